From an optimization exercise on the open Yosys and OpenROAD flow, aimed at small area, a short achievable clock period and few clock cycles; shortcuts taken in it are not production practice.
Where RTL was checked, it was by simulation tests only, not by an equivalence proof against the original.
The runs stand in the order in which they began. Some may have run side by side, so a run need not build on the results above it, and the first need not be the original design.
Not every run is shown, and edits may drop behaviour that the tests do not exercise.
Function not checked in run 2: the RTL went through the layout flow alone.
No activity file was given, so power comes from the tool's default toggle rates.

`design/flow/config.mk`:
```
export PLATFORM = sky130hd
export DESIGN_NAME = ftr_fast_score
export DESIGN_NICKNAME = ftr_fast_score
export VERILOG_FILES = /design/flow/design.v
export SDC_FILE = /design/flow/constraint.sdc
export NUM_CORES = 4
export LEC_CHECK = 0
export CAP_MARGIN = 20
export CORE_MARGIN = 2
export CORE_UTILIZATION = 40
export SLEW_MARGIN = 20
```
`design/flow/constraint.sdc`:
```
create_clock -name core_clock -period 30.0 [get_ports {clk}]
set_input_delay 6.0000 -clock core_clock [delete_from_list [all_inputs] [get_ports {clk}]]
set_output_delay 6.0000 -clock core_clock [all_outputs]
set_load 0.01 [all_outputs]
```
`design/flow/design.v`:
```
module ftr_fast_score (
    input  wire         clk,
    input  wire         rst,
    input  wire         in_valid,
    input  wire [15:0]  in_center,
    input  wire [255:0] in_ring,       
    input  wire [15:0]  cfg_thresh,
    input  wire         cfg_arc12,     
    output reg          out_valid,
    output reg  [15:0]  out_score
);
    reg         s1_v;
    reg [15:0]  s1_c;
    reg [255:0] s1_ring;
    reg [15:0]  s1_t;
    reg         s1_arc12;
    always @(posedge clk) begin
        if (rst) s1_v <= 1'b0;
        else     s1_v <= in_valid;
        if (in_valid) begin
            s1_c     <= in_center;
            s1_ring  <= in_ring;
            s1_t     <= cfg_thresh;
            s1_arc12 <= cfg_arc12;
        end
    end
    reg [15:0] pix [0:15];
    reg [15:0] bright, dark;
    reg [16:0] hi_lim;
    reg [16:0] lo_lim;        
    reg [16:0] bterm, dterm;
    reg [20:0] bsum, dsum;
    reg        allok;
    reg        barc, darc;
    reg        run_b, run_d;
    reg [20:0] sum;
    reg [15:0] score;
    integer i, s, k;
    always @* begin
        allok  = (s1_c != 16'hFFFF);
        hi_lim = {1'b0, s1_c} + {1'b0, s1_t};
        lo_lim = {1'b0, s1_c} - {1'b0, s1_t};
        bsum   = 21'd0;
        dsum   = 21'd0;
        for (i = 0; i < 16; i = i + 1) begin
            pix[i] = s1_ring[16*i +: 16];
            if (pix[i] == 16'hFFFF) allok = 1'b0;
            bright[i] = ({1'b0, pix[i]} > hi_lim);
            dark[i]   = !lo_lim[16] && (pix[i] < lo_lim[15:0]);
            bterm = {1'b0, pix[i]} - hi_lim;
            dterm = lo_lim - {1'b0, pix[i]};
            if (bright[i]) bsum = bsum + {4'd0, bterm};
            if (dark[i])   dsum = dsum + {4'd0, dterm};
        end
        barc = 1'b0;
        darc = 1'b0;
        for (s = 0; s < 16; s = s + 1) begin
            run_b = 1'b1;
            run_d = 1'b1;
            for (k = 0; k < 12; k = k + 1) begin
                if (k < 9 || s1_arc12) begin
                    run_b = run_b & bright[(s + k) % 16];
                    run_d = run_d & dark[(s + k) % 16];
                end
            end
            barc = barc | run_b;
            darc = darc | run_d;
        end
        if (!allok)
            sum = 21'd0;
        else if (barc)
            sum = bsum;
        else if (darc)
            sum = dsum;
        else
            sum = 21'd0;
        score = (sum > 21'h00FFFF) ? 16'hFFFF : sum[15:0];
    end
    always @(posedge clk) begin
        if (rst) out_valid <= 1'b0;
        else     out_valid <= s1_v;
        if (s1_v)
            out_score <= score;
    end
endmodule
```
`design/flow/run.sh`:
```
#!/bin/bash
# synth_recipe.tcl (not shown) runs the flow's synth.tcl, then flattens the netlist and writes it again
# the make line also repeats each setting of config.mk as NAME=value (left out here)
make -C /OpenROAD-flow-scripts/flow DESIGN_CONFIG=/design/flow/config.mk WORK_HOME=/design/flow/orfs CLKGATE_MAP_FILE= SYNTH_SCRIPT=/design/flow/synth_recipe.tcl finish
```
==> run summary, run 1 <==
status=no timing/DRC/antenna violations; crit path max fanout=19; dpl cells=11500; number of synthesized flops with an enable pin=305; minimum clock period=26.70 ns; Site Rows=153; TNS Setup=0 ns; Area Growth Syn to Fin=10.9%; Worst Reg-to-Reg Cells=116; Starting Density=40.3%; most used cell, CP=ha_1; unrepaired setup endpoints after global routing=false; ys async rst share=0%; Post-DRT Antenna Nets=0; CTS H-Tree Depth=2; FF-to-FF setup slack=3.30 ns; cts hold-fix bufs=0; Final period util=89.0%; Max-slew headroom=20.2%; Finished Layout Cells=11600; warnings from Yosys=2; vias=71500; GP Congestion=1.02; RR Endpoint=out_score[4]; cells after synthesis=8967; drt pass-1 iters=6; Max Fclk=37.5 MHz; core region area=174000 sq um; total global-route track usage=35.2%; CTS Sinks=307; Port Buffer Count=308; DRC viols=0; # IOs=309; CTS tree=built; routed wire length=328000 um; final instance area=77800 sq um; post-DP HPWL=275000 um; vias in the first global route=65400; hold path startpoint=s1_v; first-pass GRT wire length=460000 um; worst hold path class=register to register; dpl cell area=76600 sq um; post_cts resized=0; Nets=10900; Yosys cell types=118; Avg Inst Size Synth=7.82 sq um; Die Y=423 um; initial antenna violation count=29; worst-margin pin slew=1.19 ns; register area=9200 sq um; ratio of cells with drive above 1 in the final layout=4.90%; Root Driver=clkbuf_16; crit path kind=register to register; max-cap violations=0; Synth Register Bits=307; ys flop type=edfxtp_1; Hold Path Cell Cnt=0; Worst Path Required=30.29 ns; postcts setup bufs=0; vias per std cell=6.15; Setup crit end kind=register; skew final=0.0309 ns; most frequent cells in the layout=ha_1, a21oi_1, inv_1, nor2_1, nand2_1; Clk pin slew, worst setup/hold paths=0.07 ns; die width=423 um; CP peak stage delay=0.77 ns; Arr. time, crit path=26.98 ns; largest net degree at the start of global routing=105; CTS Buf Count=34; Setup crit start kind=register; Finish-stage setup viols=0; DRT iter0 DRCs=8709; Seq/Total Area, Yosys=13.1%; die area=179000 sq um; CTS Buffer Depth=3; Multi-input gate area=57500 sq um; crit path max-delay cell type=nand2_1; FF-to-FF Start=s1_c[9]; Final Max Slew Viols=0; Worst-Skew Late Latency=0.61 ns; Hold EP=out_score[11]; synthesized area=70100 sq um; Fillers=17400; Overflow after GRT=0; Post-Syn Nets=10600; commonest non-fill, non-tap cell in the layout=ha_1; DR WL/cell=28.3 um; final hold vios=0
-- cells in the mapped netlist (29+ instances only) --
library cell     n  area, sq um
nand3_1        137          686
and2_1          59          369
a211o_1         30          263
o21a_1         150         1130
nand2_1        605         2270
nand2b_1       103          644
a211oi_1        92          691
xnor2_1        615         5390
nor2_1         734         2760
o21ai_0        547         2740
inv_1          798         3000
mux2_2         113         1270
o22ai_1         35          219
ha_1          1244        15600
a31oi_1         96          601
mux2i_1         37          370
a21boi_0        29          218
fa_1            64         1280
nor2b_1        113          707
clkbuf_1       117          439
or2_2           34          213
nand4_1        137          857
o211ai_1        72          541
and3_1          48          300
a21o_1         305         2290
edfxtp_1       305         9160
nor3_1         142          711
o31ai_1         64          480
or3_1           62          388
nor4_1          56          350
a21oi_1        931         4660
o21bai_1       237         1780
xor2_1         294         2570
-- layer usage --
layer	global-route usage, %	vias up	part of all wire (%)
met5	0	-	0.0021
met4	13.7	2	4.5
met3	4.99	423	9.3
met2	51.6	3249	41
met1	51.4	34500	45
li1	-	33200	-
-- state kept, by name (all words and copies together) (netlist names) --
register	flops
s1_t	16
s1_arc12	1
s1_c	16
out_valid	1
s1_v	1
out_score	16
s1_ring	256
-- stage by stage --
step / util (%) / hold slack (ns) / setup WS, ns
final: 44.7 / 0.830 / 3.30
after global routing: 44.7 / 0.861 / 1.67
after global placement: 44.0 / 0.808 / 3.78
after detailed placement: 44.0 / 0.817 / 3.58
after CTS: 44.7 / 0.822 / 3.48
after floorplan: - / 0.690 / 7.43
-- critical path: cells and delay by family (launching register included) --
family                   cells  cell delay [ns]
AND/OR/NAND/NOR             38             6.98
AO/OA/AOI/OAI               45            10.66
XOR/XNOR                     8             1.28
buffers and inverters        8             0.87
flip-flops                   1             0.44
adder cells (fa/ha/maj)     17             6.11
-- worst max-delay path by stage --
stage / startpoint / end
4_1_cts: s1_c[9] / out_score[4]
2_1_floorplan: s1_c[3] / out_score[12]
6_report: s1_c[9] / out_score[4]
3_3_place_gp: s1_c[9] / out_score[13]
5_1_grt: s1_c[9] / out_score[13]
3_5_place_dp: s1_c[9] / out_score[4]
-- cell families after synthesis --
kind of cell	count (synthesis)	synth area share [%]
multiplexers	156	2.48
XOR/XNOR	929	12.0
buffers and inverters	973	5.32
flip-flops	307	13.1
adder cells (fa/ha/maj)	1340	24.5
AO/OA/AOI/OAI	2930	26.7
AND/OR/NAND/NOR	2332	15.9
-- final cells by class --
type,instances,share of cell area (%)
antenna,11,0.0354
multi-input combinational,7687,74.0
timing repair buffer,422,5.07
sequential,307,11.8
inverter,801,3.87
clock buffer,37,1.14
tap,2325,3.74
clock inverter,20,0.339
Testbench counts, summed over its fixed seeds: cycles 8,008.
Power of run 1 is not shown: default switching activity piles up to over one toggle a cycle in this logic, so the estimate is an artifact.
==> run 2: changes to the inputs <==
==> design/flow/design.v (replaced) <==
module ftr_fast_score (
    input  wire         clk,
    input  wire         rst,
    input  wire         in_valid,
    input  wire [15:0]  in_center,
    input  wire [255:0] in_ring,       
    input  wire [15:0]  cfg_thresh,
    input  wire         cfg_arc12,     
    output reg          out_valid,
    output reg  [15:0]  out_score
);
    function gt16(input [15:0] a, input [15:0] k);
        reg [15:0] g, p;
        integer j, s;
        begin
            g = a & ~k;
            p = a | ~k;
            for (s = 1; s < 16; s = s * 2)
                for (j = 15; j >= 0; j = j - 1)
                    if ((j % (2 * s)) >= s) begin
                        g[j] = g[j] | (p[j] & g[j - (j % s) - 1]);
                        p[j] = p[j] & p[j - (j % s) - 1];
                    end
            gt16 = g[15];
        end
    endfunction
    reg         v0, v1;
    reg [15:0]  c0, t0;
    reg [255:0] r0;
    reg         a0;
    always @(posedge clk) begin
        v0 <= in_valid & ~rst;
        c0 <= in_center;
        t0 <= cfg_thresh;
        r0 <= in_ring;
        a0 <= cfg_arc12;
    end
    wire [16:0] hi = {1'b0, c0} + {1'b0, t0};
    wire [16:0] lo = {1'b0, c0} - {1'b0, t0};    
    reg  [15:0] bright, dark, sel;
    reg         allok, barc, darc, rb, rd;
    integer i, s, k;
    always @* begin
        allok = (c0 != 16'hFFFF);
        for (i = 0; i < 16; i = i + 1) begin
            if (r0[16*i +: 16] == 16'hFFFF) allok = 1'b0;
            bright[i] = !hi[16] && gt16(r0[16*i +: 16], hi[15:0]);
            dark[i]   = !lo[16] && gt16(lo[15:0], r0[16*i +: 16]);
        end
        barc = 1'b0;
        darc = 1'b0;
        for (s = 0; s < 16; s = s + 1) begin
            rb = 1'b1;
            rd = 1'b1;
            for (k = 0; k < 12; k = k + 1)
                if (k < 9 || a0) begin
                    rb = rb & bright[(s + k) % 16];
                    rd = rd & dark[(s + k) % 16];
                end
            barc = barc | rb;
            darc = darc | rd;
        end
        sel = barc ? bright : dark;
    end
    wire        dk   = ~barc;
    wire [19:0] kk   = dk ? {4'd0, lo[15:0]} : (20'd0 - {3'd0, hi});
    wire        cand = allok & (barc | darc);
    wire [255:0] q   = r0 & {{16{sel[15]}}, {16{sel[14]}}, {16{sel[13]}}, {16{sel[12]}}, {16{sel[11]}}, {16{sel[10]}}, {16{sel[9]}}, {16{sel[8]}}, {16{sel[7]}}, {16{sel[6]}}, {16{sel[5]}}, {16{sel[4]}}, {16{sel[3]}}, {16{sel[2]}}, {16{sel[1]}}, {16{sel[0]}}};
    wire pbs1 = bright[0] ^ bright[1] ^ bright[2];
    wire pbc2 = (bright[0] & bright[1]) | (bright[0] & bright[2]) | (bright[1] & bright[2]);
    wire pbs3 = bright[3] ^ bright[4] ^ bright[5];
    wire pbc4 = (bright[3] & bright[4]) | (bright[3] & bright[5]) | (bright[4] & bright[5]);
    wire pbs5 = bright[6] ^ bright[7] ^ bright[8];
    wire pbc6 = (bright[6] & bright[7]) | (bright[6] & bright[8]) | (bright[7] & bright[8]);
    wire pbs7 = bright[9] ^ bright[10] ^ bright[11];
    wire pbc8 = (bright[9] & bright[10]) | (bright[9] & bright[11]) | (bright[10] & bright[11]);
    wire pbs9 = bright[12] ^ bright[13] ^ bright[14];
    wire pbc10 = (bright[12] & bright[13]) | (bright[12] & bright[14]) | (bright[13] & bright[14]);
    wire pbs11 = pbs1 ^ pbs3 ^ pbs5;
    wire pbc12 = (pbs1 & pbs3) | (pbs1 & pbs5) | (pbs3 & pbs5);
    wire pbs13 = pbs7 ^ pbs9 ^ bright[15];
    wire pbc14 = (pbs7 & pbs9) | (pbs7 & bright[15]) | (pbs9 & bright[15]);
    wire pbs15 = pbc2 ^ pbc4 ^ pbc6;
    wire pbc16 = (pbc2 & pbc4) | (pbc2 & pbc6) | (pbc4 & pbc6);
    wire pbs17 = pbc8 ^ pbc10;
    wire pbc18 = pbc8 & pbc10;
    wire pbs19 = pbc12 ^ pbc14 ^ pbs15;
    wire pbc20 = (pbc12 & pbc14) | (pbc12 & pbs15) | (pbc14 & pbs15);
    wire pbs21 = pbc16 ^ pbc18;
    wire pbc22 = pbc16 & pbc18;
    wire [19:0] pbr0 = {1'b0, 1'b0, 1'b0, 1'b0, 1'b0, 1'b0, 1'b0, 1'b0, 1'b0, 1'b0, 1'b0, 1'b0, 1'b0, 1'b0, 1'b0, 1'b0, pbc22, pbc20, pbs19, pbs11};
    wire [19:0] pbr1 = {1'b0, 1'b0, 1'b0, 1'b0, 1'b0, 1'b0, 1'b0, 1'b0, 1'b0, 1'b0, 1'b0, 1'b0, 1'b0, 1'b0, 1'b0, 1'b0, 1'b0, pbs21, pbs17, pbs13};
    wire [4:0] pb23 = pbr0[4:0] + pbr1[4:0];
    wire pds24 = dark[0] ^ dark[1] ^ dark[2];
    wire pdc25 = (dark[0] & dark[1]) | (dark[0] & dark[2]) | (dark[1] & dark[2]);
    wire pds26 = dark[3] ^ dark[4] ^ dark[5];
    wire pdc27 = (dark[3] & dark[4]) | (dark[3] & dark[5]) | (dark[4] & dark[5]);
    wire pds28 = dark[6] ^ dark[7] ^ dark[8];
    wire pdc29 = (dark[6] & dark[7]) | (dark[6] & dark[8]) | (dark[7] & dark[8]);
    wire pds30 = dark[9] ^ dark[10] ^ dark[11];
    wire pdc31 = (dark[9] & dark[10]) | (dark[9] & dark[11]) | (dark[10] & dark[11]);
    wire pds32 = dark[12] ^ dark[13] ^ dark[14];
    wire pdc33 = (dark[12] & dark[13]) | (dark[12] & dark[14]) | (dark[13] & dark[14]);
    wire pds34 = pds24 ^ pds26 ^ pds28;
    wire pdc35 = (pds24 & pds26) | (pds24 & pds28) | (pds26 & pds28);
    wire pds36 = pds30 ^ pds32 ^ dark[15];
    wire pdc37 = (pds30 & pds32) | (pds30 & dark[15]) | (pds32 & dark[15]);
    wire pds38 = pdc25 ^ pdc27 ^ pdc29;
    wire pdc39 = (pdc25 & pdc27) | (pdc25 & pdc29) | (pdc27 & pdc29);
    wire pds40 = pdc31 ^ pdc33;
    wire pdc41 = pdc31 & pdc33;
    wire pds42 = pdc35 ^ pdc37 ^ pds38;
    wire pdc43 = (pdc35 & pdc37) | (pdc35 & pds38) | (pdc37 & pds38);
    wire pds44 = pdc39 ^ pdc41;
    wire pdc45 = pdc39 & pdc41;
    wire [19:0] pdr0 = {1'b0, 1'b0, 1'b0, 1'b0, 1'b0, 1'b0, 1'b0, 1'b0, 1'b0, 1'b0, 1'b0, 1'b0, 1'b0, 1'b0, 1'b0, 1'b0, pdc45, pdc43, pds42, pds34};
    wire [19:0] pdr1 = {1'b0, 1'b0, 1'b0, 1'b0, 1'b0, 1'b0, 1'b0, 1'b0, 1'b0, 1'b0, 1'b0, 1'b0, 1'b0, 1'b0, 1'b0, 1'b0, 1'b0, pds44, pds40, pds36};
    wire [4:0] pd46 = pdr0[4:0] + pdr1[4:0];
    wire [4:0] n = dk ? pd46 : pb23;
    wire as47 = q[0] ^ q[16] ^ q[32];
    wire ac48 = (q[0] & q[16]) | (q[0] & q[32]) | (q[16] & q[32]);
    wire as49 = q[48] ^ q[64] ^ q[80];
    wire ac50 = (q[48] & q[64]) | (q[48] & q[80]) | (q[64] & q[80]);
    wire as51 = q[96] ^ q[112] ^ q[128];
    wire ac52 = (q[96] & q[112]) | (q[96] & q[128]) | (q[112] & q[128]);
    wire as53 = q[144] ^ q[160] ^ q[176];
    wire ac54 = (q[144] & q[160]) | (q[144] & q[176]) | (q[160] & q[176]);
    wire as55 = q[192] ^ q[208] ^ q[224];
    wire ac56 = (q[192] & q[208]) | (q[192] & q[224]) | (q[208] & q[224]);
    wire as57 = q[1] ^ q[17] ^ q[33];
    wire ac58 = (q[1] & q[17]) | (q[1] & q[33]) | (q[17] & q[33]);
    wire as59 = q[49] ^ q[65] ^ q[81];
    wire ac60 = (q[49] & q[65]) | (q[49] & q[81]) | (q[65] & q[81]);
    wire as61 = q[97] ^ q[113] ^ q[129];
    wire ac62 = (q[97] & q[113]) | (q[97] & q[129]) | (q[113] & q[129]);
    wire as63 = q[145] ^ q[161] ^ q[177];
    wire ac64 = (q[145] & q[161]) | (q[145] & q[177]) | (q[161] & q[177]);
    wire as65 = q[193] ^ q[209] ^ q[225];
    wire ac66 = (q[193] & q[209]) | (q[193] & q[225]) | (q[209] & q[225]);
    wire as67 = q[2] ^ q[18] ^ q[34];
    wire ac68 = (q[2] & q[18]) | (q[2] & q[34]) | (q[18] & q[34]);
    wire as69 = q[50] ^ q[66] ^ q[82];
    wire ac70 = (q[50] & q[66]) | (q[50] & q[82]) | (q[66] & q[82]);
    wire as71 = q[98] ^ q[114] ^ q[130];
    wire ac72 = (q[98] & q[114]) | (q[98] & q[130]) | (q[114] & q[130]);
    wire as73 = q[146] ^ q[162] ^ q[178];
    wire ac74 = (q[146] & q[162]) | (q[146] & q[178]) | (q[162] & q[178]);
    wire as75 = q[194] ^ q[210] ^ q[226];
    wire ac76 = (q[194] & q[210]) | (q[194] & q[226]) | (q[210] & q[226]);
    wire as77 = q[3] ^ q[19] ^ q[35];
    wire ac78 = (q[3] & q[19]) | (q[3] & q[35]) | (q[19] & q[35]);
    wire as79 = q[51] ^ q[67] ^ q[83];
    wire ac80 = (q[51] & q[67]) | (q[51] & q[83]) | (q[67] & q[83]);
    wire as81 = q[99] ^ q[115] ^ q[131];
    wire ac82 = (q[99] & q[115]) | (q[99] & q[131]) | (q[115] & q[131]);
    wire as83 = q[147] ^ q[163] ^ q[179];
    wire ac84 = (q[147] & q[163]) | (q[147] & q[179]) | (q[163] & q[179]);
    wire as85 = q[195] ^ q[211] ^ q[227];
    wire ac86 = (q[195] & q[211]) | (q[195] & q[227]) | (q[211] & q[227]);
    wire as87 = q[4] ^ q[20] ^ q[36];
    wire ac88 = (q[4] & q[20]) | (q[4] & q[36]) | (q[20] & q[36]);
    wire as89 = q[52] ^ q[68] ^ q[84];
    wire ac90 = (q[52] & q[68]) | (q[52] & q[84]) | (q[68] & q[84]);
    wire as91 = q[100] ^ q[116] ^ q[132];
    wire ac92 = (q[100] & q[116]) | (q[100] & q[132]) | (q[116] & q[132]);
    wire as93 = q[148] ^ q[164] ^ q[180];
    wire ac94 = (q[148] & q[164]) | (q[148] & q[180]) | (q[164] & q[180]);
    wire as95 = q[196] ^ q[212] ^ q[228];
    wire ac96 = (q[196] & q[212]) | (q[196] & q[228]) | (q[212] & q[228]);
    wire as97 = q[5] ^ q[21] ^ q[37];
    wire ac98 = (q[5] & q[21]) | (q[5] & q[37]) | (q[21] & q[37]);
    wire as99 = q[53] ^ q[69] ^ q[85];
    wire ac100 = (q[53] & q[69]) | (q[53] & q[85]) | (q[69] & q[85]);
    wire as101 = q[101] ^ q[117] ^ q[133];
    wire ac102 = (q[101] & q[117]) | (q[101] & q[133]) | (q[117] & q[133]);
    wire as103 = q[149] ^ q[165] ^ q[181];
    wire ac104 = (q[149] & q[165]) | (q[149] & q[181]) | (q[165] & q[181]);
    wire as105 = q[197] ^ q[213] ^ q[229];
    wire ac106 = (q[197] & q[213]) | (q[197] & q[229]) | (q[213] & q[229]);
    wire as107 = q[6] ^ q[22] ^ q[38];
    wire ac108 = (q[6] & q[22]) | (q[6] & q[38]) | (q[22] & q[38]);
    wire as109 = q[54] ^ q[70] ^ q[86];
    wire ac110 = (q[54] & q[70]) | (q[54] & q[86]) | (q[70] & q[86]);
    wire as111 = q[102] ^ q[118] ^ q[134];
    wire ac112 = (q[102] & q[118]) | (q[102] & q[134]) | (q[118] & q[134]);
    wire as113 = q[150] ^ q[166] ^ q[182];
    wire ac114 = (q[150] & q[166]) | (q[150] & q[182]) | (q[166] & q[182]);
    wire as115 = q[198] ^ q[214] ^ q[230];
    wire ac116 = (q[198] & q[214]) | (q[198] & q[230]) | (q[214] & q[230]);
    wire as117 = q[7] ^ q[23] ^ q[39];
    wire ac118 = (q[7] & q[23]) | (q[7] & q[39]) | (q[23] & q[39]);
    wire as119 = q[55] ^ q[71] ^ q[87];
    wire ac120 = (q[55] & q[71]) | (q[55] & q[87]) | (q[71] & q[87]);
    wire as121 = q[103] ^ q[119] ^ q[135];
    wire ac122 = (q[103] & q[119]) | (q[103] & q[135]) | (q[119] & q[135]);
    wire as123 = q[151] ^ q[167] ^ q[183];
    wire ac124 = (q[151] & q[167]) | (q[151] & q[183]) | (q[167] & q[183]);
    wire as125 = q[199] ^ q[215] ^ q[231];
    wire ac126 = (q[199] & q[215]) | (q[199] & q[231]) | (q[215] & q[231]);
    wire as127 = q[8] ^ q[24] ^ q[40];
    wire ac128 = (q[8] & q[24]) | (q[8] & q[40]) | (q[24] & q[40]);
    wire as129 = q[56] ^ q[72] ^ q[88];
    wire ac130 = (q[56] & q[72]) | (q[56] & q[88]) | (q[72] & q[88]);
    wire as131 = q[104] ^ q[120] ^ q[136];
    wire ac132 = (q[104] & q[120]) | (q[104] & q[136]) | (q[120] & q[136]);
    wire as133 = q[152] ^ q[168] ^ q[184];
    wire ac134 = (q[152] & q[168]) | (q[152] & q[184]) | (q[168] & q[184]);
    wire as135 = q[200] ^ q[216] ^ q[232];
    wire ac136 = (q[200] & q[216]) | (q[200] & q[232]) | (q[216] & q[232]);
    wire as137 = q[9] ^ q[25] ^ q[41];
    wire ac138 = (q[9] & q[25]) | (q[9] & q[41]) | (q[25] & q[41]);
    wire as139 = q[57] ^ q[73] ^ q[89];
    wire ac140 = (q[57] & q[73]) | (q[57] & q[89]) | (q[73] & q[89]);
    wire as141 = q[105] ^ q[121] ^ q[137];
    wire ac142 = (q[105] & q[121]) | (q[105] & q[137]) | (q[121] & q[137]);
    wire as143 = q[153] ^ q[169] ^ q[185];
    wire ac144 = (q[153] & q[169]) | (q[153] & q[185]) | (q[169] & q[185]);
    wire as145 = q[201] ^ q[217] ^ q[233];
    wire ac146 = (q[201] & q[217]) | (q[201] & q[233]) | (q[217] & q[233]);
    wire as147 = q[10] ^ q[26] ^ q[42];
    wire ac148 = (q[10] & q[26]) | (q[10] & q[42]) | (q[26] & q[42]);
    wire as149 = q[58] ^ q[74] ^ q[90];
    wire ac150 = (q[58] & q[74]) | (q[58] & q[90]) | (q[74] & q[90]);
    wire as151 = q[106] ^ q[122] ^ q[138];
    wire ac152 = (q[106] & q[122]) | (q[106] & q[138]) | (q[122] & q[138]);
    wire as153 = q[154] ^ q[170] ^ q[186];
    wire ac154 = (q[154] & q[170]) | (q[154] & q[186]) | (q[170] & q[186]);
    wire as155 = q[202] ^ q[218] ^ q[234];
    wire ac156 = (q[202] & q[218]) | (q[202] & q[234]) | (q[218] & q[234]);
    wire as157 = q[11] ^ q[27] ^ q[43];
    wire ac158 = (q[11] & q[27]) | (q[11] & q[43]) | (q[27] & q[43]);
    wire as159 = q[59] ^ q[75] ^ q[91];
    wire ac160 = (q[59] & q[75]) | (q[59] & q[91]) | (q[75] & q[91]);
    wire as161 = q[107] ^ q[123] ^ q[139];
    wire ac162 = (q[107] & q[123]) | (q[107] & q[139]) | (q[123] & q[139]);
    wire as163 = q[155] ^ q[171] ^ q[187];
    wire ac164 = (q[155] & q[171]) | (q[155] & q[187]) | (q[171] & q[187]);
    wire as165 = q[203] ^ q[219] ^ q[235];
    wire ac166 = (q[203] & q[219]) | (q[203] & q[235]) | (q[219] & q[235]);
    wire as167 = q[12] ^ q[28] ^ q[44];
    wire ac168 = (q[12] & q[28]) | (q[12] & q[44]) | (q[28] & q[44]);
    wire as169 = q[60] ^ q[76] ^ q[92];
    wire ac170 = (q[60] & q[76]) | (q[60] & q[92]) | (q[76] & q[92]);
    wire as171 = q[108] ^ q[124] ^ q[140];
    wire ac172 = (q[108] & q[124]) | (q[108] & q[140]) | (q[124] & q[140]);
    wire as173 = q[156] ^ q[172] ^ q[188];
    wire ac174 = (q[156] & q[172]) | (q[156] & q[188]) | (q[172] & q[188]);
    wire as175 = q[204] ^ q[220] ^ q[236];
    wire ac176 = (q[204] & q[220]) | (q[204] & q[236]) | (q[220] & q[236]);
    wire as177 = q[13] ^ q[29] ^ q[45];
    wire ac178 = (q[13] & q[29]) | (q[13] & q[45]) | (q[29] & q[45]);
    wire as179 = q[61] ^ q[77] ^ q[93];
    wire ac180 = (q[61] & q[77]) | (q[61] & q[93]) | (q[77] & q[93]);
    wire as181 = q[109] ^ q[125] ^ q[141];
    wire ac182 = (q[109] & q[125]) | (q[109] & q[141]) | (q[125] & q[141]);
    wire as183 = q[157] ^ q[173] ^ q[189];
    wire ac184 = (q[157] & q[173]) | (q[157] & q[189]) | (q[173] & q[189]);
    wire as185 = q[205] ^ q[221] ^ q[237];
    wire ac186 = (q[205] & q[221]) | (q[205] & q[237]) | (q[221] & q[237]);
    wire as187 = q[14] ^ q[30] ^ q[46];
    wire ac188 = (q[14] & q[30]) | (q[14] & q[46]) | (q[30] & q[46]);
    wire as189 = q[62] ^ q[78] ^ q[94];
    wire ac190 = (q[62] & q[78]) | (q[62] & q[94]) | (q[78] & q[94]);
    wire as191 = q[110] ^ q[126] ^ q[142];
    wire ac192 = (q[110] & q[126]) | (q[110] & q[142]) | (q[126] & q[142]);
    wire as193 = q[158] ^ q[174] ^ q[190];
    wire ac194 = (q[158] & q[174]) | (q[158] & q[190]) | (q[174] & q[190]);
    wire as195 = q[206] ^ q[222] ^ q[238];
    wire ac196 = (q[206] & q[222]) | (q[206] & q[238]) | (q[222] & q[238]);
    wire as197 = q[15] ^ q[31] ^ q[47];
    wire ac198 = (q[15] & q[31]) | (q[15] & q[47]) | (q[31] & q[47]);
    wire as199 = q[63] ^ q[79] ^ q[95];
    wire ac200 = (q[63] & q[79]) | (q[63] & q[95]) | (q[79] & q[95]);
    wire as201 = q[111] ^ q[127] ^ q[143];
    wire ac202 = (q[111] & q[127]) | (q[111] & q[143]) | (q[127] & q[143]);
    wire as203 = q[159] ^ q[175] ^ q[191];
    wire ac204 = (q[159] & q[175]) | (q[159] & q[191]) | (q[175] & q[191]);
    wire as205 = q[207] ^ q[223] ^ q[239];
    wire ac206 = (q[207] & q[223]) | (q[207] & q[239]) | (q[223] & q[239]);
    wire as207 = as47 ^ as49 ^ as51;
    wire ac208 = (as47 & as49) | (as47 & as51) | (as49 & as51);
    wire as209 = as53 ^ as55 ^ q[240];
    wire ac210 = (as53 & as55) | (as53 & q[240]) | (as55 & q[240]);
    wire as211 = ac48 ^ ac50 ^ ac52;
    wire ac212 = (ac48 & ac50) | (ac48 & ac52) | (ac50 & ac52);
    wire as213 = ac54 ^ ac56 ^ as57;
    wire ac214 = (ac54 & ac56) | (ac54 & as57) | (ac56 & as57);
    wire as215 = as59 ^ as61 ^ as63;
    wire ac216 = (as59 & as61) | (as59 & as63) | (as61 & as63);
    wire as217 = as65 ^ q[241];
    wire ac218 = as65 & q[241];
    wire as219 = ac58 ^ ac60 ^ ac62;
    wire ac220 = (ac58 & ac60) | (ac58 & ac62) | (ac60 & ac62);
    wire as221 = ac64 ^ ac66 ^ as67;
    wire ac222 = (ac64 & ac66) | (ac64 & as67) | (ac66 & as67);
    wire as223 = as69 ^ as71 ^ as73;
    wire ac224 = (as69 & as71) | (as69 & as73) | (as71 & as73);
    wire as225 = as75 ^ q[242];
    wire ac226 = as75 & q[242];
    wire as227 = ac68 ^ ac70 ^ ac72;
    wire ac228 = (ac68 & ac70) | (ac68 & ac72) | (ac70 & ac72);
    wire as229 = ac74 ^ ac76 ^ as77;
    wire ac230 = (ac74 & ac76) | (ac74 & as77) | (ac76 & as77);
    wire as231 = as79 ^ as81 ^ as83;
    wire ac232 = (as79 & as81) | (as79 & as83) | (as81 & as83);
    wire as233 = as85 ^ q[243];
    wire ac234 = as85 & q[243];
    wire as235 = ac78 ^ ac80 ^ ac82;
    wire ac236 = (ac78 & ac80) | (ac78 & ac82) | (ac80 & ac82);
    wire as237 = ac84 ^ ac86 ^ as87;
    wire ac238 = (ac84 & ac86) | (ac84 & as87) | (ac86 & as87);
    wire as239 = as89 ^ as91 ^ as93;
    wire ac240 = (as89 & as91) | (as89 & as93) | (as91 & as93);
    wire as241 = as95 ^ q[244];
    wire ac242 = as95 & q[244];
    wire as243 = ac88 ^ ac90 ^ ac92;
    wire ac244 = (ac88 & ac90) | (ac88 & ac92) | (ac90 & ac92);
    wire as245 = ac94 ^ ac96 ^ as97;
    wire ac246 = (ac94 & ac96) | (ac94 & as97) | (ac96 & as97);
    wire as247 = as99 ^ as101 ^ as103;
    wire ac248 = (as99 & as101) | (as99 & as103) | (as101 & as103);
    wire as249 = as105 ^ q[245];
    wire ac250 = as105 & q[245];
    wire as251 = ac98 ^ ac100 ^ ac102;
    wire ac252 = (ac98 & ac100) | (ac98 & ac102) | (ac100 & ac102);
    wire as253 = ac104 ^ ac106 ^ as107;
    wire ac254 = (ac104 & ac106) | (ac104 & as107) | (ac106 & as107);
    wire as255 = as109 ^ as111 ^ as113;
    wire ac256 = (as109 & as111) | (as109 & as113) | (as111 & as113);
    wire as257 = as115 ^ q[246];
    wire ac258 = as115 & q[246];
    wire as259 = ac108 ^ ac110 ^ ac112;
    wire ac260 = (ac108 & ac110) | (ac108 & ac112) | (ac110 & ac112);
    wire as261 = ac114 ^ ac116 ^ as117;
    wire ac262 = (ac114 & ac116) | (ac114 & as117) | (ac116 & as117);
    wire as263 = as119 ^ as121 ^ as123;
    wire ac264 = (as119 & as121) | (as119 & as123) | (as121 & as123);
    wire as265 = as125 ^ q[247];
    wire ac266 = as125 & q[247];
    wire as267 = ac118 ^ ac120 ^ ac122;
    wire ac268 = (ac118 & ac120) | (ac118 & ac122) | (ac120 & ac122);
    wire as269 = ac124 ^ ac126 ^ as127;
    wire ac270 = (ac124 & ac126) | (ac124 & as127) | (ac126 & as127);
    wire as271 = as129 ^ as131 ^ as133;
    wire ac272 = (as129 & as131) | (as129 & as133) | (as131 & as133);
    wire as273 = as135 ^ q[248];
    wire ac274 = as135 & q[248];
    wire as275 = ac128 ^ ac130 ^ ac132;
    wire ac276 = (ac128 & ac130) | (ac128 & ac132) | (ac130 & ac132);
    wire as277 = ac134 ^ ac136 ^ as137;
    wire ac278 = (ac134 & ac136) | (ac134 & as137) | (ac136 & as137);
    wire as279 = as139 ^ as141 ^ as143;
    wire ac280 = (as139 & as141) | (as139 & as143) | (as141 & as143);
    wire as281 = as145 ^ q[249];
    wire ac282 = as145 & q[249];
    wire as283 = ac138 ^ ac140 ^ ac142;
    wire ac284 = (ac138 & ac140) | (ac138 & ac142) | (ac140 & ac142);
    wire as285 = ac144 ^ ac146 ^ as147;
    wire ac286 = (ac144 & ac146) | (ac144 & as147) | (ac146 & as147);
    wire as287 = as149 ^ as151 ^ as153;
    wire ac288 = (as149 & as151) | (as149 & as153) | (as151 & as153);
    wire as289 = as155 ^ q[250];
    wire ac290 = as155 & q[250];
    wire as291 = ac148 ^ ac150 ^ ac152;
    wire ac292 = (ac148 & ac150) | (ac148 & ac152) | (ac150 & ac152);
    wire as293 = ac154 ^ ac156 ^ as157;
    wire ac294 = (ac154 & ac156) | (ac154 & as157) | (ac156 & as157);
    wire as295 = as159 ^ as161 ^ as163;
    wire ac296 = (as159 & as161) | (as159 & as163) | (as161 & as163);
    wire as297 = as165 ^ q[251];
    wire ac298 = as165 & q[251];
    wire as299 = ac158 ^ ac160 ^ ac162;
    wire ac300 = (ac158 & ac160) | (ac158 & ac162) | (ac160 & ac162);
    wire as301 = ac164 ^ ac166 ^ as167;
    wire ac302 = (ac164 & ac166) | (ac164 & as167) | (ac166 & as167);
    wire as303 = as169 ^ as171 ^ as173;
    wire ac304 = (as169 & as171) | (as169 & as173) | (as171 & as173);
    wire as305 = as175 ^ q[252];
    wire ac306 = as175 & q[252];
    wire as307 = ac168 ^ ac170 ^ ac172;
    wire ac308 = (ac168 & ac170) | (ac168 & ac172) | (ac170 & ac172);
    wire as309 = ac174 ^ ac176 ^ as177;
    wire ac310 = (ac174 & ac176) | (ac174 & as177) | (ac176 & as177);
    wire as311 = as179 ^ as181 ^ as183;
    wire ac312 = (as179 & as181) | (as179 & as183) | (as181 & as183);
    wire as313 = as185 ^ q[253];
    wire ac314 = as185 & q[253];
    wire as315 = ac178 ^ ac180 ^ ac182;
    wire ac316 = (ac178 & ac180) | (ac178 & ac182) | (ac180 & ac182);
    wire as317 = ac184 ^ ac186 ^ as187;
    wire ac318 = (ac184 & ac186) | (ac184 & as187) | (ac186 & as187);
    wire as319 = as189 ^ as191 ^ as193;
    wire ac320 = (as189 & as191) | (as189 & as193) | (as191 & as193);
    wire as321 = as195 ^ q[254];
    wire ac322 = as195 & q[254];
    wire as323 = ac188 ^ ac190 ^ ac192;
    wire ac324 = (ac188 & ac190) | (ac188 & ac192) | (ac190 & ac192);
    wire as325 = ac194 ^ ac196 ^ as197;
    wire ac326 = (ac194 & ac196) | (ac194 & as197) | (ac196 & as197);
    wire as327 = as199 ^ as201 ^ as203;
    wire ac328 = (as199 & as201) | (as199 & as203) | (as201 & as203);
    wire as329 = as205 ^ q[255];
    wire ac330 = as205 & q[255];
    wire as331 = ac198 ^ ac200 ^ ac202;
    wire ac332 = (ac198 & ac200) | (ac198 & ac202) | (ac200 & ac202);
    wire as333 = ac204 ^ ac206;
    wire ac334 = ac204 & ac206;
    wire as335 = ac208 ^ ac210 ^ as211;
    wire ac336 = (ac208 & ac210) | (ac208 & as211) | (ac210 & as211);
    wire as337 = as213 ^ as215 ^ as217;
    wire ac338 = (as213 & as215) | (as213 & as217) | (as215 & as217);
    wire as339 = ac212 ^ ac214 ^ ac216;
    wire ac340 = (ac212 & ac214) | (ac212 & ac216) | (ac214 & ac216);
    wire as341 = ac218 ^ as219 ^ as221;
    wire ac342 = (ac218 & as219) | (ac218 & as221) | (as219 & as221);
    wire as343 = as223 ^ as225;
    wire ac344 = as223 & as225;
    wire as345 = ac220 ^ ac222 ^ ac224;
    wire ac346 = (ac220 & ac222) | (ac220 & ac224) | (ac222 & ac224);
    wire as347 = ac226 ^ as227 ^ as229;
    wire ac348 = (ac226 & as227) | (ac226 & as229) | (as227 & as229);
    wire as349 = as231 ^ as233;
    wire ac350 = as231 & as233;
    wire as351 = ac228 ^ ac230 ^ ac232;
    wire ac352 = (ac228 & ac230) | (ac228 & ac232) | (ac230 & ac232);
    wire as353 = ac234 ^ as235 ^ as237;
    wire ac354 = (ac234 & as235) | (ac234 & as237) | (as235 & as237);
    wire as355 = as239 ^ as241;
    wire ac356 = as239 & as241;
    wire as357 = ac236 ^ ac238 ^ ac240;
    wire ac358 = (ac236 & ac238) | (ac236 & ac240) | (ac238 & ac240);
    wire as359 = ac242 ^ as243 ^ as245;
    wire ac360 = (ac242 & as243) | (ac242 & as245) | (as243 & as245);
    wire as361 = as247 ^ as249;
    wire ac362 = as247 & as249;
    wire as363 = ac244 ^ ac246 ^ ac248;
    wire ac364 = (ac244 & ac246) | (ac244 & ac248) | (ac246 & ac248);
    wire as365 = ac250 ^ as251 ^ as253;
    wire ac366 = (ac250 & as251) | (ac250 & as253) | (as251 & as253);
    wire as367 = as255 ^ as257;
    wire ac368 = as255 & as257;
    wire as369 = ac252 ^ ac254 ^ ac256;
    wire ac370 = (ac252 & ac254) | (ac252 & ac256) | (ac254 & ac256);
    wire as371 = ac258 ^ as259 ^ as261;
    wire ac372 = (ac258 & as259) | (ac258 & as261) | (as259 & as261);
    wire as373 = as263 ^ as265;
    wire ac374 = as263 & as265;
    wire as375 = ac260 ^ ac262 ^ ac264;
    wire ac376 = (ac260 & ac262) | (ac260 & ac264) | (ac262 & ac264);
    wire as377 = ac266 ^ as267 ^ as269;
    wire ac378 = (ac266 & as267) | (ac266 & as269) | (as267 & as269);
    wire as379 = as271 ^ as273;
    wire ac380 = as271 & as273;
    wire as381 = ac268 ^ ac270 ^ ac272;
    wire ac382 = (ac268 & ac270) | (ac268 & ac272) | (ac270 & ac272);
    wire as383 = ac274 ^ as275 ^ as277;
    wire ac384 = (ac274 & as275) | (ac274 & as277) | (as275 & as277);
    wire as385 = as279 ^ as281;
    wire ac386 = as279 & as281;
    wire as387 = ac276 ^ ac278 ^ ac280;
    wire ac388 = (ac276 & ac278) | (ac276 & ac280) | (ac278 & ac280);
    wire as389 = ac282 ^ as283 ^ as285;
    wire ac390 = (ac282 & as283) | (ac282 & as285) | (as283 & as285);
    wire as391 = as287 ^ as289;
    wire ac392 = as287 & as289;
    wire as393 = ac284 ^ ac286 ^ ac288;
    wire ac394 = (ac284 & ac286) | (ac284 & ac288) | (ac286 & ac288);
    wire as395 = ac290 ^ as291 ^ as293;
    wire ac396 = (ac290 & as291) | (ac290 & as293) | (as291 & as293);
    wire as397 = as295 ^ as297;
    wire ac398 = as295 & as297;
    wire as399 = ac292 ^ ac294 ^ ac296;
    wire ac400 = (ac292 & ac294) | (ac292 & ac296) | (ac294 & ac296);
    wire as401 = ac298 ^ as299 ^ as301;
    wire ac402 = (ac298 & as299) | (ac298 & as301) | (as299 & as301);
    wire as403 = as303 ^ as305;
    wire ac404 = as303 & as305;
    wire as405 = ac300 ^ ac302 ^ ac304;
    wire ac406 = (ac300 & ac302) | (ac300 & ac304) | (ac302 & ac304);
    wire as407 = ac306 ^ as307 ^ as309;
    wire ac408 = (ac306 & as307) | (ac306 & as309) | (as307 & as309);
    wire as409 = as311 ^ as313;
    wire ac410 = as311 & as313;
    wire as411 = ac308 ^ ac310 ^ ac312;
    wire ac412 = (ac308 & ac310) | (ac308 & ac312) | (ac310 & ac312);
    wire as413 = ac314 ^ as315 ^ as317;
    wire ac414 = (ac314 & as315) | (ac314 & as317) | (as315 & as317);
    wire as415 = as319 ^ as321;
    wire ac416 = as319 & as321;
    wire as417 = ac316 ^ ac318 ^ ac320;
    wire ac418 = (ac316 & ac318) | (ac316 & ac320) | (ac318 & ac320);
    wire as419 = ac322 ^ as323 ^ as325;
    wire ac420 = (ac322 & as323) | (ac322 & as325) | (as323 & as325);
    wire as421 = as327 ^ as329;
    wire ac422 = as327 & as329;
    wire as423 = ac324 ^ ac326 ^ ac328;
    wire ac424 = (ac324 & ac326) | (ac324 & ac328) | (ac326 & ac328);
    wire as425 = ac330 ^ as331 ^ as333;
    wire ac426 = (ac330 & as331) | (ac330 & as333) | (as331 & as333);
    wire as427 = ac332 ^ ac334;
    wire ac428 = ac332 & ac334;
    wire as429 = ac336 ^ ac338 ^ as339;
    wire ac430 = (ac336 & ac338) | (ac336 & as339) | (ac338 & as339);
    wire as431 = ac340 ^ ac342 ^ ac344;
    wire ac432 = (ac340 & ac342) | (ac340 & ac344) | (ac342 & ac344);
    wire as433 = as345 ^ as347 ^ as349;
    wire ac434 = (as345 & as347) | (as345 & as349) | (as347 & as349);
    wire as435 = ac346 ^ ac348 ^ ac350;
    wire ac436 = (ac346 & ac348) | (ac346 & ac350) | (ac348 & ac350);
    wire as437 = as351 ^ as353 ^ as355;
    wire ac438 = (as351 & as353) | (as351 & as355) | (as353 & as355);
    wire as439 = ac352 ^ ac354 ^ ac356;
    wire ac440 = (ac352 & ac354) | (ac352 & ac356) | (ac354 & ac356);
    wire as441 = as357 ^ as359 ^ as361;
    wire ac442 = (as357 & as359) | (as357 & as361) | (as359 & as361);
    wire as443 = ac358 ^ ac360 ^ ac362;
    wire ac444 = (ac358 & ac360) | (ac358 & ac362) | (ac360 & ac362);
    wire as445 = as363 ^ as365 ^ as367;
    wire ac446 = (as363 & as365) | (as363 & as367) | (as365 & as367);
    wire as447 = ac364 ^ ac366 ^ ac368;
    wire ac448 = (ac364 & ac366) | (ac364 & ac368) | (ac366 & ac368);
    wire as449 = as369 ^ as371 ^ as373;
    wire ac450 = (as369 & as371) | (as369 & as373) | (as371 & as373);
    wire as451 = ac370 ^ ac372 ^ ac374;
    wire ac452 = (ac370 & ac372) | (ac370 & ac374) | (ac372 & ac374);
    wire as453 = as375 ^ as377 ^ as379;
    wire ac454 = (as375 & as377) | (as375 & as379) | (as377 & as379);
    wire as455 = ac376 ^ ac378 ^ ac380;
    wire ac456 = (ac376 & ac378) | (ac376 & ac380) | (ac378 & ac380);
    wire as457 = as381 ^ as383 ^ as385;
    wire ac458 = (as381 & as383) | (as381 & as385) | (as383 & as385);
    wire as459 = ac382 ^ ac384 ^ ac386;
    wire ac460 = (ac382 & ac384) | (ac382 & ac386) | (ac384 & ac386);
    wire as461 = as387 ^ as389 ^ as391;
    wire ac462 = (as387 & as389) | (as387 & as391) | (as389 & as391);
    wire as463 = ac388 ^ ac390 ^ ac392;
    wire ac464 = (ac388 & ac390) | (ac388 & ac392) | (ac390 & ac392);
    wire as465 = as393 ^ as395 ^ as397;
    wire ac466 = (as393 & as395) | (as393 & as397) | (as395 & as397);
    wire as467 = ac394 ^ ac396 ^ ac398;
    wire ac468 = (ac394 & ac396) | (ac394 & ac398) | (ac396 & ac398);
    wire as469 = as399 ^ as401 ^ as403;
    wire ac470 = (as399 & as401) | (as399 & as403) | (as401 & as403);
    wire as471 = ac400 ^ ac402 ^ ac404;
    wire ac472 = (ac400 & ac402) | (ac400 & ac404) | (ac402 & ac404);
    wire as473 = as405 ^ as407 ^ as409;
    wire ac474 = (as405 & as407) | (as405 & as409) | (as407 & as409);
    wire as475 = ac406 ^ ac408 ^ ac410;
    wire ac476 = (ac406 & ac408) | (ac406 & ac410) | (ac408 & ac410);
    wire as477 = as411 ^ as413 ^ as415;
    wire ac478 = (as411 & as413) | (as411 & as415) | (as413 & as415);
    wire as479 = ac412 ^ ac414 ^ ac416;
    wire ac480 = (ac412 & ac414) | (ac412 & ac416) | (ac414 & ac416);
    wire as481 = as417 ^ as419 ^ as421;
    wire ac482 = (as417 & as419) | (as417 & as421) | (as419 & as421);
    wire as483 = ac418 ^ ac420 ^ ac422;
    wire ac484 = (ac418 & ac420) | (ac418 & ac422) | (ac420 & ac422);
    wire as485 = as423 ^ as425;
    wire ac486 = as423 & as425;
    wire as487 = ac424 ^ ac426 ^ as427;
    wire ac488 = (ac424 & ac426) | (ac424 & as427) | (ac426 & as427);
    wire as489 = ac432 ^ ac434 ^ as435;
    wire ac490 = (ac432 & ac434) | (ac432 & as435) | (ac434 & as435);
    wire as491 = ac436 ^ ac438 ^ as439;
    wire ac492 = (ac436 & ac438) | (ac436 & as439) | (ac438 & as439);
    wire as493 = ac440 ^ ac442 ^ as443;
    wire ac494 = (ac440 & ac442) | (ac440 & as443) | (ac442 & as443);
    wire as495 = ac444 ^ ac446 ^ as447;
    wire ac496 = (ac444 & ac446) | (ac444 & as447) | (ac446 & as447);
    wire as497 = ac448 ^ ac450 ^ as451;
    wire ac498 = (ac448 & ac450) | (ac448 & as451) | (ac450 & as451);
    wire as499 = ac452 ^ ac454 ^ as455;
    wire ac500 = (ac452 & ac454) | (ac452 & as455) | (ac454 & as455);
    wire as501 = ac456 ^ ac458 ^ as459;
    wire ac502 = (ac456 & ac458) | (ac456 & as459) | (ac458 & as459);
    wire as503 = ac460 ^ ac462 ^ as463;
    wire ac504 = (ac460 & ac462) | (ac460 & as463) | (ac462 & as463);
    wire as505 = ac464 ^ ac466 ^ as467;
    wire ac506 = (ac464 & ac466) | (ac464 & as467) | (ac466 & as467);
    wire as507 = ac468 ^ ac470 ^ as471;
    wire ac508 = (ac468 & ac470) | (ac468 & as471) | (ac470 & as471);
    wire as509 = ac472 ^ ac474 ^ as475;
    wire ac510 = (ac472 & ac474) | (ac472 & as475) | (ac474 & as475);
    wire as511 = ac476 ^ ac478 ^ as479;
    wire ac512 = (ac476 & ac478) | (ac476 & as479) | (ac478 & as479);
    wire as513 = ac480 ^ ac482 ^ as483;
    wire ac514 = (ac480 & ac482) | (ac480 & as483) | (ac482 & as483);
    wire as515 = ac484 ^ ac486 ^ as487;
    wire ac516 = (ac484 & ac486) | (ac484 & as487) | (ac486 & as487);
    wire [19:0] xa0 = {1'b0, ac516, ac514, ac512, ac510, ac508, ac506, ac504, ac502, ac500, ac498, ac496, ac494, ac492, ac490, as489, ac430, as429, as335, as207};
    wire [19:0] xa1 = {1'b0, ac488, as515, as513, as511, as509, as507, as505, as503, as501, as499, as497, as495, as493, as491, as437, as431, as341, as337, as209};
    wire [19:0] xa2 = {1'b0, ac428, 1'b0, as485, as481, as477, as473, as469, as465, as461, as457, as453, as449, as445, as441, 1'b0, as433, as343, 1'b0, 1'b0};
    reg [19:0] x0, x1, x2;
    reg [19:0] k1;
    reg        dk1, cand1;
    reg [4:0]  n1;
    always @(posedge clk) begin
        v1 <= v0 & ~rst;
        x0 <= xa0;
        x1 <= xa1;
        x2 <= xa2;
        k1 <= kk;
        dk1 <= dk;
        cand1 <= cand;
        n1 <= n;
    end
    wire [19:0] y0 = x0 ^ {20{dk1}};
    wire [19:0] y1 = x1 ^ {20{dk1}};
    wire [19:0] y2 = x2 ^ {20{dk1}};
    wire [19:0] pp0 = {20{n1[0]}} & k1;
    wire [19:0] pp1 = {20{n1[1]}} & k1;
    wire [19:0] pp2 = {20{n1[2]}} & k1;
    wire [19:0] pp3 = {20{n1[3]}} & k1;
    wire [19:0] pp4 = {20{n1[4]}} & k1;
    wire bs517 = y0[0] ^ y1[0] ^ y2[0];
    wire bc518 = (y0[0] & y1[0]) | (y0[0] & y2[0]) | (y1[0] & y2[0]);
    wire bs519 = pp0[0] ^ dk1;
    wire bc520 = pp0[0] & dk1;
    wire bs521 = y0[1] ^ y1[1] ^ y2[1];
    wire bc522 = (y0[1] & y1[1]) | (y0[1] & y2[1]) | (y1[1] & y2[1]);
    wire bs523 = pp0[1] ^ pp1[0] ^ dk1;
    wire bc524 = (pp0[1] & pp1[0]) | (pp0[1] & dk1) | (pp1[0] & dk1);
    wire bs525 = y0[2] ^ y1[2] ^ y2[2];
    wire bc526 = (y0[2] & y1[2]) | (y0[2] & y2[2]) | (y1[2] & y2[2]);
    wire bs527 = pp0[2] ^ pp1[1] ^ pp2[0];
    wire bc528 = (pp0[2] & pp1[1]) | (pp0[2] & pp2[0]) | (pp1[1] & pp2[0]);
    wire bs529 = y0[3] ^ y1[3] ^ y2[3];
    wire bc530 = (y0[3] & y1[3]) | (y0[3] & y2[3]) | (y1[3] & y2[3]);
    wire bs531 = pp0[3] ^ pp1[2] ^ pp2[1];
    wire bc532 = (pp0[3] & pp1[2]) | (pp0[3] & pp2[1]) | (pp1[2] & pp2[1]);
    wire bs533 = y0[4] ^ y1[4] ^ y2[4];
    wire bc534 = (y0[4] & y1[4]) | (y0[4] & y2[4]) | (y1[4] & y2[4]);
    wire bs535 = pp0[4] ^ pp1[3] ^ pp2[2];
    wire bc536 = (pp0[4] & pp1[3]) | (pp0[4] & pp2[2]) | (pp1[3] & pp2[2]);
    wire bs537 = pp3[1] ^ pp4[0];
    wire bc538 = pp3[1] & pp4[0];
    wire bs539 = y0[5] ^ y1[5] ^ y2[5];
    wire bc540 = (y0[5] & y1[5]) | (y0[5] & y2[5]) | (y1[5] & y2[5]);
    wire bs541 = pp0[5] ^ pp1[4] ^ pp2[3];
    wire bc542 = (pp0[5] & pp1[4]) | (pp0[5] & pp2[3]) | (pp1[4] & pp2[3]);
    wire bs543 = pp3[2] ^ pp4[1];
    wire bc544 = pp3[2] & pp4[1];
    wire bs545 = y0[6] ^ y1[6] ^ y2[6];
    wire bc546 = (y0[6] & y1[6]) | (y0[6] & y2[6]) | (y1[6] & y2[6]);
    wire bs547 = pp0[6] ^ pp1[5] ^ pp2[4];
    wire bc548 = (pp0[6] & pp1[5]) | (pp0[6] & pp2[4]) | (pp1[5] & pp2[4]);
    wire bs549 = pp3[3] ^ pp4[2];
    wire bc550 = pp3[3] & pp4[2];
    wire bs551 = y0[7] ^ y1[7] ^ y2[7];
    wire bc552 = (y0[7] & y1[7]) | (y0[7] & y2[7]) | (y1[7] & y2[7]);
    wire bs553 = pp0[7] ^ pp1[6] ^ pp2[5];
    wire bc554 = (pp0[7] & pp1[6]) | (pp0[7] & pp2[5]) | (pp1[6] & pp2[5]);
    wire bs555 = pp3[4] ^ pp4[3];
    wire bc556 = pp3[4] & pp4[3];
    wire bs557 = y0[8] ^ y1[8] ^ y2[8];
    wire bc558 = (y0[8] & y1[8]) | (y0[8] & y2[8]) | (y1[8] & y2[8]);
    wire bs559 = pp0[8] ^ pp1[7] ^ pp2[6];
    wire bc560 = (pp0[8] & pp1[7]) | (pp0[8] & pp2[6]) | (pp1[7] & pp2[6]);
    wire bs561 = pp3[5] ^ pp4[4];
    wire bc562 = pp3[5] & pp4[4];
    wire bs563 = y0[9] ^ y1[9] ^ y2[9];
    wire bc564 = (y0[9] & y1[9]) | (y0[9] & y2[9]) | (y1[9] & y2[9]);
    wire bs565 = pp0[9] ^ pp1[8] ^ pp2[7];
    wire bc566 = (pp0[9] & pp1[8]) | (pp0[9] & pp2[7]) | (pp1[8] & pp2[7]);
    wire bs567 = pp3[6] ^ pp4[5];
    wire bc568 = pp3[6] & pp4[5];
    wire bs569 = y0[10] ^ y1[10] ^ y2[10];
    wire bc570 = (y0[10] & y1[10]) | (y0[10] & y2[10]) | (y1[10] & y2[10]);
    wire bs571 = pp0[10] ^ pp1[9] ^ pp2[8];
    wire bc572 = (pp0[10] & pp1[9]) | (pp0[10] & pp2[8]) | (pp1[9] & pp2[8]);
    wire bs573 = pp3[7] ^ pp4[6];
    wire bc574 = pp3[7] & pp4[6];
    wire bs575 = y0[11] ^ y1[11] ^ y2[11];
    wire bc576 = (y0[11] & y1[11]) | (y0[11] & y2[11]) | (y1[11] & y2[11]);
    wire bs577 = pp0[11] ^ pp1[10] ^ pp2[9];
    wire bc578 = (pp0[11] & pp1[10]) | (pp0[11] & pp2[9]) | (pp1[10] & pp2[9]);
    wire bs579 = pp3[8] ^ pp4[7];
    wire bc580 = pp3[8] & pp4[7];
    wire bs581 = y0[12] ^ y1[12] ^ y2[12];
    wire bc582 = (y0[12] & y1[12]) | (y0[12] & y2[12]) | (y1[12] & y2[12]);
    wire bs583 = pp0[12] ^ pp1[11] ^ pp2[10];
    wire bc584 = (pp0[12] & pp1[11]) | (pp0[12] & pp2[10]) | (pp1[11] & pp2[10]);
    wire bs585 = pp3[9] ^ pp4[8];
    wire bc586 = pp3[9] & pp4[8];
    wire bs587 = y0[13] ^ y1[13] ^ y2[13];
    wire bc588 = (y0[13] & y1[13]) | (y0[13] & y2[13]) | (y1[13] & y2[13]);
    wire bs589 = pp0[13] ^ pp1[12] ^ pp2[11];
    wire bc590 = (pp0[13] & pp1[12]) | (pp0[13] & pp2[11]) | (pp1[12] & pp2[11]);
    wire bs591 = pp3[10] ^ pp4[9];
    wire bc592 = pp3[10] & pp4[9];
    wire bs593 = y0[14] ^ y1[14] ^ y2[14];
    wire bc594 = (y0[14] & y1[14]) | (y0[14] & y2[14]) | (y1[14] & y2[14]);
    wire bs595 = pp0[14] ^ pp1[13] ^ pp2[12];
    wire bc596 = (pp0[14] & pp1[13]) | (pp0[14] & pp2[12]) | (pp1[13] & pp2[12]);
    wire bs597 = pp3[11] ^ pp4[10];
    wire bc598 = pp3[11] & pp4[10];
    wire bs599 = y0[15] ^ y1[15] ^ y2[15];
    wire bc600 = (y0[15] & y1[15]) | (y0[15] & y2[15]) | (y1[15] & y2[15]);
    wire bs601 = pp0[15] ^ pp1[14] ^ pp2[13];
    wire bc602 = (pp0[15] & pp1[14]) | (pp0[15] & pp2[13]) | (pp1[14] & pp2[13]);
    wire bs603 = pp3[12] ^ pp4[11];
    wire bc604 = pp3[12] & pp4[11];
    wire bs605 = y0[16] ^ y1[16] ^ y2[16];
    wire bc606 = (y0[16] & y1[16]) | (y0[16] & y2[16]) | (y1[16] & y2[16]);
    wire bs607 = pp0[16] ^ pp1[15] ^ pp2[14];
    wire bc608 = (pp0[16] & pp1[15]) | (pp0[16] & pp2[14]) | (pp1[15] & pp2[14]);
    wire bs609 = pp3[13] ^ pp4[12];
    wire bc610 = pp3[13] & pp4[12];
    wire bs611 = y0[17] ^ y1[17] ^ y2[17];
    wire bc612 = (y0[17] & y1[17]) | (y0[17] & y2[17]) | (y1[17] & y2[17]);
    wire bs613 = pp0[17] ^ pp1[16] ^ pp2[15];
    wire bc614 = (pp0[17] & pp1[16]) | (pp0[17] & pp2[15]) | (pp1[16] & pp2[15]);
    wire bs615 = pp3[14] ^ pp4[13];
    wire bc616 = pp3[14] & pp4[13];
    wire bs617 = y0[18] ^ y1[18] ^ y2[18];
    wire bc618 = (y0[18] & y1[18]) | (y0[18] & y2[18]) | (y1[18] & y2[18]);
    wire bs619 = pp0[18] ^ pp1[17] ^ pp2[16];
    wire bc620 = (pp0[18] & pp1[17]) | (pp0[18] & pp2[16]) | (pp1[17] & pp2[16]);
    wire bs621 = pp3[15] ^ pp4[14];
    wire bc622 = pp3[15] & pp4[14];
    wire bs623 = y0[19] ^ y1[19] ^ y2[19];
    wire bc624 = (y0[19] & y1[19]) | (y0[19] & y2[19]) | (y1[19] & y2[19]);
    wire bs625 = pp0[19] ^ pp1[18] ^ pp2[17];
    wire bc626 = (pp0[19] & pp1[18]) | (pp0[19] & pp2[17]) | (pp1[18] & pp2[17]);
    wire bs627 = pp3[16] ^ pp4[15];
    wire bc628 = pp3[16] & pp4[15];
    wire bs629 = bc518 ^ bc520 ^ bs521;
    wire bc630 = (bc518 & bc520) | (bc518 & bs521) | (bc520 & bs521);
    wire bs631 = bc522 ^ bc524 ^ bs525;
    wire bc632 = (bc522 & bc524) | (bc522 & bs525) | (bc524 & bs525);
    wire bs633 = bc526 ^ bc528 ^ bs529;
    wire bc634 = (bc526 & bc528) | (bc526 & bs529) | (bc528 & bs529);
    wire bs635 = bs531 ^ pp3[0];
    wire bc636 = bs531 & pp3[0];
    wire bs637 = bc530 ^ bc532 ^ bs533;
    wire bc638 = (bc530 & bc532) | (bc530 & bs533) | (bc532 & bs533);
    wire bs639 = bs535 ^ bs537;
    wire bc640 = bs535 & bs537;
    wire bs641 = bc534 ^ bc536 ^ bc538;
    wire bc642 = (bc534 & bc536) | (bc534 & bc538) | (bc536 & bc538);
    wire bs643 = bs539 ^ bs541 ^ bs543;
    wire bc644 = (bs539 & bs541) | (bs539 & bs543) | (bs541 & bs543);
    wire bs645 = bc540 ^ bc542 ^ bc544;
    wire bc646 = (bc540 & bc542) | (bc540 & bc544) | (bc542 & bc544);
    wire bs647 = bs545 ^ bs547 ^ bs549;
    wire bc648 = (bs545 & bs547) | (bs545 & bs549) | (bs547 & bs549);
    wire bs649 = bc546 ^ bc548 ^ bc550;
    wire bc650 = (bc546 & bc548) | (bc546 & bc550) | (bc548 & bc550);
    wire bs651 = bs551 ^ bs553 ^ bs555;
    wire bc652 = (bs551 & bs553) | (bs551 & bs555) | (bs553 & bs555);
    wire bs653 = bc552 ^ bc554 ^ bc556;
    wire bc654 = (bc552 & bc554) | (bc552 & bc556) | (bc554 & bc556);
    wire bs655 = bs557 ^ bs559 ^ bs561;
    wire bc656 = (bs557 & bs559) | (bs557 & bs561) | (bs559 & bs561);
    wire bs657 = bc558 ^ bc560 ^ bc562;
    wire bc658 = (bc558 & bc560) | (bc558 & bc562) | (bc560 & bc562);
    wire bs659 = bs563 ^ bs565 ^ bs567;
    wire bc660 = (bs563 & bs565) | (bs563 & bs567) | (bs565 & bs567);
    wire bs661 = bc564 ^ bc566 ^ bc568;
    wire bc662 = (bc564 & bc566) | (bc564 & bc568) | (bc566 & bc568);
    wire bs663 = bs569 ^ bs571 ^ bs573;
    wire bc664 = (bs569 & bs571) | (bs569 & bs573) | (bs571 & bs573);
    wire bs665 = bc570 ^ bc572 ^ bc574;
    wire bc666 = (bc570 & bc572) | (bc570 & bc574) | (bc572 & bc574);
    wire bs667 = bs575 ^ bs577 ^ bs579;
    wire bc668 = (bs575 & bs577) | (bs575 & bs579) | (bs577 & bs579);
    wire bs669 = bc576 ^ bc578 ^ bc580;
    wire bc670 = (bc576 & bc578) | (bc576 & bc580) | (bc578 & bc580);
    wire bs671 = bs581 ^ bs583 ^ bs585;
    wire bc672 = (bs581 & bs583) | (bs581 & bs585) | (bs583 & bs585);
    wire bs673 = bc582 ^ bc584 ^ bc586;
    wire bc674 = (bc582 & bc584) | (bc582 & bc586) | (bc584 & bc586);
    wire bs675 = bs587 ^ bs589 ^ bs591;
    wire bc676 = (bs587 & bs589) | (bs587 & bs591) | (bs589 & bs591);
    wire bs677 = bc588 ^ bc590 ^ bc592;
    wire bc678 = (bc588 & bc590) | (bc588 & bc592) | (bc590 & bc592);
    wire bs679 = bs593 ^ bs595 ^ bs597;
    wire bc680 = (bs593 & bs595) | (bs593 & bs597) | (bs595 & bs597);
    wire bs681 = bc594 ^ bc596 ^ bc598;
    wire bc682 = (bc594 & bc596) | (bc594 & bc598) | (bc596 & bc598);
    wire bs683 = bs599 ^ bs601 ^ bs603;
    wire bc684 = (bs599 & bs601) | (bs599 & bs603) | (bs601 & bs603);
    wire bs685 = bc600 ^ bc602 ^ bc604;
    wire bc686 = (bc600 & bc602) | (bc600 & bc604) | (bc602 & bc604);
    wire bs687 = bs605 ^ bs607 ^ bs609;
    wire bc688 = (bs605 & bs607) | (bs605 & bs609) | (bs607 & bs609);
    wire bs689 = bc606 ^ bc608 ^ bc610;
    wire bc690 = (bc606 & bc608) | (bc606 & bc610) | (bc608 & bc610);
    wire bs691 = bs611 ^ bs613 ^ bs615;
    wire bc692 = (bs611 & bs613) | (bs611 & bs615) | (bs613 & bs615);
    wire bs693 = bc612 ^ bc614 ^ bc616;
    wire bc694 = (bc612 & bc614) | (bc612 & bc616) | (bc614 & bc616);
    wire bs695 = bs617 ^ bs619 ^ bs621;
    wire bc696 = (bs617 & bs619) | (bs617 & bs621) | (bs619 & bs621);
    wire bs697 = bc618 ^ bc620 ^ bc622;
    wire bc698 = (bc618 & bc620) | (bc618 & bc622) | (bc620 & bc622);
    wire bs699 = bs623 ^ bs625 ^ bs627;
    wire bc700 = (bs623 & bs625) | (bs623 & bs627) | (bs625 & bs627);
    wire bs701 = bc630 ^ bs631 ^ bs527;
    wire bc702 = (bc630 & bs631) | (bc630 & bs527) | (bs631 & bs527);
    wire bs703 = bc632 ^ bs633 ^ bs635;
    wire bc704 = (bc632 & bs633) | (bc632 & bs635) | (bs633 & bs635);
    wire bs705 = bc634 ^ bc636 ^ bs637;
    wire bc706 = (bc634 & bc636) | (bc634 & bs637) | (bc636 & bs637);
    wire bs707 = bc638 ^ bc640 ^ bs641;
    wire bc708 = (bc638 & bc640) | (bc638 & bs641) | (bc640 & bs641);
    wire bs709 = bc642 ^ bc644 ^ bs645;
    wire bc710 = (bc642 & bc644) | (bc642 & bs645) | (bc644 & bs645);
    wire bs711 = bc646 ^ bc648 ^ bs649;
    wire bc712 = (bc646 & bc648) | (bc646 & bs649) | (bc648 & bs649);
    wire bs713 = bc650 ^ bc652 ^ bs653;
    wire bc714 = (bc650 & bc652) | (bc650 & bs653) | (bc652 & bs653);
    wire bs715 = bc654 ^ bc656 ^ bs657;
    wire bc716 = (bc654 & bc656) | (bc654 & bs657) | (bc656 & bs657);
    wire bs717 = bc658 ^ bc660 ^ bs661;
    wire bc718 = (bc658 & bc660) | (bc658 & bs661) | (bc660 & bs661);
    wire bs719 = bc662 ^ bc664 ^ bs665;
    wire bc720 = (bc662 & bc664) | (bc662 & bs665) | (bc664 & bs665);
    wire bs721 = bc666 ^ bc668 ^ bs669;
    wire bc722 = (bc666 & bc668) | (bc666 & bs669) | (bc668 & bs669);
    wire bs723 = bc670 ^ bc672 ^ bs673;
    wire bc724 = (bc670 & bc672) | (bc670 & bs673) | (bc672 & bs673);
    wire bs725 = bc674 ^ bc676 ^ bs677;
    wire bc726 = (bc674 & bc676) | (bc674 & bs677) | (bc676 & bs677);
    wire bs727 = bc678 ^ bc680 ^ bs681;
    wire bc728 = (bc678 & bc680) | (bc678 & bs681) | (bc680 & bs681);
    wire bs729 = bc682 ^ bc684 ^ bs685;
    wire bc730 = (bc682 & bc684) | (bc682 & bs685) | (bc684 & bs685);
    wire bs731 = bc686 ^ bc688 ^ bs689;
    wire bc732 = (bc686 & bc688) | (bc686 & bs689) | (bc688 & bs689);
    wire bs733 = bc690 ^ bc692 ^ bs693;
    wire bc734 = (bc690 & bc692) | (bc690 & bs693) | (bc692 & bs693);
    wire bs735 = bc694 ^ bc696 ^ bs697;
    wire bc736 = (bc694 & bc696) | (bc694 & bs697) | (bc696 & bs697);
    wire bs737 = bc704 ^ bs705 ^ bs639;
    wire bc738 = (bc704 & bs705) | (bc704 & bs639) | (bs705 & bs639);
    wire bs739 = bc706 ^ bs707 ^ bs643;
    wire bc740 = (bc706 & bs707) | (bc706 & bs643) | (bs707 & bs643);
    wire bs741 = bc708 ^ bs709 ^ bs647;
    wire bc742 = (bc708 & bs709) | (bc708 & bs647) | (bs709 & bs647);
    wire bs743 = bc710 ^ bs711 ^ bs651;
    wire bc744 = (bc710 & bs711) | (bc710 & bs651) | (bs711 & bs651);
    wire bs745 = bc712 ^ bs713 ^ bs655;
    wire bc746 = (bc712 & bs713) | (bc712 & bs655) | (bs713 & bs655);
    wire bs747 = bc714 ^ bs715 ^ bs659;
    wire bc748 = (bc714 & bs715) | (bc714 & bs659) | (bs715 & bs659);
    wire bs749 = bc716 ^ bs717 ^ bs663;
    wire bc750 = (bc716 & bs717) | (bc716 & bs663) | (bs717 & bs663);
    wire bs751 = bc718 ^ bs719 ^ bs667;
    wire bc752 = (bc718 & bs719) | (bc718 & bs667) | (bs719 & bs667);
    wire bs753 = bc720 ^ bs721 ^ bs671;
    wire bc754 = (bc720 & bs721) | (bc720 & bs671) | (bs721 & bs671);
    wire bs755 = bc722 ^ bs723 ^ bs675;
    wire bc756 = (bc722 & bs723) | (bc722 & bs675) | (bs723 & bs675);
    wire bs757 = bc724 ^ bs725 ^ bs679;
    wire bc758 = (bc724 & bs725) | (bc724 & bs679) | (bs725 & bs679);
    wire bs759 = bc726 ^ bs727 ^ bs683;
    wire bc760 = (bc726 & bs727) | (bc726 & bs683) | (bs727 & bs683);
    wire bs761 = bc728 ^ bs729 ^ bs687;
    wire bc762 = (bc728 & bs729) | (bc728 & bs687) | (bs729 & bs687);
    wire bs763 = bc730 ^ bs731 ^ bs691;
    wire bc764 = (bc730 & bs731) | (bc730 & bs691) | (bs731 & bs691);
    wire bs765 = bc732 ^ bs733 ^ bs695;
    wire bc766 = (bc732 & bs733) | (bc732 & bs695) | (bs733 & bs695);
    wire bs767 = bc734 ^ bs735 ^ bs699;
    wire bc768 = (bc734 & bs735) | (bc734 & bs699) | (bs735 & bs699);
    wire [19:0] fb0 = {bc766, bc764, bc762, bc760, bc758, bc756, bc754, bc752, bc750, bc748, bc746, bc744, bc742, bc740, bc738, bs737, bc702, bs701, bs629, bs517};
    wire [19:0] fb1 = {bs767, bs765, bs763, bs761, bs759, bs757, bs755, bs753, bs751, bs749, bs747, bs745, bs743, bs741, bs739, 1'b0, bs703, 1'b0, bs523, bs519};
    wire [19:0] sum = fb0 + fb1;
    always @(posedge clk) begin
        out_valid <= v1 & ~rst;
        out_score <= !cand1 ? 16'd0 : (sum[19:16] != 4'd0) ? 16'hFFFF : sum[15:0];
    end
endmodule
==> run 2 against run 1 <==
Die area decreased by 53%. Highest routed layer is now met4. Via count decreased by 58%. Clock skew decreased by 0.0064 ns. Synthesized area decreased by 54%. Maximum frequency increased by 140%. Sequential cell count increased by 79. Global-route usage decreased by 1.8 points. Hold slack got worse by 0.39 ns. First-iteration DRC count decreased by 60%. Register-to-register slack improved by 16 ns. Clock-buffer cell count increased by 16. Critical path depth decreased by 87.
==> run summary, run 2 <==
status=no timing/DRC/antenna violations; Clock Power Share=14.7%; Crit path buffers/inverters=5 (-3); Yosys cell types=111 (-5.9%); Site Rows=104 (-32%); Post-DRT Antenna Nets=0 (unchanged); CTS Buf Count=45 (+32%); Die Y=289 um (-32%); DRT iter0 DRCs=3475 (-60%); final hold vios=0 (unchanged); Root Driver=clkbuf_16; Synth Register Bits=386 (+26%); warnings from Yosys=1 (-1); vias in the first global route=29300 (-55%); Avg Inst Size Synth=8.83 sq um (+13%); crit path max fanout=40 (+21); Setup crit end kind=register; Top delay family on crit path=compound AO/OA/AOI/OAI gates; CTS Buffer Depth=3 (unchanged); worst-margin pin slew=1.21 ns (+0.0288 ns); Comb power frac=68.3%; Post-Syn Nets=4407 (-58%); postcts setup bufs=0 (unchanged); commonest non-fill, non-tap cell in the layout=inv_1; Area Growth Syn to Fin=17.2%; cells after synthesis=3671 (-59%); max-cap violations=0 (unchanged); synth top area cells=dfxtp_1, fa_1, inv_1; most used cell, CP=fa_1; DRC viols=0 (unchanged); Overflow after GRT=0 (unchanged); cts hold-fix bufs=0 (unchanged); Worst-Skew Late Latency=0.61 ns (about the same); die area=83300 sq um (-53%); P_sw=1.95 mW; core region area=80400 sq um (-54%); drt pass-1 iters=8 (+2); maximum VDD drop=0.000168 V; number of synthesized flops with an enable pin=0 (-100%); sequential fraction of design power=17.0%; worst hold path class=register to register; synthesized area=32400 sq um (-54%); register with the most flip-flops=r0; minimum clock period=11.14 ns (-15.56 ns); Port Buffer Count=308 (unchanged); switching share of power=48.7%; unrepaired setup endpoints after global routing=false; CTS Sinks=386 (+26%); routed wire length=141000 um (-57%); total global-route track usage=33.4% (-1.8 points); ratio of cells with drive above 1 in the final layout=6.15% (+1.3 points); Seq/Total Area, Yosys=23.8% (+11 points); Final Max Slew Viols=0 (unchanged); Max Fclk=89.8 MHz (+140%); most frequent cells in the layout=inv_1, dfxtp_1, nand2_1, fa_1, clkdlybuf4s50_1; max reg flops=256 (unchanged); Worst Path Required=30.48 ns (+0.19 ns); Max-slew headroom=18.2% (-2.0 points); CTS H-Tree Depth=2 (unchanged); Final period util=37.1% (-52 points); GP Congestion=1.01 (-1.3%); skew final=0.0246 ns (-0.00635 ns); ys flop type=dfxtp_1; post-DP HPWL=114000 um (-58%); post_cts resized=0 (unchanged); Nets=4603 (-58%); DR WL/cell=28.4 um (+0.61%); Leak=15.6 nW; first-pass GRT wire length=201000 um (-56%); CTS tree=built; Starting Density=40.3% (about the same); dpl cells=4880 (-58%); most common cell in the netlist=inv_1; largest net degree at the start of global routing=51 (-51%); ys async rst share=0% (unchanged); vias per std cell=6.01 (-2.4%); Arr. time, crit path=11.62 ns (-15.36 ns); initial antenna violation count=3 (-90%); TNS Setup=0 ns (unchanged); # IOs=309 (unchanged); Internal Power=2.06 mW; top cells by count, synth=inv_1, dfxtp_1, nand2_1; Yosys top cell area share=23.8% (+1.6 points); crit path max-delay cell type=mux2i_2; Finished Layout Cells=4964 (-57%); Regs by FF count=r0: 256 flops, x0: 19 flops, x1: 19 flops; CP peak stage delay=0.97 ns (+0.20 ns); Clk pin slew, worst setup/hold paths=0.06 ns (about the same); Pwr Density=105 nW/um^2; Finish-stage setup viols=0 (unchanged); crit path kind=register to register; die width=289 um (-32%); vias=29800 (-58%); area leader, netlist=dfxtp_1; Setup crit start kind=register
## run 2: layout make-up
type                       instances  area [sq um]
fill                            7847         42400
multi-input combinational       2654         22300
sequential                       386          7730
timing repair buffer             356          3440
inverter                         424          1590
tap                             1060          1330
clock buffer                      53          1200
clock inverter                    30           388
antenna                            1          2.50
## run 2: cell families (layout without fill, tap and decap cells)
group           after synthesis  count (layout)  synth area share (%)
fa+ha+maj                   544             544                  27.8
compound gates              913             913                  19.9
buf+inv                     631             863                  7.72
other cells                   0               1                     0
simple gates               1052            1052                  16.4
mux                          27              27                  1.10
flops                       386             386                  23.8
xor+xnor                    118             118                  3.28
## run 2: path summary, 6_finish.rpt
check	slack (ns)	from	cells past startpoint	to
worst min-delay path	0.44	v0	1	v1
worst max-delay path	18.86	t0[4]	29	x1[8]
worst max register to register	18.86	t0[4]	29	x1[8]
worst min register to register	0.44	v0	1	v1
## run 2: power groups by stage
stage | logic, mW | clock network [mW] | registers, mW
after floorplan | 1.98 | 0 | 0.624
after global placement | 2.67 | 0 | 0.687
after detailed placement | 2.73 | 0 | 0.685
after CTS | 2.74 | 0.602 | 0.674
after global routing | 3.10 | 0.621 | 0.681
final | 2.73 | 0.590 | 0.680
## run 2: stage by stage
step / hold slack [ns] / power, mW / instance area, sq um / utilization, % / setup slack [ns]
3_3_place_gp: 0.417 / 3.36 / 36400 / 45.3 / 19.23
4_1_cts: 0.446 / 4.02 / 38000 / 47.2 / 19.19
2_1_floorplan: 0.414 / 2.61 / 32400 / - / 22.13
3_5_place_dp: 0.431 / 3.41 / 36400 / 45.3 / 19.22
6_report: 0.437 / 4.00 / 38000 / 47.2 / 18.86
5_1_grt: 0.462 / 4.40 / 38000 / 47.2 / 18.52
## run 2: per-layer routing
metal / up-vias / wire, um / GRT usage (%)
met3: 423 / 13600 / 6.61
li1: 13200 / - / -
met5: - / 0 / 0
met1: 14300 / 55200 / 42.5
met2: 1885 / 63100 / 53.3
met4: 0 / 9240 / 18.5
==> run 3: changes to the inputs <==
--- a/design/flow/design.v
+++ b/design/flow/design.v
@@ -24,24 +24,38 @@
             gt16 = g[15];
         end
     endfunction
+    wire [8:0]  hl_in  = {1'b0, in_center[7:0]} + {1'b0, cfg_thresh[7:0]};
+    wire [8:0]  hh0_in = {1'b0, in_center[15:8]} + {1'b0, cfg_thresh[15:8]};
+    wire [8:0]  hh1_in = {1'b0, in_center[15:8]} + {1'b0, cfg_thresh[15:8]} + 9'd1;
+    wire [8:0]  ll_in  = {1'b0, in_center[7:0]} + {1'b0, ~cfg_thresh[7:0]} + 9'd1;
+    wire [8:0]  lh0_in = {1'b0, in_center[15:8]} + {1'b0, ~cfg_thresh[15:8]};
+    wire [8:0]  lh1_in = {1'b0, in_center[15:8]} + {1'b0, ~cfg_thresh[15:8]} + 9'd1;
     reg         v0, v1;
-    reg [15:0]  c0, t0;
+    reg [8:0]   hl, hh0, hh1, ll, lh0, lh1;
+    reg         cok;
     reg [255:0] r0;
     reg         a0;
     always @(posedge clk) begin
-        v0 <= in_valid & ~rst;
-        c0 <= in_center;
-        t0 <= cfg_thresh;
-        r0 <= in_ring;
-        a0 <= cfg_arc12;
+        v0  <= in_valid & ~rst;
+        hl  <= hl_in;
+        hh0 <= hh0_in;
+        hh1 <= hh1_in;
+        ll  <= ll_in;
+        lh0 <= lh0_in;
+        lh1 <= lh1_in;
+        cok <= (in_center != 16'hFFFF);
+        r0  <= in_ring;
+        a0  <= cfg_arc12;
     end
-    wire [16:0] hi = {1'b0, c0} + {1'b0, t0};
-    wire [16:0] lo = {1'b0, c0} - {1'b0, t0};    
+    wire [8:0]  hh = hl[8] ? hh1 : hh0;
+    wire [8:0]  lh = ll[8] ? lh1 : lh0;
+    wire [16:0] hi = {hh, hl[7:0]};
+    wire [16:0] lo = {~lh[8], lh[7:0], ll[7:0]};    
     reg  [15:0] bright, dark, sel;
     reg         allok, barc, darc, rb, rd;
     integer i, s, k;
     always @* begin
-        allok = (c0 != 16'hFFFF);
+        allok = cok;
         for (i = 0; i < 16; i = i + 1) begin
             if (r0[16*i +: 16] == 16'hFFFF) allok = 1'b0;
             bright[i] = !hi[16] && gt16(r0[16*i +: 16], hi[15:0]);
==> run 3 against run 2 <==
Clock skew increased by 0.027 ns. Clock-buffer cell count increased by 6. Die area increased by 0.29%. Critical path depth decreased by 6. Synthesized cell count about the same. Cell count about the same. Non-clock buffer count increased by 10. Sequential cell count increased by 20. Cell area increased by 0.51%. Wire length decreased by 4.4%. Largest power group unchanged. Hold slack improved by 0.0041 ns. First-iteration DRC count increased by 15%.
==> run summary, run 3 <==
Die Y=289 um (+0.14%); GP Congestion=1.04 (+3.0%); Overflow after GRT=0 (unchanged); CTS H-Tree Depth=2 (unchanged); Arr. time, crit path=9.20 ns (-2.42 ns); Root Driver=clkbuf_16; Worst-Skew Late Latency=0.61 ns (about the same); Avg Inst Size Synth=8.86 sq um (+0.37%); ys async rst share=0% (unchanged); die area=83500 sq um (+0.29%); Yosys top cell area share=25.0% (+1.2 points); Compound-Gate Fraction of Synth Area=22.6% (+2.7 points); synth top area cells=dfxtp_1, fa_1, inv_1; WHS=0.441 ns (+0.00413 ns); Starting Density=40.4% (+0.051 points); cells after synthesis=3668 (-0.082%); Post-DRT Antenna Nets=0 (unchanged); Port Buffer Count=308 (unchanged); XOR/XNOR Fraction of Synth Area=3.69% (+0.41 points); max reg flops=256 (unchanged); largest net degree at the start of global routing=52 (+2.0%); initial antenna violation count=3 (unchanged); Regs by FF count=r0: 256 flops, x0: 19 flops, x1: 19 flops; RR Endpoint=x1[17]; Leak=15.6 nW (+0.35%); Setup crit start kind=register; cts hold-fix bufs=0 (unchanged); Adder-Cell Fraction of Synth Area=26.1% (-1.7 points); maximum VDD drop=0.000182 V (+8.2%); Synth Register Bits=406 (+5.2%); die width=289 um (+0.14%); mux cell area share after synthesis=1.21% (+0.11 points); simple-gate share of the synthesized area=13.2% (-3.2 points); Area Growth Syn to Fin=17.5%; TNS Setup=0 ns (unchanged); most common cell in the netlist=inv_1; FF-to-FF Start=hl[8]; Final Max Slew Viols=0 (unchanged); Yosys cell types=98 (-12%); Worst Reg-to-Reg Cells=23 (-21%); crit path max fanout=45 (+13%); Final Util=47.4% (+0.16 points); # IOs=309 (unchanged); postcts setup bufs=0 (unchanged); area leader, netlist=dfxtp_1; Seq/Total Area, Yosys=25.0% (+1.2 points); CTS tree=built; Worst Setup SP=hl[8]; Pwr Density=123 nW/um^2 (+16%); routed wire length=135000 um (-4.4%); worst slack, placed=21.23 ns (+2.01 ns); post_cts resized=0 (unchanged); CTS Buf Count=47 (+4.4%); Final WS setup=21.27 ns (+2.41 ns); CTS Buffer Depth=3 (unchanged); worst-margin pin slew=1.18 ns (-0.0376 ns); worst hold path class=register to register; post-DP HPWL=108000 um (-5.6%); Nets=4607 (+0.087%); DRC viols=0 (unchanged); core region area=80500 sq um (+0.16%); commonest non-fill, non-tap cell in the layout=inv_1; Worst Path Required=30.48 ns (about the same); crit path capture=x1[17]; ratio of cells with drive above 1 in the final layout=5.58% (-0.57 points); synthesized area=32500 sq um (+0.29%); minimum clock period=8.73 ns (-2.41 ns); vias in the first global route=29700 (+1.3%); Finish-stage setup viols=0 (unchanged); CTS Sinks=406 (+5.2%); max-cap violations=0 (unchanged); ys flop type=dfxtp_1; final hold vios=0 (unchanged); Clk pin slew, worst setup/hold paths=0.06 ns (about the same); status=no timing/DRC/antenna violations; vias per std cell=6.06 (+0.97%); register with the most flip-flops=r0; Max-slew headroom=20.9% (+2.8 points); Setup crit end kind=register; Final period util=29.1% (-8.0 points); Max Fclk=115 MHz (+28%); number of synthesized flops with an enable pin=0 (unchanged); unrepaired setup endpoints after global routing=false; crit path kind=register to register; Site Rows=104 (unchanged); total global-route track usage=31.8% (-1.6 points); FF-to-FF setup slack=21.27 ns (+2.41 ns); first-pass GRT wire length=195000 um (-3.2%); drt pass-1 iters=10 (+2); most frequent cells in the layout=inv_1, dfxtp_1, fa_1, clkdlybuf4s50_1, o21ai_0; vias=30100 (+1.0%); top cells by count, synth=inv_1, dfxtp_1, fa_1; DRT iter0 DRCs=3987 (+15%); warnings from Yosys=1 (unchanged); total power=4.68 mW (+17%); Post-Syn Nets=4408 (+0.023%); largest family of logic cells by synthesized area=adder cells; DR WL/cell=27.2 um (-4.5%); skew final=0.0511 ns (+0.0266 ns)
run 3: worst min path at each step:
| stage | start | end | slack [ns] | cells after the start |
|---|---|---|---|---|
| 2_1_floorplan | ll[0] | k1[0] | 0.41 | 0 |
| 3_3_place_gp | v0 | v1 | 0.44 | 1 |
| 3_5_place_dp | v0 | v1 | 0.43 | 1 |
| 4_1_cts | v0 | v1 | 0.45 | 1 |
| 5_1_grt | v0 | v1 | 0.46 | 1 |
| 6_report | v0 | v1 | 0.44 | 1 |
run 3: cell families (layout without fill, tap and decap cells):
kind of cell / count (synthesis) / in the layout
compound gates: 1104 / 1104
xor+xnor: 137 / 137
fa+ha+maj: 490 / 490
buf+inv: 670 / 906
flops: 406 / 406
mux: 31 / 31
other cells: 0 / 2
simple gates: 830 / 830
run 3: report_power, final:
part | internal, mW | total (mW) | switching, mW | leakage [nW]
Sequential | 0.630 | 0.733 | 0.103 | 3.41
Clock | 0.372 | 0.616 | 0.244 | 0.803
Combinational | 1.40 | 3.33 | 1.93 | 11.4
run 3: routing by layer:
metal  up-vias  wire, um  part of all wire (%)  GRT usage (%)
met5         -        27                 0.020              0
met4         4      9720                   7.2           18.9
met3       492     13700                    10           6.70
met2      1902     60500                    45           51.0
met1     14500     51000                    38           39.5
li1      13200         -                     -              -
run 3: cell type report:
| type | count | area (sq um) |
|---|---|---|
| multi-input combinational | 2592 | 21800 |
| clock inverter | 27 | 377 |
| clock buffer | 59 | 1300 |
| antenna | 2 | 5.00 |
| sequential | 406 | 8130 |
| fill | 7798 | 42400 |
| timing repair buffer | 366 | 3520 |
| tap | 1060 | 1330 |
| inverter | 454 | 1700 |
run 3: worst max-delay path, cell delays in order (launching register included):
cell     delay [ns]
dfxtp_1        0.31
buf_4          0.40
mux2i_4        0.29
buf_4          0.52
o22ai_1        0.20
a21oi_1        0.15
o21ai_0        0.17
nor4_1         0.83
o31ai_1        0.37
nor3_1         0.37
nand3_1        0.13
or4_1          0.60
o211a_2        0.14
buf_4          0.29
a21oi_2        0.75
o21ai_0        0.32
fa_1           0.64
inv_1          0.08
fa_1           0.45
fa_1           0.42
fa_1           0.54
inv_1          0.05
fa_1           0.47
inv_1          0.03
run 3: per-stage QoR:
| stage | cells | area, sq um |
|---|---|---|
| 2_1_floorplan | 3668 | 32500 |
| 3_3_place_gp | 4877 | 36500 |
| 3_5_place_dp | 4877 | 36500 |
| 4_1_cts | 4963 | 38200 |
| 5_1_grt | 4964 | 38200 |
| 6_report | 4966 | 38200 |
Testbench counts for the RTL of run 3, summed over its fixed seeds: cycles 8,012.

## re-timing with driven ports
Ports are ideal in the flow. The routed layouts listed here were re-timed in OpenROAD. Step 1: set_driving_cell puts a clkbuf_16 on clk and a buf_2 on each other input, an assumption about the parent block. Step 2, shift: input delay + t, output delay - t, t = (earliest + latest rising clock arrival at the registers) / 2. This alone moves slack from input paths to output paths. a / b / c = no drivers / after step 1 / after step 2; a / b = the first two.
run	t (ns)	setup WS [ns]	worst setup path at the end	latest minus earliest clock arrival (ns)	worst register clock-pin slew, ns
run 1	0.663	3.301 / 3.301 / 3.301	register to register	0.047 / 0.047	0.07 / 0.07
run 2	0.669	18.859 / 18.859 / 18.859	register to register	0.024 / 0.025	0.08 / 0.08
run 3	0.657	21.273 / 21.273 / 21.243	input to register	0.051 / 0.051	0.07 / 0.07
After both steps every run listed still meets setup and hold. The setup slack of run 3, which loses most, moves by 0.000 ns with the drivers and by -0.030 ns with both steps.
